From an optimization exercise on the open Yosys and OpenROAD flow, aimed at small area; shortcuts taken in it are not production practice. Function was checked by simulation only, so behaviour that the tests miss may differ from the original. Order is by start time. A run may have started before the one above it ended, and the first run may already hold edits. The series may have gaps, and a smaller design here may also do less where the tests do not look.

File: run.sh
#!/bin/bash
# synth_recipe.tcl (not shown) runs the flow's synth.tcl, then flattens the netlist and writes it again
# the make line also repeats each setting of config.mk as NAME=value (left out here)
make -C /OpenROAD-flow-scripts/flow DESIGN_CONFIG=/design/flow/config.mk WORK_HOME=/design/flow/orfs CLKGATE_MAP_FILE= SYNTH_SCRIPT=/design/flow/synth_recipe.tcl finish
File: config.mk
export PLATFORM = sky130hd
export DESIGN_NAME = mon_decim
export DESIGN_NICKNAME = mon_decim
export VERILOG_FILES = /design/flow/design.v
export SDC_FILE = /design/flow/constraint.sdc
export NUM_CORES = 4
export LEC_CHECK = 0
export CAP_MARGIN = 20
export CORE_MARGIN = 2
export CORE_UTILIZATION = 40
export SLEW_MARGIN = 20
File: constraint.sdc
create_clock -name core_clock -period 12.5 [get_ports {clk}]
set_input_delay 2.5000 -clock core_clock [delete_from_list [all_inputs] [get_ports {clk}]]
set_output_delay 2.5000 -clock core_clock [all_outputs]
set_load 0.01 [all_outputs]
File: design.v
module mon_decim (
    input  wire        clk,
    input  wire        rst,         
    input  wire        en,
    input  wire [1:0]  order,       
    input  wire [12:0] decim,       
    input  wire [4:0]  shift_cic,   
    input  wire [4:0]  dc_k,        
    input  wire        dc_en,
    input  wire        freeze,
    input  wire        hi_en,
    input  wire        lo_en,
    input  wire [3:0]  trip_cnt,    
    input  wire [23:0] thr_hi,
    input  wire [23:0] thr_lo,
    input  wire        clr_hi,
    input  wire        clr_lo,
    input  wire        in_valid,
    input  wire [23:0] in_data,     
    output reg         out_valid,
    output reg  [23:0] out_value,
    output reg         out_clip,
    output reg         trip_hi,
    output reg         trip_lo
);
    localparam W = 84;
    reg  signed [W-1:0] integ [0:4];
    reg  [23:0]  x_hold;
    reg  [4:0]   istep;       
    reg  [4:0]   iend;        
    wire signed [W-1:0] x_ext = {{(W-24){x_hold[23]}}, x_hold};
    wire [2:0]  nstages = {1'b0, order} + 3'd3;
    wire [12:0] r_last  = decim - 13'd1;
    reg  [12:0] phase;           
    integer i;
    always @(posedge clk) begin
        if (rst || !en) begin
            for (i = 0; i < 5; i = i + 1) integ[i] <= {W{1'b0}};
            x_hold <= 24'd0;
            istep  <= 5'd0;
            iend   <= 5'd0;
            phase  <= 13'd0;
        end else begin
            istep <= {istep[3:0], in_valid};
            iend  <= {iend[3:0], in_valid && (phase == r_last)};
            if (in_valid) begin
                x_hold <= in_data;
                phase  <= (phase == r_last) ? 13'd0 : phase + 13'd1;
            end
            if (istep[0]) integ[0] <= integ[0] + x_ext;
            for (i = 1; i < 5; i = i + 1)
                if (istep[i]) integ[i] <= integ[i] + integ[i-1];
        end
    end
    reg signed [W-1:0] integ_out;
    always @(*) begin
        case (nstages)
            3'd3:    integ_out = integ[2];
            3'd4:    integ_out = integ[3];
            default: integ_out = integ[4];
        endcase
    end
    reg  signed [W-1:0] cdel [0:4];     
    reg  signed [W-1:0] cval [0:4];     
    reg  [5:0]          cstep;          
    wire signed [W-1:0] cin [0:4];
    assign cin[0] = integ_out;
    assign cin[1] = cval[0];
    assign cin[2] = cval[1];
    assign cin[3] = cval[2];
    assign cin[4] = cval[3];
    always @(posedge clk) begin
        if (rst || !en) begin
            for (i = 0; i < 5; i = i + 1) begin
                cdel[i] <= {W{1'b0}};
                cval[i] <= {W{1'b0}};
            end
            cstep <= 6'd0;
        end else begin
            cstep <= {cstep[4:0], iend[4]};
            for (i = 0; i < 5; i = i + 1)
                if (cstep[i] && i < nstages) begin
                    cval[i] <= cin[i] - cdel[i];
                    cdel[i] <= cin[i];
                end
        end
    end
    reg signed [W-1:0] cic_out;
    always @(*) begin
        case (nstages)
            3'd3:    cic_out = cval[2];
            3'd4:    cic_out = cval[3];
            default: cic_out = cval[4];
        endcase
    end
    wire cic_vld = cstep[5];
    wire signed [W:0] cic_wide = {cic_out[W-1], cic_out};
    wire signed [W:0] rnd      = (shift_cic == 5'd0) ? {(W+1){1'b0}}
                                 : ({{W{1'b0}}, 1'b1} << (shift_cic - 5'd1));
    wire signed [W:0] shifted  = (cic_wide + rnd) >>> shift_cic;
    wire sh_pos_ovf = !shifted[W] && (shifted[W-1:23] != {(W-23){1'b0}});
    wire sh_neg_ovf =  shifted[W] && (shifted[W-1:23] != {(W-23){1'b1}});
    wire [23:0] sh_sat = sh_pos_ovf ? 24'h7FFFFF :
                         sh_neg_ovf ? 24'h800000 : shifted[23:0];
    reg  [23:0] xs;
    reg         xs_clip;
    reg         xs_vld;
    always @(posedge clk) begin
        if (rst || !en) begin
            xs      <= 24'd0;
            xs_clip <= 1'b0;
            xs_vld  <= 1'b0;
        end else begin
            xs_vld <= cic_vld;
            if (cic_vld) begin
                xs      <= sh_sat;
                xs_clip <= sh_pos_ovf | sh_neg_ovf;
            end
        end
    end
    reg  signed [43:0] mean;
    wire signed [43:0] x_fix   = {xs, 20'd0};
    wire signed [44:0] m_diff  = {x_fix[43], x_fix} - {mean[43], mean};
    wire signed [44:0] m_step  = m_diff >>> dc_k;
    wire signed [43:0] m_next  = mean + m_step[43:0];    
    wire signed [24:0] y_diff  = {xs[23], xs} - {mean[43], mean[43:20]};
    wire dc_pos_ovf = (y_diff[24:23] == 2'b01);
    wire dc_neg_ovf = (y_diff[24:23] == 2'b10);
    wire [23:0] y_dc = dc_pos_ovf ? 24'h7FFFFF :
                       dc_neg_ovf ? 24'h800000 : y_diff[23:0];
    wire [23:0] y      = dc_en ? y_dc : xs;
    wire        y_clip = xs_clip | (dc_en & (dc_pos_ovf | dc_neg_ovf));
    always @(posedge clk) begin
        if (rst || !en || !dc_en)
            mean <= 44'd0;
        else if (xs_vld && !freeze)
            mean <= m_next;
    end
    wire above = hi_en && ($signed(y) > $signed(thr_hi));
    wire below = lo_en && ($signed(y) < $signed(thr_lo));
    reg  [3:0] run_hi, run_lo;
    wire [3:0] run_hi_next = above ? ((run_hi == 4'd15) ? 4'd15 : run_hi + 4'd1) : 4'd0;
    wire [3:0] run_lo_next = below ? ((run_lo == 4'd15) ? 4'd15 : run_lo + 4'd1) : 4'd0;
    always @(posedge clk) begin
        if (rst) begin
            run_hi  <= 4'd0;
            run_lo  <= 4'd0;
            trip_hi <= 1'b0;
            trip_lo <= 1'b0;
        end else begin
            if (clr_hi) begin
                trip_hi <= 1'b0;
                run_hi  <= 4'd0;
            end
            if (clr_lo) begin
                trip_lo <= 1'b0;
                run_lo  <= 4'd0;
            end
            if (!en) begin
                run_hi <= 4'd0;
                run_lo <= 4'd0;
            end else if (xs_vld) begin
                run_hi <= run_hi_next;
                run_lo <= run_lo_next;
                if (run_hi_next >= trip_cnt && above) trip_hi <= 1'b1;
                if (run_lo_next >= trip_cnt && below) trip_lo <= 1'b1;
            end
        end
    end
    always @(posedge clk) begin
        if (rst || !en) begin
            out_valid <= 1'b0;
            out_value <= 24'd0;
            out_clip  <= 1'b0;
        end else begin
            out_valid <= xs_vld;
            if (xs_vld) begin
                out_value <= y;
                out_clip  <= y_clip;
            end
        end
    end
endmodule
==> summary.txt, run 1 <==
- Once detail routing completed, the nets flagged for antenna violations numbered 0.
- Across every metal layer, demand over resource in global routing totals 0.218.
- The half-perimeter wire length after placement is 250 mm.
- The core region is around 290,000 µm².
- The post-synthesis cell area is 116,000 µm².
- From left edge to right edge, the die measures 542 µm.
- Dividing the detail-routed via count by the number of cells gives 5.53.
- The required arrival time at the worst endpoint is 13,240 ps.
- The type of the most critical hold path is flip-flop to flip-flop.
- The layout filler cell count is 29.7k.
- For this run, the detailed router's first-pass iteration total came to 6.
- The detailed-route wire length is 332 mm.
- Counting every net in the synthesized netlist gives between 15k and 20k.
- By count the netlist is led by 2,433 x sky130_fd_sc_hd__nand2_1, 1,959 x sky130_fd_sc_hd__a21oi_1, 1,419 x sky130_fd_sc_hd__dfxtp_1.
- The number of levels in the clock H-tree is 4.
- In the synthesized netlist the async set-or-reset flop fraction comes to 0.
- The mean cell area of the mapped netlist is 7.41 µm².
- The depth of the worst hold-timing path is 1.
- Dividing the detail-routed wire length by the instance count gives around 17 µm.
- The floorplan step defined a die boundary enclosing roughly 300,000 µm².
- In the final layout, the share of cells above drive strength 1 is 0.0429.
- The standard-cell row count is a little under 200.
- The setup total negative slack is 0 ps.
- Buffers inserted during clock tree synthesis total 177.
- The detailed router finished its first iteration with 7,050 violations.
- The total number of yosys warnings is 4.
- The last weighted congestion value of the routability-driven placer is 0.936.
- For the pin with the worst max-slew slack, the measured transition is 1210 ps.
- Summed over all instances, the cell type with the most area after synthesis is sky130_fd_sc_hd__dfxtp_1.
- TritonCTS built the clock tree.
- By area the synthesized netlist is led by sky130_fd_sc_hd__dfxtp_1 25%, sky130_fd_sc_hd__ha_1 11%, sky130_fd_sc_hd__a21oi_1 8.5%.
- Detailed routing inserted a total of 106k vias.
- The number of endpoints failing setup at the final stage is 0.
- The clock latency reported for the late side of the worst-skew pair is 890 ps.
- The hold violation total from the final report came to 0.
- For this run, the register share of the synthesized area comes to 0.245.
- The run finished with no timing, DRC or antenna violations.
- Measured against its own limit, the worst slew margin works out to 0.175.
- The I/O pin count is 139.
- The unique cell type count in the Yosys netlist is 104.
- The share of synthesized area in the top cell type comes to 0.245.
- Max-cap violations in this run came to 0.
- In the finished design, the share of the clock period the worst path needs comes to 0.819.
- Static timing analysis puts the maximum clock frequency at 0.0977 GHz.
- The first global-routing pass estimated 537 mm of wire.
- Setup repair after global routing left no endpoint under its margin.
- At the end of the flow, the number of nets in the layout was 16.4k.
- The kind of launch point of the worst setup path is an input port.
- The residual overflow from global routing is 0.
- The cell sitting at the root of the clock tree is a sky130_fd_sc_hd__clkbuf_16.
- Entering global routing, the biggest net connects 184 pins.
- The number of hold buffers added after CTS is 0.
- The maximum clock path buffer count is 4.
- The number of cell instances on the worst register-to-register path is 35.
- The count of buffers inserted at the top-level ports is between 100 and 150.
- The most instantiated flip-flop cell in the synthesis netlist is sky130_fd_sc_hd__dfxtp_1.
- Hold is met by 425 ps.
- The count of final max-slew check failures came to 0.
- After clock tree synthesis, the clock-pin slew on the worst setup and hold paths is 60 ps.
- The area of all sequential standard cells is 28,400 µm².
- In the final layout, the multi-input gates occupy 81,700 µm².
- In the post-synthesis netlist, the cell with the most instances is sky130_fd_sc_hd__nand2_1.
- The post-route clock skew is 63.5 ps.
- The number of sinks driven by the clock tree is 1,419.
- The count of flip-flops with a built-in enable after synthesis is 0.
- After detailed routing, the number of remaining DRC violations is 0.
- The number of global-route vias before repair is about 99k.
- The endpoint class of the critical path is a flip-flop.
- From synthesis to final layout, the design area changed by 8.82%.
- The smallest clock period supported by the final layout is computed as 10,240 ps.
- Counting flops and latches in the post-synthesis netlist gives about 1.4k.
- The total of cells resized after clock tree synthesis is 0.
- The critical path in this run is classified as input port to flip-flop.
- The largest driver fanout on the critical path is just over 40.
- The number of antenna violations at the first check in global routing was 5.
- The number of setup buffers added after CTS is 0.
- The effective utilization at floorplan is 0.402.
- Synthesis produced 15.6k cells.
- The die span in y is between 500 and 600 µm.
- The worst endpoint data arrival time is between 10,000 and 15,000 ps.
-- metal layers --
metal | wire [µm] | global-route usage
met1 | 162000 | 0.304
met2 | 147000 | 0.354
met3 | 13500 | 0.0218
met4 | 9190 | 0.0605
met5 | 25 | 0
-- area by class of cell --
| type | instances | share of cell area |
|---|---|---|
| multi-input cells | 12700 | 0.648 |
| flip-flops and latches | 1419 | 0.226 |
| clock buffers | 261 | 0.0420 |
| well taps | 3781 | 0.0376 |
| inverters | 742 | 0.0221 |
| repair buffers | 261 | 0.0186 |
| clock inverters | 56 | 0.00572 |
| diodes | 1 | 0.0000199 |
-- placed cells by master, fill, tap and decap left out, types with 35 or more instances in the layout --
cell type,n
sky130_fd_sc_hd__and3_1,126
sky130_fd_sc_hd__xnor2_1,585
sky130_fd_sc_hd__nand2_1,2429
sky130_fd_sc_hd__a22oi_1,156
sky130_fd_sc_hd__a22o_1,42
sky130_fd_sc_hd__nor2_1,1275
sky130_fd_sc_hd__nor3_1,209
sky130_fd_sc_hd__dfxtp_1,1412
sky130_fd_sc_hd__o22ai_1,42
sky130_fd_sc_hd__a21o_1,719
sky130_fd_sc_hd__clkbuf_8,50
sky130_fd_sc_hd__nor4_1,40
sky130_fd_sc_hd__nand3b_1,40
sky130_fd_sc_hd__a211oi_1,165
sky130_fd_sc_hd__and4_1,35
sky130_fd_sc_hd__o21a_1,133
sky130_fd_sc_hd__nor3b_1,35
sky130_fd_sc_hd__o31ai_1,46
sky130_fd_sc_hd__buf_4,120
sky130_fd_sc_hd__inv_1,736
sky130_fd_sc_hd__a211o_1,35
sky130_fd_sc_hd__nor2b_1,161
sky130_fd_sc_hd__nand2b_1,174
sky130_fd_sc_hd__ha_1,995
sky130_fd_sc_hd__mux2i_1,578
sky130_fd_sc_hd__a21oi_1,1958
sky130_fd_sc_hd__o21bai_1,150
sky130_fd_sc_hd__clkbuf_16,179
sky130_fd_sc_hd__mux2_2,53
sky130_fd_sc_hd__nand4_1,167
sky130_fd_sc_hd__or2_2,50
sky130_fd_sc_hd__a221oi_1,39
sky130_fd_sc_hd__nand3_1,297
sky130_fd_sc_hd__xor2_1,318
sky130_fd_sc_hd__or3_1,83
sky130_fd_sc_hd__clkdlybuf4s50_1,128
sky130_fd_sc_hd__o211ai_1,74
sky130_fd_sc_hd__a31oi_1,139
sky130_fd_sc_hd__o21ai_0,667
sky130_fd_sc_hd__and2_1,106
-- logic make-up (layout without fill, tap and decap cells) --
| kind of cell | Yosys count | count (layout) | synth area share |
|---|---|---|---|
| AND/OR/NAND/NOR | 5331 | 5331 | 0.206 |
| AO/OA/AOI/OAI | 4781 | 4781 | 0.259 |
| buffers and inverters | 1527 | 1320 | 0.0504 |
| flip-flops | 1419 | 1419 | 0.245 |
| adder cells (fa/ha/maj) | 1011 | 1011 | 0.110 |
| XOR/XNOR | 903 | 903 | 0.0683 |
| multiplexers | 658 | 658 | 0.0604 |
| other | 1 | 2 | 0.0000324 |
-- worst paths after layout --
| check | start | to | slack, ps |
|---|---|---|---|
| setup reg to reg | mean[1]$_SDFFE_PP0P_ | mean[42]$_SDFFE_PP0P_ | 3380 |
| setup / recovery | order[0] | xs[20]$_SDFFE_PP0P_ | 2260 |
| hold / removal | iend[3]$_SDFF_PP0_ | iend[4]$_SDFF_PP0_ | 430 |
| hold reg to reg | iend[3]$_SDFF_PP0_ | iend[4]$_SDFF_PP0_ | 430 |
-- per-stage QoR --
step	setup WS (ps)	cell area [µm²]	utilization	instances
floorplan	2130	116000	-	15600
global placement	1540	120000	0.417	18900
detailed placement	1480	120000	0.417	18900
CTS	2360	126000	0.438	19200
global route	1830	126000	0.438	19200
finish	2260	126000	0.438	19200
-- state kept, by name, indices dropped and copies added, names as in the netlist, 4 cells and up --
signal	cells
cdel	420
cstep	6
integ	420
run_lo	4
out_value	24
istep	5
iend	5
mean	44
x_hold	24
xs	24
run_hi	4
cval	420
phase	13
-- worst max-delay path: stages --
cell and delay, ps:
sky130_fd_sc_hd__clkdlybuf4s50_1 610, sky130_fd_sc_hd__inv_1 140, sky130_fd_sc_hd__ha_4 300, sky130_fd_sc_hd__nor2_4 600
sky130_fd_sc_hd__buf_4 560, sky130_fd_sc_hd__nand2_1 100, sky130_fd_sc_hd__nand2_1 100, sky130_fd_sc_hd__ha_1 340
sky130_fd_sc_hd__and2_1 360, sky130_fd_sc_hd__a221o_1 270, sky130_fd_sc_hd__nand2_1 100, sky130_fd_sc_hd__a31oi_1 650
sky130_fd_sc_hd__nand4_1 280, sky130_fd_sc_hd__a31oi_1 650, sky130_fd_sc_hd__and2_1 310, sky130_fd_sc_hd__a211oi_1 110
sky130_fd_sc_hd__a31oi_2 530, sky130_fd_sc_hd__mux2i_1 240, sky130_fd_sc_hd__mux4_2 520, sky130_fd_sc_hd__nor2_1 150
sky130_fd_sc_hd__nand4_1 110, sky130_fd_sc_hd__nor4_1 490, sky130_fd_sc_hd__a31oi_4 340, sky130_fd_sc_hd__or3_1 450
sky130_fd_sc_hd__o31ai_1 80
Power of run 1 is not shown: the default activity estimate is doubtful for this run.
==> inputs of run 2 (changes only) <==
==> design.v (replaced) <==
module mon_decim (
    input  wire        clk,
    input  wire        rst,         
    input  wire        en,
    input  wire [1:0]  order,       
    input  wire [12:0] decim,       
    input  wire [4:0]  shift_cic,   
    input  wire [4:0]  dc_k,        
    input  wire        dc_en,
    input  wire        freeze,
    input  wire        hi_en,
    input  wire        lo_en,
    input  wire [3:0]  trip_cnt,    
    input  wire [23:0] thr_hi,
    input  wire [23:0] thr_lo,
    input  wire        clr_hi,
    input  wire        clr_lo,
    input  wire        in_valid,
    input  wire [23:0] in_data,     
    output reg         out_valid,
    output wire [23:0] out_value,
    output wire        out_clip,
    output reg         trip_hi,
    output reg         trip_lo
);
    wire kill = rst | ~en;
    wire take = ~kill & in_valid;
    reg [2:0] ph;
    wire ph0 = (ph == 3'd0);
    wire ph1 = (ph == 3'd1);
    wire ph6 = (ph >= 3'd6);
    always @(posedge clk) ph <= (kill | ph6) ? 3'd0 : ph + 3'd1;
    reg [2:0] zcnt;
    always @(posedge clk)
        if (kill)             zcnt <= 3'd6;
        else if (zcnt != 3'd0) zcnt <= zcnt - 3'd1;
    wire zf = kill | (zcnt != 3'd0);
    reg [11:0] gcnt;                
    wire [11:0] ginc_l;
    wire        ginc_c;
    rca #(12) ug (gcnt, 12'd0, 1'b1, ginc_l, ginc_c);
    wire [12:0] ginc   = {ginc_c, ginc_l};
    wire        glast  = (ginc == decim);
    wire        gfirst = (gcnt == 12'd0);
    always @(posedge clk)
        if (kill)      gcnt <= 12'd0;
        else if (take) gcnt <= glast ? 12'd0 : ginc[11:0];
    reg [23:0] x_hold;
    reg        xsgn;
    always @(posedge clk) begin
        if (take) x_hold <= in_data;
        if (ph1)  xsgn   <= x_hold[23];
    end
    reg pend, pend_first, pend_last;
    reg ip, ip_first, ip_last;
    wire start = ph6 & (pend | take);
    always @(posedge clk) begin
        if (take) begin
            pend_first <= gfirst;
            pend_last  <= glast;
        end
        if (start) begin
            ip_first <= take ? gfirst : pend_first;
            ip_last  <= take ? glast  : pend_last;
        end
        if (kill) begin
            pend <= 1'b0;
            ip   <= 1'b0;
        end else begin
            pend <= start ? 1'b0 : (pend | take);
            ip   <= start | (ip & ~ph6);
        end
    end
    wire ipk = ip & ~kill;
    wire cp  = ipk & ip_last;           
    wire ci  = ipk & ~ph0;              
    reg [83:0] I1, I2, I3, I4, A;
    reg c1, c2, c3, c4, cA;
    wire n5 = (order == 2'd2);
    wire n4 = (order != 2'd0);
    wire [11:0] xd = ~ipk ? 12'd0 :
                     ph0  ? x_hold[11:0] :
                     ph1  ? x_hold[23:12] : {12{xsgn}};
    wire [11:0] r1 = I1[11:0] & {12{~zf & n5}};
    wire [11:0] r2 = I2[11:0] & {12{~zf & n4}};
    wire [11:0] r3 = I3[11:0] & {12{~zf}};
    wire [11:0] r4 = I4[11:0] & {12{~zf}};
    wire [11:0] rA = A[11:0]  & {12{~(ipk & ip_first)}};
    wire [11:0] s1, s2, s3, s4, sA;
    wire o1, o2, o3, o4, oA;
    rca #(12) u1 (r1, xd, c1 & ci, s1, o1);
    rca #(12) u2 (r2, s1 & {12{ipk}}, c2 & ci, s2, o2);
    rca #(12) u3 (r3, s2 & {12{ipk}}, c3 & ci, s3, o3);
    rca #(12) u4 (r4, s3 & {12{ipk}}, c4 & ci, s4, o4);
    rca #(12) uA (rA, s4 & {12{ipk}}, cA & ci, sA, oA);
    always @(posedge clk) begin
        I1 <= {s1, I1[83:12]};
        I2 <= {s2, I2[83:12]};
        I3 <= {s3, I3[83:12]};
        I4 <= {s4, I4[83:12]};
        A  <= {sA, A[83:12]};
        c1 <= o1; c2 <= o2; c3 <= o3; c4 <= o4; cA <= oA;
    end
    reg [83:0] Ca, Cb, Cc, Cd;
    reg ca, cb, cc, cd;
    wire [11:0] ra = Ca[11:0] & {12{~zf & n5}};
    wire [11:0] rb = Cb[11:0] & {12{~zf & n4}};
    wire [11:0] rc = Cc[11:0] & {12{~zf}};
    wire [11:0] rd = Cd[11:0] & {12{~zf}};
    wire [11:0] na = ~ra, nb = ~rb, nc = ~rc, nd = ~rd;
    wire [11:0] ta, tb, tc, td;
    wire oa, ob, oc, od;
    rca #(12) ua (sA, na, ph0 | ca, ta, oa);
    rca #(12) ub (ta, nb, ph0 | cb, tb, ob);
    rca #(12) uc (tb, nc, ph0 | cc, tc, oc);
    rca #(12) ud (tc, nd, ph0 | cd, td, od);
    always @(posedge clk) begin
        Ca <= {cp ? sA : ra, Ca[83:12]};
        Cb <= {cp ? ta : rb, Cb[83:12]};
        Cc <= {cp ? tb : rc, Cc[83:12]};
        Cd <= {cp ? tc : rd, Cd[83:12]};
        ca <= oa; cb <= ob; cc <= oc; cd <= od;
    end
    wire [4:0] s    = shift_cic;
    wire [4:0] sm1  = s - 5'd1;
    wire [1:0] rdig = sm1 / 12;
    wire [3:0] rbit = sm1 % 12;
    wire [11:0] rnd = ((s != 5'd0) && (ph == {1'b0, rdig})) ? (12'd1 << rbit) : 12'd0;
    reg  rcar;
    wire [11:0] sd;
    wire        ro;
    rca #(12) ur (td, rnd, rcar & ~ph0, sd, ro);
    always @(posedge clk) rcar <= ro;
    wire [1:0] wdig = s / 12;
    wire [3:0] wbit = s % 12;
    reg  [11:0] pdig;
    always @(posedge clk) pdig <= sd;
    wire [23:0] fun = {sd, pdig} >> wbit;
    reg  [23:0] W;
    always @(posedge clk) begin
        if (cp && ph == {1'b0, wdig} + 3'd1) W[11:0]  <= fun[11:0];
        if (cp && ph == {1'b0, wdig} + 3'd2) W[23:12] <= fun[11:0];
    end
    wire [5:0] q    = {1'b0, s} + 6'd23;
    wire [2:0] mdig = q / 12;
    wire [3:0] mbit = q % 12;
    wire [11:0] mask = (ph > mdig) ? 12'hFFF :
                       (ph == mdig) ? (12'hFFF << mbit) : 12'd0;
    reg any0, any1, b84;
    always @(posedge clk) if (cp) begin
        any1 <= (any1 & ~ph0) | (|(sd & mask));
        any0 <= (any0 & ~ph0) | (|(~sd & mask));
        if (ph6) b84 <= td[11] ^ ro;
    end
    reg pe;        
    always @(posedge clk) pe <= cp & ph6;
    wire        xs_clip = b84 ? any0 : any1;
    wire [23:0] xs      = xs_clip ? {b84, {23{~b84}}} : W;
    reg  [43:0] mean;
    wire [24:0] xs25 = {xs[23], xs};
    wire [24:0] nmh  = ~{mean[43], mean[43:20]};
    wire [24:0] y_diff;
    rca #(25) uy (xs25, nmh, 1'b1, y_diff, );
    wire [19:0] dlo;
    wire        lz;                        
    rca #(20) ul (~mean[19:0], 20'd0, 1'b1, dlo, lz);
    wire [24:0] dhi;
    rca #(25) uh (xs25, nmh, lz, dhi, );
    wire [40:0] d4     = {dhi, dlo[19:4]};
    wire [4:0]  kk     = dc_k - 5'd4;
    wire [40:0] m_step = $signed(d4) >>> kk;
    wire [43:0] m_next;
    rca #(44) um (mean, {{3{m_step[40]}}, m_step}, 1'b0, m_next, );
    wire dc_pos_ovf = (y_diff[24:23] == 2'b01);
    wire dc_neg_ovf = (y_diff[24:23] == 2'b10);
    wire [23:0] y_dc = dc_pos_ovf ? 24'h7FFFFF :
                       dc_neg_ovf ? 24'h800000 : y_diff[23:0];
    wire [23:0] y      = dc_en ? y_dc : xs;
    wire        y_clip = xs_clip | (dc_en & (dc_pos_ovf | dc_neg_ovf));
    always @(posedge clk) begin
        if (kill || !dc_en)
            mean <= 44'd0;
        else if (out_valid && !freeze)
            mean <= m_next;
    end
    assign out_value = y;
    assign out_clip  = y_clip;
    wire [24:0] dhi_t, dlo_t;
    rca #(25) uth ({thr_hi[23], thr_hi}, ~{y[23], y}, 1'b1, dhi_t, );
    rca #(25) utl ({y[23], y}, ~{thr_lo[23], thr_lo}, 1'b1, dlo_t, );
    wire above = hi_en & dhi_t[24];
    wire below = lo_en & dlo_t[24];
    reg  [3:0] run_hi, run_lo;
    wire [3:0] run_hi_next = above ? ((run_hi == 4'd15) ? 4'd15 : run_hi + 4'd1) : 4'd0;
    wire [3:0] run_lo_next = below ? ((run_lo == 4'd15) ? 4'd15 : run_lo + 4'd1) : 4'd0;
    always @(posedge clk) begin
        if (rst) begin
            run_hi  <= 4'd0;
            run_lo  <= 4'd0;
            trip_hi <= 1'b0;
            trip_lo <= 1'b0;
        end else begin
            if (clr_hi) begin
                trip_hi <= 1'b0;
                run_hi  <= 4'd0;
            end
            if (clr_lo) begin
                trip_lo <= 1'b0;
                run_lo  <= 4'd0;
            end
            if (!en) begin
                run_hi <= 4'd0;
                run_lo <= 4'd0;
            end else if (pe) begin
                run_hi <= run_hi_next;
                run_lo <= run_lo_next;
                if (run_hi_next >= trip_cnt && above) trip_hi <= 1'b1;
                if (run_lo_next >= trip_cnt && below) trip_lo <= 1'b1;
            end
        end
    end
    always @(posedge clk)
        out_valid <= ~kill & pe;
endmodule
module rca #(parameter W = 12) (
    input  wire [W-1:0] a,
    input  wire [W-1:0] b,
    input  wire         ci,
    output wire [W-1:0] s,
    output wire         co
);
    wire [W:0] c;
    assign c[0] = ci;
    genvar i;
    generate for (i = 0; i < W; i = i + 1) begin : g
        assign s[i]   = a[i] ^ b[i] ^ c[i];
        assign c[i+1] = (a[i] & b[i]) | (c[i] & (a[i] ^ b[i]));
    end endgenerate
    assign co = c[W];
endmodule
==> run 2 against run 1 <==
Now fails the layout checks on setup timing; setup slack got worse by 15000 ps; die area shrank 71%; clock skew shrank 11 ps; count of clock-buffer cells in the layout down 143; critical path type is now flip-flop to flip-flop; largest cell class is now sequential cells; highest routed layer is now met4.
==> summary.txt, run 2 <==
- The HPWL after detailed placement is about 57 mm.
- By area the synthesized netlist is led by sky130_fd_sc_hd__dfxtp_1 52%, sky130_fd_sc_hd__fa_1 13%, sky130_fd_sc_hd__edfxtp_1 4.9%.
- The relative max-transition margin is 0.272.
- The hold violation total from the final report is 0.
- In this run the standard cell core region covers 82,100 µm².
- The post-route clock skew is 53.0 ps.
- The total number of yosys warnings is 1.
- The number of sinks driven by the clock tree is 910.
- The detailed-route wire length is 77.0 mm.
- For this configuration, the core starts out at a cell density of 0.404.
- The required arrival time at the worst endpoint is 12,980 ps.
- The reasons given for failing layout checks are setup timing.
- The run finished, with violations left.
- The last weighted congestion value of the routability-driven placer is between 0.8 and 0.9.
- For the pin with the worst max-slew slack, the measured transition is between 1000 and 1500 ps.
- Among all stages on the critical path, the largest delay is contributed by sky130_fd_sc_hd__fa_2.
- The worst setup slack after layout is -12,860 ps.
- The violation count after the first detailed-route iteration is 1,030.
- The root buffer cell is sky130_fd_sc_hd__clkbuf_16.
- Entering global routing, the biggest net connects 87 pins.
- The post-place setup slack is -12,980 ps.
- The most instantiated flip-flop cell in the synthesis netlist is sky130_fd_sc_hd__dfxtp_1.
- The dominant cell type by area after synthesis is sky130_fd_sc_hd__dfxtp_1.
- The number of hold buffers added after CTS was 0.
- The floorplan has around 110 rows.
- After detailed routing, the number of vias per cell comes to 4.70.
- The I/O pin count is 139.
- The setup total negative slack is -277,940 ps.
- Setup repair after global routing could not meet its margin everywhere.
- The number of antenna violations at the first check in global routing came to 1.
- The share of synthesized area in the top cell type comes to 0.517.
- The number of levels in the clock H-tree is 3.
- Derived from the worst setup path, the maximum achievable clock frequency is 0.0394 GHz.
- The clock-pin slew of the registers on the worst-case setup and hold paths is roughly 60 ps.
- The number of endpoints failing setup at the final stage is 77.
- The count of final max-slew check failures is 0.
- The cell type group with the largest total delay on the critical path is adder cells.
- Input and output buffers added on the ports amount to 138.
- The number of routed nets with antenna violations is 0.
- The library cells used most frequently in the layout, excluding fill and tap cells, are 851 x sky130_fd_sc_hd__dfxtp_1, 409 x sky130_fd_sc_hd__buf_4, 297 x sky130_fd_sc_hd__nand2_1.
- The maximum clock path buffer count is 3.
- The buffering stage count on the worst path with inverters included is 0.
- The floorplan die area is 85,200 µm².
- Final hold analysis gives a worst-case slack of 284 ps.
- Synthesis produced a netlist with a net count of 3,293.
- The residual overflow from global routing is 0.
- The stage delay of the slowest cell on the critical path is 550 ps.
- The die is 292 µm wide.
- STA classifies the critical path startpoint as a flip-flop.
- The compound-gate portion of the synthesized area is 0.0851.
- The most numerous cell type found on the critical path is sky130_fd_sc_hd__fa_2.
- At the end of the flow, the number of nets in the layout was just under 4k.
- The fraction of the cycle the final worst path needs is 2.03.
- The endpoint class of the critical path is a flip-flop.
- The worst hold path belongs to the class flip-flop to flip-flop.
- The count of flip-flops with a built-in enable after synthesis is 54.
- The first global-routing pass estimated 123 mm of wire.
- The cell count after placement is 4,315.
- The number of vias in the routed layout is 21.5k.
- After synthesis, the mean cell area works out to 11.6 µm².
- The share of flip-flops with an asynchronous set or reset is 0.
- The largest driver fanout on the critical path is 2.
- The synthesized design contains 910 register bits.
- The share of synthesized area spent on multiplexers is 0.0397.
- The global-route total usage across every layer is 0.182.
- By area, the combinational part of the netlist is dominated by adder cells.
- The filler-free cell count of the finished design is roughly 4.6k.
- The first TritonRoute pass finished after 5 iterations.
- The die span in y is between 200 and 300 µm.
- Of the cells placed in the final design, the portion with a size suffix greater than 1 is 0.306.
- For this run, the register share of the synthesized area comes to 0.566.
- The cell count after synthesis is 2,863.
- The area growth from synthesis to layout is 31.2%.
- Of the total synthesized cell area, the portion taken by full adders, half adders and majority gates is 0.168.
- The unique cell type count in the Yosys netlist is 72.
- The tool flagged a number of max-cap violations equal to 0.
- Of the total synthesized cell area, the portion taken by AND, OR, NAND and NOR gates is 0.0916.
- The number of diodes added for antenna fixing is 0.
- The clock latency reported for the late side of the worst-skew pair is 650 ps.
- The CTS tree is built.
- The residual DRC count is 0.
- sky130_fd_sc_hd__dfxtp_1 is the most common cell in the netlist.
- The number of buffers created by CTS is 87.
- The path type of the worst setup path is flip-flop to flip-flop.
- The mapped netlist covers 33,200 µm².
- The post-layout minimum cycle time is roughly 25,000 ps.
- The xor and xnor fraction of the mapped netlist area is 0.00898.
- The mean routed wirelength per cell is 16.8 µm.
- The number of global-route vias before repair is 23.0k.
- In the synthesized netlist, the cells that appear most often are 856 x sky130_fd_sc_hd__dfxtp_1, 318 x sky130_fd_sc_hd__nand2_1, 236 x sky130_fd_sc_hd__inv_1.
- The library cell used most frequently in the layout, excluding fill and tap cells, is sky130_fd_sc_hd__dfxtp_1.
- Data on the critical path arrives at its endpoint at 25,840 ps.
[run 2: cell count changes after synthesis, sizes merged, moves of 307 or more]
cell    previous run  this run
o21ai            668       124
mux2i            578        74
xor2             318        11
nand2           2433       318
a21o             719        35
ha               997       110
inv              739       239
dfxtp           1419       856
xnor2            585        20
clkbuf           646        86
a21oi           1959        93
nor2            1279       196
[run 2: kinds of logic (layout without fill, tap and decap cells)]
group / after synthesis / count (layout)
flip-flops: 910 / 910
adder cells (fa/ha/maj): 319 / 319
AO/OA/AOI/OAI: 443 / 443
XOR/XNOR: 31 / 31
multiplexers: 107 / 107
AND/OR/NAND/NOR: 694 / 694
buffers and inverters: 359 / 999
[run 2: path summary, 6_finish.rpt]
| check | to | cells after the start | start | slack [ps] |
|---|---|---|---|---|
| worst min register to register | I2[36]$_DFF_P_ | 0 | I2[48]$_DFF_P_ | 280 |
| worst min-delay path | I2[36]$_DFF_P_ | 0 | I2[48]$_DFF_P_ | 280 |
| worst max register to register | mean[43]$_SDFFE_PP0P_ | 87 | mean[2]$_SDFFE_PP0P_ | -12860 |
| worst max-delay path | mean[43]$_SDFFE_PP0P_ | 87 | mean[2]$_SDFFE_PP0P_ | -12860 |
[run 2: worst register-to-register path: cells and delay by family (launching register included)]
family | cells | cell delay [ps]
AOI/OAI and AO/OA | 2 | 220
muxes | 2 | 300
and+or+nand+nor | 6 | 460
xor gates and xnor gates | 2 | 350
DFF | 1 | 340
adders and majority gates | 75 | 23460
[run 2: what timing repair did]
item                       CTS  global route
cloned                       3             0
setup buffers               88            10
pin swaps                   81            28
gates resized for setup    362            43
setup endpoints to repair   91            86
[run 2: metal layers]
layer | global-route usage | up-vias | routed length (µm)
met5 | 0 | - | 0
met1 | 0.243 | 10500 | 35600
met3 | 0.0231 | 116 | 2670
met4 | 0.0547 | 0 | 1750
met2 | 0.310 | 392 | 37000
li1 | - | 10500 | -
[run 2: cell type report]
type	instances	area (µm²)
Clock buffer	118	2470
Clock inverter	39	468
Fill cell	6944	38600
Inverter	243	920
Multi-Input combinational cell	1594	14500
Sequential cell	910	18800
Tap cell	1070	1340
Timing Repair Buffer	599	5070
[run 2: through the flow]
stage / util / instance area (µm²)
2_1_floorplan: - / 33900
5_1_grt: 0.530 / 43500
3_3_place_gp: 0.474 / 38900
3_5_place_dp: 0.474 / 38900
4_1_cts: 0.527 / 43300
6_report: 0.530 / 43500
Power of run 2 is not shown: the default activity estimate is doubtful for this run.
==> inputs of run 3 (changes only) <==
--- a/design.v
+++ b/design.v
@@ -41,7 +41,6 @@
     rca #(12) ug (gcnt, 12'd0, 1'b1, ginc_l, ginc_c);
     wire [12:0] ginc   = {ginc_c, ginc_l};
     wire        glast  = (ginc == decim);
-    wire        gfirst = (gcnt == 12'd0);
     always @(posedge clk)
         if (kill)      gcnt <= 12'd0;
         else if (take) gcnt <= glast ? 12'd0 : ginc[11:0];
@@ -51,8 +50,10 @@
         if (take) x_hold <= in_data;
         if (ph1)  xsgn   <= x_hold[23];
     end
+    wire gfirst = (gcnt == 12'd0);
     reg pend, pend_first, pend_last;
     reg ip, ip_first, ip_last;
+    reg cp;                             
     wire start = ph6 & (pend | take);
     always @(posedge clk) begin
         if (take) begin
@@ -66,13 +67,14 @@
         if (kill) begin
             pend <= 1'b0;
             ip   <= 1'b0;
+            cp   <= 1'b0;
         end else begin
             pend <= start ? 1'b0 : (pend | take);
             ip   <= start | (ip & ~ph6);
+            cp   <= ph6 ? (ip & ip_last) : cp;
         end
     end
     wire ipk = ip & ~kill;
-    wire cp  = ipk & ip_last;           
     wire ci  = ipk & ~ph0;              
     reg [83:0] I1, I2, I3, I4, A;
     reg c1, c2, c3, c4, cA;
@@ -81,11 +83,11 @@
     wire [11:0] xd = ~ipk ? 12'd0 :
                      ph0  ? x_hold[11:0] :
                      ph1  ? x_hold[23:12] : {12{xsgn}};
-    wire [11:0] r1 = I1[11:0] & {12{~zf & n5}};
-    wire [11:0] r2 = I2[11:0] & {12{~zf & n4}};
-    wire [11:0] r3 = I3[11:0] & {12{~zf}};
-    wire [11:0] r4 = I4[11:0] & {12{~zf}};
-    wire [11:0] rA = A[11:0]  & {12{~(ipk & ip_first)}};
+    wire [11:0] r1 = I1[11:0];
+    wire [11:0] r2 = I2[11:0];
+    wire [11:0] r3 = I3[11:0];
+    wire [11:0] r4 = I4[11:0];
+    wire [11:0] rA = A[11:0] & {12{~(ipk & ip_first)}};    
     wire [11:0] s1, s2, s3, s4, sA;
     wire o1, o2, o3, o4, oA;
     rca #(12) u1 (r1, xd, c1 & ci, s1, o1);
@@ -94,31 +96,31 @@
     rca #(12) u4 (r4, s3 & {12{ipk}}, c4 & ci, s4, o4);
     rca #(12) uA (rA, s4 & {12{ipk}}, cA & ci, sA, oA);
     always @(posedge clk) begin
-        I1 <= {s1, I1[83:12]};
-        I2 <= {s2, I2[83:12]};
-        I3 <= {s3, I3[83:12]};
-        I4 <= {s4, I4[83:12]};
+        I1 <= {s1 & {12{~zf & n5}}, I1[83:12]};
+        I2 <= {s2 & {12{~zf & n4}}, I2[83:12]};
+        I3 <= {s3 & {12{~zf}}, I3[83:12]};
+        I4 <= {s4 & {12{~zf}}, I4[83:12]};
         A  <= {sA, A[83:12]};
         c1 <= o1; c2 <= o2; c3 <= o3; c4 <= o4; cA <= oA;
     end
     reg [83:0] Ca, Cb, Cc, Cd;
     reg ca, cb, cc, cd;
-    wire [11:0] ra = Ca[11:0] & {12{~zf & n5}};
-    wire [11:0] rb = Cb[11:0] & {12{~zf & n4}};
-    wire [11:0] rc = Cc[11:0] & {12{~zf}};
-    wire [11:0] rd = Cd[11:0] & {12{~zf}};
+    wire [11:0] ra = Ca[11:0];
+    wire [11:0] rb = Cb[11:0];
+    wire [11:0] rc = Cc[11:0];
+    wire [11:0] rd = Cd[11:0];
     wire [11:0] na = ~ra, nb = ~rb, nc = ~rc, nd = ~rd;
     wire [11:0] ta, tb, tc, td;
     wire oa, ob, oc, od;
-    rca #(12) ua (sA, na, ph0 | ca, ta, oa);
+    rca #(12) ua (A[11:0], na, ph0 | ca, ta, oa);
     rca #(12) ub (ta, nb, ph0 | cb, tb, ob);
     rca #(12) uc (tb, nc, ph0 | cc, tc, oc);
     rca #(12) ud (tc, nd, ph0 | cd, td, od);
     always @(posedge clk) begin
-        Ca <= {cp ? sA : ra, Ca[83:12]};
-        Cb <= {cp ? ta : rb, Cb[83:12]};
-        Cc <= {cp ? tb : rc, Cc[83:12]};
-        Cd <= {cp ? tc : rd, Cd[83:12]};
+        Ca <= {(cp & n5) ? A[11:0] : ra & {12{~zf}}, Ca[83:12]};
+        Cb <= {(cp & n4) ? ta : rb & {12{~zf}}, Cb[83:12]};
+        Cc <= {cp ? tb : rc & {12{~zf}}, Cc[83:12]};
+        Cd <= {cp ? tc : rd & {12{~zf}}, Cd[83:12]};
         ca <= oa; cb <= ob; cc <= oc; cd <= od;
     end
     wire [4:0] s    = shift_cic;
@@ -156,33 +158,60 @@
     always @(posedge clk) pe <= cp & ph6;
     wire        xs_clip = b84 ? any0 : any1;
     wire [23:0] xs      = xs_clip ? {b84, {23{~b84}}} : W;
+    reg p1, p2;
+    always @(posedge clk) begin
+        p1 <= pe & ~kill;
+        p2 <= p1 & ~kill;
+        out_valid <= p2 & ~kill;
+    end
+    wire p3 = out_valid;
     reg  [43:0] mean;
     wire [24:0] xs25 = {xs[23], xs};
     wire [24:0] nmh  = ~{mean[43], mean[43:20]};
     wire [24:0] y_diff;
     rca #(25) uy (xs25, nmh, 1'b1, y_diff, );
+    reg  [24:0] ydq;
+    always @(posedge clk) if (pe) ydq <= y_diff;
     wire [19:0] dlo;
     wire        lz;                        
     rca #(20) ul (~mean[19:0], 20'd0, 1'b1, dlo, lz);
+    reg         bq;
+    always @(posedge clk) if (p1) bq <= ~lz;
     wire [24:0] dhi;
-    rca #(25) uh (xs25, nmh, lz, dhi, );
+    wire [25:0] bw;
+    assign bw[0] = p1 ? ~lz : bq;
+    genvar gi;
+    generate for (gi = 0; gi < 25; gi = gi + 1) begin : gdec
+        assign dhi[gi]  = ydq[gi] ^ bw[gi];
+        assign bw[gi+1] = bw[gi] & ~ydq[gi];
+    end endgenerate
     wire [40:0] d4     = {dhi, dlo[19:4]};
     wire [4:0]  kk     = dc_k - 5'd4;
     wire [40:0] m_step = $signed(d4) >>> kk;
-    wire [43:0] m_next;
-    rca #(44) um (mean, {{3{m_step[40]}}, m_step}, 1'b0, m_next, );
-    wire dc_pos_ovf = (y_diff[24:23] == 2'b01);
-    wire dc_neg_ovf = (y_diff[24:23] == 2'b10);
-    wire [23:0] y_dc = dc_pos_ovf ? 24'h7FFFFF :
-                       dc_neg_ovf ? 24'h800000 : y_diff[23:0];
-    wire [23:0] y      = dc_en ? y_dc : xs;
-    wire        y_clip = xs_clip | (dc_en & (dc_pos_ovf | dc_neg_ovf));
-    always @(posedge clk) begin
+    wire [43:0] ms     = {{3{m_step[40]}}, m_step};
+    wire [15:0] mn0;
+    wire [13:0] mn1, mn2;
+    wire        mc0, mc1;
+    reg         mq0, mq1;
+    rca #(16) um0 (mean[15:0],  ms[15:0],  1'b0, mn0, mc0);
+    rca #(14) um1 (mean[29:16], ms[29:16], mq0,  mn1, mc1);
+    rca #(14) um2 (mean[43:30], ms[43:30], mq1,  mn2, );
+    always @(posedge clk) begin
+        mq0 <= mc0;
+        mq1 <= mc1;
         if (kill || !dc_en)
             mean <= 44'd0;
-        else if (out_valid && !freeze)
-            mean <= m_next;
-    end
+        else if (!freeze) begin
+            if (p1) mean[15:0]  <= mn0;
+            if (p2) mean[29:16] <= mn1;
+            if (p3) mean[43:30] <= mn2;
+        end
+    end
+    wire dc_pos_ovf = (ydq[24:23] == 2'b01);
+    wire dc_neg_ovf = (ydq[24:23] == 2'b10);
+    wire [23:0] y = dc_pos_ovf ? 24'h7FFFFF :
+                    dc_neg_ovf ? 24'h800000 : ydq[23:0];
+    wire y_clip = xs_clip | dc_pos_ovf | dc_neg_ovf;
     assign out_value = y;
     assign out_clip  = y_clip;
     wire [24:0] dhi_t, dlo_t;
@@ -211,7 +240,7 @@
             if (!en) begin
                 run_hi <= 4'd0;
                 run_lo <= 4'd0;
-            end else if (pe) begin
+            end else if (p2) begin
                 run_hi <= run_hi_next;
                 run_lo <= run_lo_next;
                 if (run_hi_next >= trip_cnt && above) trip_hi <= 1'b1;
@@ -219,8 +248,6 @@
             end
         end
     end
-    always @(posedge clk)
-        out_valid <= ~kill & pe;
 endmodule
 module rca #(parameter W = 12) (
     input  wire [W-1:0] a,
==> run 3 against run 2 <==
The layout still fails its checks (setup timing); clock skew fell by 26 ps; worst hold slack improved by 20 ps; non-clock buffer count fell by 388; critical endpoint is now mean[29]$_SDFFE_PP0P_; largest cell class unchanged; highest routed layer is now met5.
==> summary.txt, run 3 <==
- The final route contains 19.9k vias.
- Headroom to the max-slew limit came out at 0.306.
- The floorplan die area is 86,800 µm².
- For this run, the detailed router's first-pass iteration total came to 5.
- Of the total synthesized cell area, the portion taken by XOR and XNOR cells is 0.00852.
- For this block, the initial DRC count from the detailed router was 948.
- The unique cell type count in the Yosys netlist is 82.
- The number of placed instances, taps included, is approximately 4k.
- In this run, post-CTS hold repair placed 0 buffers.
- The slowest library cell on the worst path is sky130_fd_sc_hd__fa_1.
- The number of antenna violations at the first check in global routing was 3.
- The compound-gate portion of the synthesized area is 0.0885.
- In this run the count of I/O pins placed on the die edge is 139.
- Max-cap violations in this run came to 0.
- In this run the worst setup path begins at mean[1]$_SDFFE_PP0P_.
- After floorplanning, the core was sized to cover roughly 84,000 µm².
- The checks that failed: setup timing.
- Yosys instantiated no cell more often than sky130_fd_sc_hd__dfxtp_1.
- Across all setup checks in the final design, the least slack found is -98.5 ps.
- After synthesis, the largest family of logic cells by area is adder cells.
- Setup repair after global routing could not meet its margin everywhere.
- STA classifies the critical path endpoint as a flip-flop.
- The clock drives approximately 940 sinks.
- The mean cell area of the mapped netlist is approximately 12 µm².
- Of the total synthesized cell area, the portion taken by full adders, half adders and majority gates is 0.158.
- TritonCTS built the clock tree.
- The fraction of post-synthesis cell area in the top cell type by area is 0.511.
- The first global-routing pass estimated 114 mm of wire.
- For this run, the leading register cell type out of synthesis is sky130_fd_sc_hd__dfxtp_1.
- The critical path is of the flip-flop to flip-flop type.
- The hold violation total from the final report is 0.
- The setup slack on the worst flop-to-flop path is -100 ps.
- The largest driver fanout on the critical path is 2.
- Clock-pin slew was measured on the worst setup and hold paths at 70 ps.
- The filler-free cell count of the finished design is ~4.2k.
- Of the cells placed in the final design, the portion with a size suffix greater than 1 is 0.129.
- The worst setup path is launched from a flip-flop.
- The number of levels in the clock H-tree is 3.
- The biggest area contributor in the post-synthesis netlist is sky130_fd_sc_hd__dfxtp_1.
- The clock latency reported for the late side of the worst-skew pair is 640 ps.
- After synthesis, the cell types taking the most area are sky130_fd_sc_hd__dfxtp_1 51%, sky130_fd_sc_hd__fa_1 11%, sky130_fd_sc_hd__edfxtp_1 7.0%.
- From synthesis to final layout, the design area changed by 20.0%.
- The floorplan has about 110 rows.
- The half-perimeter wire length after placement is 52.7 mm.
- The residual DRC count is 0.
- The count of flip-flops with a built-in enable after synthesis is 79.
- The final net count is between 3k and 4k.
- The die is a little under 300 µm wide.
- For this run, the number of Yosys warnings is 1.
- The congestion estimate from routability-driven global placement came to ~0.89.
- Using the TritonRoute via totals, the vias-per-cell ratio works out to 4.76.
- The commonest cells after synthesis are 862 x sky130_fd_sc_hd__dfxtp_1, 255 x sky130_fd_sc_hd__inv_1, 185 x sky130_fd_sc_hd__fa_1.
- Dividing the detail-routed wire length by the instance count gives ~17 µm.
- The global-route total usage across every layer is 0.169.
- The post-layout minimum cycle time is 12,600 ps.
- Dividing the final minimum period by the clock period gives 1.01.
- When the netlist entered floorplanning its net count stood at 3,195.
- The cell area that synthesis handed to floorplanning was 33,800 µm².
- The depth of the worst hold-timing path is 0.
- The proportion of synthesized chip area in sequential cells is 0.581.
- The simple-gate portion of the synthesized area is 0.0739.
- The path with the worst hold slack has its endpoint at A[30]$_DFF_P_.
- The detailed-route wire length is just over 70 mm.
- The number of routed nets with antenna violations is 0.
- The count of final max-slew check failures was 0.
- The fmax is roughly 0.079 GHz.
- The initial utilization of the core area, before any placement, comes to 0.404.
- The number of synthesized register bits is 941.
- The residual overflow from global routing is 0.
- The post-route clock skew is between 20 and 30 ps.
- The share of synthesized area spent on multiplexers is 0.0491.
- For this run, the slowest stage of the critical path takes 400 ps.
- The tightest min-delay check is of the flip-flop to flip-flop type.
- By instance count, the cell type seen most on the critical path is sky130_fd_sc_hd__ha_4.
- The root buffer cell is sky130_fd_sc_hd__clkbuf_16.
- The flow ran to the end, but the layout failed its checks.
- For the worst setup path, the data arrival time is 13,110 ps.
- Entering global routing, the biggest net connects 53 pins.
- STA puts the critical path data required time at 13,010 ps.
- The number of global-route vias before repair is 20.8k.
- The terminus of the critical flop-to-flop path is mean[29]$_SDFFE_PP0P_.
- Counting flops with an async set or reset pin after synthesis yields a share of 0.
- The actual slew at the worst max-slew pin is 1030 ps.
- The number of cell instances on the worst register-to-register path is 69.
- Synthesis produced a netlist whose cell count is 2,769.
- In the layout the commonest cells are 859 x sky130_fd_sc_hd__dfxtp_1, 251 x sky130_fd_sc_hd__inv_1, 179 x sky130_fd_sc_hd__nor2_1.
- The maximum clock path buffer count is 3.
- The number of endpoints failing setup at the final stage is 1.
- The most common library cell in the layout ignoring fill and taps is sky130_fd_sc_hd__dfxtp_1.
- The die is slightly below 300 µm tall.
- The launch instance of the worst min-delay path is A[42]$_DFF_P_.
- Port buffering added 138 buffers.
- Counting the buffers created by CTS gives 91.
- The worst register-to-register path begins at mean[1]$_SDFFE_PP0P_.
[run 3: changes by cell type after synthesis, sizes merged, moves of 23 or more]
cell / change
edfxtp: +25
fa: -24
a21boi: +23
nand2: -146
a21o: -26
[run 3: cells by family after synthesis]
kind of cell	Yosys count
compound gates	454
xor+xnor	32
fa+ha+maj	315
buf+inv	363
flops	941
mux	125
simple gates	539
[run 3: what timing repair did]
item | 4_1_cts | 5_1_grt
setup buffers | 5 | 3
gates resized for setup | 22 | 16
setup endpoints to repair | 7 | 7
pin swaps | 14 | 8
endpoints found under the hold margin | 0 | 0
[run 3: worst max-delay path by stage]
stage | end | slack (ps) | depth (start not counted)
5_1_grt | mean[29]$_SDFFE_PP0P_ | -530 | 69
2_1_floorplan | mean[43]$_SDFFE_PP0P_ | -40 | 67
6_report | mean[29]$_SDFFE_PP0P_ | -100 | 69
3_3_place_gp | mean[15]$_SDFFE_PP0P_ | -340 | 60
3_5_place_dp | mean[15]$_SDFFE_PP0P_ | -540 | 60
4_1_cts | mean[29]$_SDFFE_PP0P_ | -120 | 69
[run 3: final cells by class]
type,count,area [µm²]
Multi-Input combinational cell,1465,13500
Tap cell,1134,1420
Antenna cell,1,2.50
Sequential cell,941,19600
Inverter,261,982
Clock inverter,40,518
Fill cell,7348,43100
Timing Repair Buffer,211,1920
Clock buffer,125,2610
[run 3: per-layer routing]
| metal | GRT usage | part of all wire | vias up | wire length (µm) |
|---|---|---|---|---|
| met5 | 0 | 0.00022 | - | 16 |
| met4 | 0.0665 | 0.033 | 4 | 2380 |
| met3 | 0.0303 | 0.051 | 138 | 3670 |
| met2 | 0.281 | 0.47 | 435 | 34000 |
| met1 | 0.218 | 0.44 | 9673 | 31900 |
| li1 | - | - | 9619 | - |
[run 3: critical path, delay by kind of cell (launching register included)]
| family | cells | cell delay (ps) |
|---|---|---|
| simple gates | 5 | 600 |
| buf+inv | 3 | 160 |
| compound gates | 6 | 540 |
| fa+ha+maj | 54 | 10600 |
| mux | 1 | 150 |
| flops | 1 | 330 |
[run 3: per-stage QoR]
step	worst slack (ps)	cell area, µm²	setup TNS, ps	hold slack (ps)	util
2_1_floorplan	-38.0	34300	-38.0	310	-
5_1_grt	-531	40500	-1550	302	0.484
3_5_place_dp	-542	37200	-1660	312	0.445
3_3_place_gp	-339	37200	-968	310	0.445
6_report	-98.5	40500	-98.5	304	0.484
4_1_cts	-117	40500	-220	303	0.483
Power of run 3 is not shown: the default activity estimate is doubtful for this run.
==> inputs of run 4 (changes only) <==
--- a/config.mk
+++ b/config.mk
@@ -7,5 +7,7 @@
 export LEC_CHECK = 0
 export CAP_MARGIN = 20
 export CORE_MARGIN = 2
-export CORE_UTILIZATION = 40
+export CORE_UTILIZATION = 60
+export CTS_CLUSTER_DIAMETER = 200
+export CTS_CLUSTER_SIZE = 30
 export SLEW_MARGIN = 20
==> run 4 against run 3 <==
The layout still fails its checks (setup timing); critical endpoint unchanged; sequential share of layout area is 2.9 points higher; global-route usage grew 7.9 points; synthesized cell count unchanged; critical path depth shrank 1; highest routed layer is now met4; first-iteration DRC count up 25%; cell count fell by 11%.
==> summary.txt, run 4 <==
- For this run, global-route usage on met3 was measured as 0.0242.
- The hold violation total from the final report is 0.
- The fraction of post-synthesis cell area in the top cell type by area is 0.511.
- After detailed routing, the average wire length per cell comes to 18.9 µm.
- The detail route stage leaves a number of antenna-violating nets equal to 0.
- The count of buffers inserted at the top-level ports is 138.
- The largest driver fanout on the critical path is 3.
- The endpoint identified for the worst register-to-register timing path is mean[29]$_SDFFE_PP0P_.
- The number of cell instances on the worst register-to-register path is a little under 70.
- The worst endpoint data arrival time is 13,300 ps.
- Together, buffers and inverters on the worst path number 5.
- Data on the critical path is required at its endpoint by about 13,000 ps.
- Between clock sinks in the finished design, the worst skew comes to 25.8 ps.
- The standard-cell row count is between 80 and 90.
- TritonCTS created 37 clock buffers.
- The stage delay of the slowest cell on the critical path is ~520 ps.
- The residual DRC count is 0.
- The dominant cell type by area after synthesis is sky130_fd_sc_hd__dfxtp_1.
- The peak-usage layer in the global routing report is met2.
- sky130_fd_sc_hd__dfxtp_1 is the most common cell in the netlist.
- In the global route stage, met1 resource usage came out at 0.339.
- The most used flip-flop cell after synthesis is sky130_fd_sc_hd__dfxtp_1.
- The synthesized design contains 941 register bits.
- For this block, the initial DRC count from the detailed router was 1,183.
- The fraction of the cycle the final worst path needs is 1.03.
- The detailed-route wire length is 70.0 mm.
- The worst hold path was traced through 0 stages.
- The number of antenna violations at the first check in global routing is 0.
- Setup repair after global routing could not meet its margin everywhere.
- The commonest cells after synthesis are 862 x sky130_fd_sc_hd__dfxtp_1, 255 x sky130_fd_sc_hd__inv_1, 185 x sky130_fd_sc_hd__fa_1.
- The run finished, with violations left.
- For this run, the number of Yosys warnings is 1.
- The relative max-transition margin is 0.278.
- After detailed routing, the number of vias per cell comes to 5.30.
- The worst flop-to-flop path startpoint is mean[1]$_SDFFE_PP0P_.
- The path type of the worst setup path is flip-flop to flip-flop.
- The final net count is 3,372.
- For the pin with the worst max-slew slack, the measured transition is 1080 ps.
- The number of levels in the clock H-tree is 2.
- The number of global-route vias before repair is 20.5k.
- The setup total negative slack is -763 ps.
- After technology mapping, the gate count stands at between 2k and 3k.
- The most numerous cell on the critical path is sky130_fd_sc_hd__ha_4.
- From synthesis to final layout, the design area changed by 13.3%.
- The worst setup path is launched from a flip-flop.
- Each instance of the synthesized netlist takes up on average 12.2 µm².
- In the synthesized netlist the async set-or-reset flop fraction comes to 0.
- The kind of cell with the highest combined delay along the critical path is adder cells.
- At the end of routability-driven placement, the weighted congestion stood at 0.914.
- In this run, distinct cell masters in the synthesized netlist total 82.
- The proportion of synthesized chip area in sequential cells is 0.581.
- The root buffer cell is sky130_fd_sc_hd__clkbuf_16.
- Across the run, the number of max-cap violations was 0.
- The core area is 55,400 µm².
- The floorplan step set the die height to 241 µm.
- After clock tree synthesis, the clock-pin slew on the worst setup and hold paths is 120 ps.
- The number of vias in the routed layout is 19.6k.
- The x dimension of the die is 241 µm.
- The worst setup slack after layout is -335 ps.
- 139 I/O pins were placed.
- STA classifies the critical path endpoint as a flip-flop.
- The worst hold path begins at Cc[59]$_DFF_P_.
- In the final layout, the share of cells above drive strength 1 is 0.109.
- For this design, the sink count on the clock tree is 941.
- The slowest library cell on the worst path is sky130_fd_sc_hd__mux4_2.
- The global-route wire length before repair is 112 mm.
- The maximum number of pins on one net before global-route repair is 58.
- The clock latency reported for the late side of the worst-skew pair is 590 ps.
- The filler cells instantiated in the layout total ~4k.
- The most common library cell in the layout ignoring fill and taps is sky130_fd_sc_hd__dfxtp_1.
- The total overflow left after global routing is 0.
- The number of hold buffers added after CTS is 0.
- For the finished layout, the period the worst path requires is 12,840 ps.
- The fmax is 0.0779 GHz.
- The post-synthesis cell area is 33,800 µm².
- OpenSTA, run right after detailed placement, puts the worst setup slack at -531 ps.
- The count of flip-flops with a built-in enable after synthesis is roughly 80.
- Setup violations remaining at the end of the flow were counted as 4.
- The number of diodes added for antenna fixing is 0.
- The clock passes through at most 3 buffers.
- The synthesized netlist net count is 3,195.
- The run did not pass the layout checks because of setup timing.
- The floorplan step defined a die boundary enclosing slightly below 60,000 µm².
- The fraction of the core area covered by cells at the end of the flow is 0.691.
- The type of the most critical hold path is flip-flop to flip-flop.
- The setup slack on the worst flop-to-flop path is -340 ps.
- The iteration count of the initial detailed-routing pass is 5.
- The global-route total usage across every layer is 0.248.
- Ranked by total cell area, the synthesized netlist is headed by sky130_fd_sc_hd__dfxtp_1 51%, sky130_fd_sc_hd__fa_1 11%, sky130_fd_sc_hd__edfxtp_1 7.0%.
- The count of final max-slew check failures is 0.
- The sink of the worst hold path is Cc[47]$_DFF_P_.
- The half-perimeter wire length after placement is 51.0 mm.
- The CTS tree is built.
- In the layout the commonest cells are 859 x sky130_fd_sc_hd__dfxtp_1, 251 x sky130_fd_sc_hd__inv_1, 176 x sky130_fd_sc_hd__nor2_1.
- In the global route stage, met2 resource usage came out at 0.423.
- The effective utilization at floorplan is 0.610.
[run 4: how the worst max path moves through the flow]
stage                          from               endpoint  slack [ps]  depth (start not counted)
6_report       mean[1]$_SDFFE_PP0P_  mean[29]$_SDFFE_PP0P_        -340                         68
5_1_grt        mean[1]$_SDFFE_PP0P_  mean[29]$_SDFFE_PP0P_        -730                         68
2_1_floorplan  mean[0]$_SDFFE_PP0P_  mean[43]$_SDFFE_PP0P_         -40                         67
3_3_place_gp   mean[0]$_SDFFE_PP0P_  mean[29]$_SDFFE_PP0P_        -250                         69
3_5_place_dp   mean[0]$_SDFFE_PP0P_  mean[29]$_SDFFE_PP0P_        -530                         69
4_1_cts        mean[0]$_SDFFE_PP0P_  mean[29]$_SDFFE_PP0P_        -350                         69
[run 4: kinds of logic after synthesis]
kind of cell / Yosys count / share of synthesized area
and+or+nand+nor: 539 / 0.0739
muxes: 125 / 0.0491
DFF: 941 / 0.581
buffers and inverters: 363 / 0.0411
xor gates and xnor gates: 32 / 0.00852
AOI/OAI and AO/OA: 454 / 0.0886
adders and majority gates: 315 / 0.158
[run 4: per-stage QoR]
stage / cell area (µm²) / hold slack, ps / instances
3_3_place_gp: 36700 / 310 / 3612
6_report: 38300 / 324 / 3705
4_1_cts: 38100 / 325 / 3702
5_1_grt: 38300 / 327 / 3705
2_1_floorplan: 34300 / 310 / 2769
3_5_place_dp: 36700 / 312 / 3612
[run 4: metal layers]
metal | vias to the layer above | routed length, µm
met4 | 0 | 2050
li1 | 9497 | -
met5 | - | 0
met3 | 119 | 2720
met2 | 464 | 34400
met1 | 9568 | 30800
[run 4: cell type report]
type | count | area (µm²) | share of cell area
Clock buffer | 47 | 985 | 0.0257
Multi-Input combinational cell | 1465 | 13500 | 0.353
Sequential cell | 941 | 19600 | 0.513
Tap cell | 748 | 936 | 0.0245
Timing Repair Buffer | 240 | 2150 | 0.0562
Inverter | 261 | 982 | 0.0257
Clock inverter | 3 | 58.8 | 0.00154
[run 4: timing repair]
| action | CTS | global route |
|---|---|---|
| pin swaps | 16 | 16 |
| setup endpoints to repair | 7 | 10 |
| setup buffers | 40 | 9 |
| gates cloned | 0 | 0 |
| gates resized for setup | 23 | 28 |
Power of run 4 is not shown: the default activity estimate is doubtful for this run.
==> inputs of run 5 (changes only) <==
--- a/design.v
+++ b/design.v
@@ -74,8 +74,13 @@
             cp   <= ph6 ? (ip & ip_last) : cp;
         end
     end
-    wire ipk = ip & ~kill;
+    wire ipk = ip;
     wire ci  = ipk & ~ph0;              
+    reg [4:0] s, K;
+    always @(posedge clk) begin
+        s <= shift_cic;
+        K <= dc_k;
+    end
     reg [83:0] I1, I2, I3, I4, A;
     reg c1, c2, c3, c4, cA;
     wire n5 = (order == 2'd2);
@@ -123,7 +128,6 @@
         Cd <= {cp ? tc : rd & {12{~zf}}, Cd[83:12]};
         ca <= oa; cb <= ob; cc <= oc; cd <= od;
     end
-    wire [4:0] s    = shift_cic;
     wire [4:0] sm1  = s - 5'd1;
     wire [1:0] rdig = sm1 / 12;
     wire [3:0] rbit = sm1 % 12;
@@ -139,9 +143,19 @@
     always @(posedge clk) pdig <= sd;
     wire [23:0] fun = {sd, pdig} >> wbit;
     reg  [23:0] W;
-    always @(posedge clk) begin
-        if (cp && ph == {1'b0, wdig} + 3'd1) W[11:0]  <= fun[11:0];
-        if (cp && ph == {1'b0, wdig} + 3'd2) W[23:12] <= fun[11:0];
+    reg         W24;
+    wire [24:0] y_diff;
+    wire        wshift;
+    always @(posedge clk) begin
+        if (pe) begin
+            W   <= y_diff[23:0];
+            W24 <= y_diff[24];
+        end else if (wshift) begin
+            W   <= {{7{W24}}, W[23:7]};
+        end else begin
+            if (cp && ph == {1'b0, wdig} + 3'd1) W[11:0]  <= fun[11:0];
+            if (cp && ph == {1'b0, wdig} + 3'd2) W[23:12] <= fun[11:0];
+        end
     end
     wire [5:0] q    = {1'b0, s} + 6'd23;
     wire [2:0] mdig = q / 12;
@@ -158,54 +172,70 @@
     always @(posedge clk) pe <= cp & ph6;
     wire        xs_clip = b84 ? any0 : any1;
     wire [23:0] xs      = xs_clip ? {b84, {23{~b84}}} : W;
-    reg p1, p2;
+    reg p1;
     always @(posedge clk) begin
         p1 <= pe & ~kill;
-        p2 <= p1 & ~kill;
-        out_valid <= p2 & ~kill;
-    end
-    wire p3 = out_valid;
-    reg  [43:0] mean;
+        out_valid <= p1 & ~kill;
+    end
+    reg  [48:0] mr;
+    wire [48:0] mpe;
+    genvar gm;
+    generate for (gm = 0; gm < 49; gm = gm + 1) begin : gmpe
+        assign mpe[gm] = mr[7 * (((gm / 7) + 2) % 7) + (gm % 7)];
+    end endgenerate
     wire [24:0] xs25 = {xs[23], xs};
-    wire [24:0] nmh  = ~{mean[43], mean[43:20]};
-    wire [24:0] y_diff;
+    wire [24:0] nmh  = ~{mpe[43], mpe[43:20]};
     rca #(25) uy (xs25, nmh, 1'b1, y_diff, );
-    reg  [24:0] ydq;
-    always @(posedge clk) if (pe) ydq <= y_diff;
-    wire [19:0] dlo;
-    wire        lz;                        
-    rca #(20) ul (~mean[19:0], 20'd0, 1'b1, dlo, lz);
-    reg         bq;
-    always @(posedge clk) if (p1) bq <= ~lz;
-    wire [24:0] dhi;
-    wire [25:0] bw;
-    assign bw[0] = p1 ? ~lz : bq;
-    genvar gi;
-    generate for (gi = 0; gi < 25; gi = gi + 1) begin : gdec
-        assign dhi[gi]  = ydq[gi] ^ bw[gi];
-        assign bw[gi+1] = bw[gi] & ~ydq[gi];
-    end endgenerate
-    wire [40:0] d4     = {dhi, dlo[19:4]};
-    wire [4:0]  kk     = dc_k - 5'd4;
-    wire [40:0] m_step = $signed(d4) >>> kk;
-    wire [43:0] ms     = {{3{m_step[40]}}, m_step};
-    wire [15:0] mn0;
-    wire [13:0] mn1, mn2;
-    wire        mc0, mc1;
-    reg         mq0, mq1;
-    rca #(16) um0 (mean[15:0],  ms[15:0],  1'b0, mn0, mc0);
-    rca #(14) um1 (mean[29:16], ms[29:16], mq0,  mn1, mc1);
-    rca #(14) um2 (mean[43:30], ms[43:30], mq1,  mn2, );
-    always @(posedge clk) begin
-        mq0 <= mc0;
-        mq1 <= mc1;
-        if (kill || !dc_en)
-            mean <= 44'd0;
-        else if (!freeze) begin
-            if (p1) mean[15:0]  <= mn0;
-            if (p2) mean[29:16] <= mn1;
-            if (p3) mean[43:30] <= mn2;
-        end
+    wire [24:0] ydq = {W24, W};
+    wire       mkill = kill | ~dc_en;
+    reg  [2:0] mzc;
+    always @(posedge clk)
+        if (mkill)            mzc <= 3'd6;
+        else if (mzc != 3'd0) mzc <= mzc - 3'd1;
+    wire mzf = mkill | (mzc != 3'd0);
+    reg dp;
+    always @(posedge clk)
+        if (mzf) dp <= 1'b0;
+        else     dp <= (p1 & ~freeze) | (dp & ~(ph == 3'd1));
+    wire       dpk  = dp & ~mzf;
+    wire [2:0] dcc  = (ph >= 3'd2) ? ph - 3'd2 : ph + 3'd5;
+    wire       dc0  = (ph == 3'd2);
+    wire signed [6:0] base = $signed({1'b0, dcc, 3'b0} - {3'b0, dcc}) + $signed({2'b0, K}) - 7'sd20;
+    wire [4:0] tk   = 5'd20 - K;
+    wire [2:0] cs   = (tk + 5'd6) / 7;
+    wire [3:0] e    = {cs, 3'b0} - {1'b0, cs} - {1'b0, tk[2:0]} - {tk[4:3], 3'b0};
+    wire       wsh  = (dcc >= cs);
+    assign wshift   = dpk & wsh & (dcc <= 3'd5);
+    wire [4:0]  kk   = K - 5'd4;
+    wire [22:0] mwin = mr[26:4] >> kk;
+    wire [6:0]  mt   = mwin[6:0];                  
+    wire [3:0]  woff = wsh ? e + 4'd7 : e;
+    wire [31:0] wwin = {W24, W, 7'd0} >> woff;
+    wire [6:0]  wt   = wwin[6:0];                  
+    wire [19:0] kmask;
+    generate for (gm = 0; gm < 20; gm = gm + 1) begin : gkm
+        assign kmask[gm] = (gm < K);
+    end endgenerate
+    wire lzk = ~|(mr[19:0] & kmask);
+    reg cyq, acq;
+    wire [7:0] cy;
+    wire [6:0] dd;
+    assign cy[0] = dc0 ? lzk : cyq;
+    generate for (gm = 0; gm < 7; gm = gm + 1) begin : gdd
+        wire signed [6:0] pos = base + gm;
+        wire lo = pos[6];                          
+        wire eq = (pos == 7'sd0);                  
+        wire bi = eq ? ~cy[gm] : cy[gm];
+        assign dd[gm]   = lo ? (~mt[gm] ^ cy[gm]) : (wt[gm] ^ bi);
+        assign cy[gm+1] = lo ? (~mt[gm] & cy[gm]) : (bi & ~wt[gm]);
+    end endgenerate
+    wire [6:0] msum;
+    wire       mco;
+    rca #(7) umu (mr[6:0], dd, acq & ~dc0, msum, mco);
+    always @(posedge clk) begin
+        cyq <= cy[7];
+        acq <= mco;
+        mr  <= {mzf ? 7'd0 : dpk ? msum : mr[6:0], mr[48:7]};
     end
     wire dc_pos_ovf = (ydq[24:23] == 2'b01);
     wire dc_neg_ovf = (ydq[24:23] == 2'b10);
@@ -240,7 +270,7 @@
             if (!en) begin
                 run_hi <= 4'd0;
                 run_lo <= 4'd0;
-            end else if (p2) begin
+            end else if (p1) begin
                 run_hi <= run_hi_next;
                 run_lo <= run_lo_next;
                 if (run_hi_next >= trip_cnt && above) trip_hi <= 1'b1;
--- a/config.mk
+++ b/config.mk
@@ -9,5 +9,5 @@
 export CORE_MARGIN = 2
 export CORE_UTILIZATION = 60
 export CTS_CLUSTER_DIAMETER = 200
-export CTS_CLUSTER_SIZE = 30
+export CTS_CLUSTER_SIZE = 20
 export SLEW_MARGIN = 20
==> run 5 against run 4 <==
The run now finishes clean; die area fell by 1.3%; setup slack better by 1100 ps; sequential share of layout area is 0.55 points higher; final area is 3.0% lower; utilization down 1.5 points; register-to-register slack gained 1100 ps; critical path depth fell by 13; via count hardly changed; fmax is 9.0% higher.
==> summary.txt, run 5 <==
- The run finished with no timing, DRC or antenna violations.
- Setup total negative slack on the finished layout was measured at 0 ps.
- Registers take 19,300 µm².
- The share of the Yosys chip area taken by registers is 0.577.
- The number of levels in the clock H-tree is 2.
- The most instantiated flip-flop cell in the synthesis netlist is sky130_fd_sc_hd__dfxtp_1.
- The synthesized netlist net count is 3,227.
- The total area inside the core boundary comes to 55,000 µm².
- The number of vias per cell after detailed routing is 5.30.
- The count of final max-slew check failures is 0.
- The endpoint class of the critical path is a flip-flop.
- The first global-routing pass estimated around 110 mm of wire.
- After detailed placement, the total cell area comes to 35,600 µm².
- After synthesis the cells add up to 33,300 µm².
- The share of flip-flops with an asynchronous set or reset is 0.
- By area the synthesized netlist is led by sky130_fd_sc_hd__dfxtp_1 53%, sky130_fd_sc_hd__fa_1 9.2%, sky130_fd_sc_hd__ha_1 5.4%.
- The leading cell type by number of instances after synthesis is sky130_fd_sc_hd__dfxtp_1.
- Setup repair after global routing left no endpoint under its margin.
- The multi-input gate area in the final layout is 12,900 µm².
- The hold violation total from the final report is 0.
- The path type of the worst setup path is flip-flop to flip-flop.
- Of all nets on the critical path, the largest fanout is 11.
- The unique cell type count in the Yosys netlist is 71.
- The maximum number of pins on one net before global-route repair is 66.
- For this configuration, the core starts out at a cell density of 0.606.
- For met2 alone, demand over resource in global routing was 0.434.
- Of the post-synthesis cell area, the dominant cell type holds 0.528.
- The worst setup path startpoint is K[0]$_DFF_P_.
- The worst pin sits at a relative slew slack of 0.289.
- The residual overflow from global routing is 0.
- Across the run, the number of max-cap violations was 0.
- The worst hold path begins at Cd[35]$_DFF_P_.
- The root buffer cell is sky130_fd_sc_hd__clkbuf_16.
- A synthesized cell averages between 10 and 15 µm².
- The global-route total usage across every layer is 0.244.
- Synthesis inferred 934 register bits.
- The number of sinks driven by the clock tree is 934.
- The number of hold buffers added after CTS is 0.
- The maximum clock path buffer count is 3.
- Port buffering added between 100 and 150 buffers.
- The last weighted congestion value of the routability-driven placer is 0.929.
- The most common library cell in the layout ignoring fill and taps is sky130_fd_sc_hd__dfxtp_1.
- The post-layout minimum cycle time is 11,770 ps.
- Timing would allow up to 0.0849 GHz.
- In this run the most used layer during global routing was met2.
- The final standard cell area without fillers is around 37,000 µm².
- The standard-cell row count is 86.
- The worst hold slack after final layout is 317 ps.
- The fraction of the cycle the final worst path needs is 0.942.
- For this run, the number of Yosys warnings is 1.
- The biggest area contributor in the post-synthesis netlist is sky130_fd_sc_hd__dfxtp_1.
- The final net count is 3,361.
- In the layout the commonest cells are 876 x sky130_fd_sc_hd__dfxtp_1, 246 x sky130_fd_sc_hd__inv_1, 197 x sky130_fd_sc_hd__nor2_1.
- The actual slew at the worst max-slew pin is 1060 ps.
- The layout overhead on the synthesized area is 11.4%.
- STA classifies the critical path startpoint as a flip-flop.
- The slowest stage of the critical path belongs to the cell sky130_fd_sc_hd__xnor3_1.
- The CTS tree is built.
- The post-route clock skew is 28.9 ps.
- The fraction of final layout cells sized beyond drive strength 1 is 0.0567.
- The number of vias in the routed layout is a little under 20k.
- The number of buffers created by CTS is 52.
- The first TritonRoute pass finished after 6 iterations.
- The required arrival time at the worst endpoint is ~13,000 ps.
- The stage delay of the slowest cell on the critical path is 450 ps.
- The post-place setup slack is -112 ps.
- For met3 alone, demand over resource in global routing was 0.0293.
- The worst endpoint data arrival time is approximately 12,000 ps.
- From left edge to right edge, the die measures 240 µm.
- The number of antenna violations at the first check in global routing was 1.
- The residual DRC count is 0.
- The worst flop-to-flop path startpoint is K[0]$_DFF_P_.
- Counting the fill cells in the layout gives between 4k and 5k.
- The I/O pin count is 139.
- The mean routed wirelength per cell is between 15 and 20 µm.
- The number of global-route vias before repair is 20.5k.
- The clock-pin slew of the registers on the worst-case setup and hold paths is 90 ps.
- Sorting the synthesized cells by how often they occur yields 879 x sky130_fd_sc_hd__dfxtp_1, 248 x sky130_fd_sc_hd__inv_1, 198 x sky130_fd_sc_hd__nor2_1.
- In this run, the number of DRC markers left after iteration 0 of detailed routing was 1,032.
- In this design, the critical path's most frequently occurring cell is sky130_fd_sc_hd__ha_1.
- The setup slack on the worst flop-to-flop path is 730 ps.
- The floorplan step defined a die boundary enclosing 57,500 µm².
- The met1 global-route usage is 0.311.
- The detail route stage leaves a number of antenna-violating nets equal to 0.
- Summed over all nets, the half-perimeter wirelength after detailed placement is 49.5 mm.
- The die span in y is ~240 µm.
- Setup violations remaining at the end of the flow were counted as 0.
- For this block, the routed nets add up to 68.3 mm of wire.
- The type of the most critical hold path is flip-flop to flip-flop.
- For the worst-skew pair, the clock arrives at the later sink with an insertion delay of 620 ps.
- The worst setup slack after layout is between 700 and 800 ps.
- In the synthesized netlist, the number of instances is 2,818.
- The count of flip-flops with a built-in enable after synthesis is 55.
run 5: worst paths after layout:
kind	cells past startpoint	end
setup reg to reg	55	mr[48]$_SDFF_PP0_
hold reg to reg	0	Cd[23]$_DFF_P_
hold / removal	0	Cd[23]$_DFF_P_
setup / recovery	55	mr[48]$_SDFF_PP0_
run 5: kinds of logic after synthesis:
group | after synthesis | synth area share
muxes | 122 | 0.0462
DFF | 934 | 0.577
adders and majority gates | 298 | 0.146
buffers and inverters | 348 | 0.0396
AOI/OAI and AO/OA | 456 | 0.0884
xor gates and xnor gates | 66 | 0.0189
and+or+nand+nor | 594 | 0.0833
run 5: per-layer routing:
| layer | wire, µm | vias to the layer above | part of all wire |
|---|---|---|---|
| met5 | 0 | - | 0 |
| met4 | 2040 | 0 | 0.030 |
| met3 | 2130 | 122 | 0.031 |
| met2 | 34600 | 350 | 0.51 |
| met1 | 29600 | 9573 | 0.43 |
| li1 | - | 9611 | - |
run 5: cell type report:
| type | count | area share |
|---|---|---|
| antenna | 1 | 0.0000674 |
| clock buffer | 61 | 0.0360 |
| clock inverter | 4 | 0.00182 |
| inverter | 248 | 0.0251 |
| multi-input combinational | 1537 | 0.348 |
| sequential | 934 | 0.518 |
| tap | 748 | 0.0252 |
| timing repair buffer | 179 | 0.0457 |
run 5: repair_timing:
item                       CTS  global route
gates cloned                 0             1
pin swaps                    1             6
setup buffers                3             6
setup endpoints to repair    1             4
gates resized for setup      2            15
run 5: critical path, delay by kind of cell, from the launching register on:
| family | cells | cell delay (ps) |
|---|---|---|
| xor+xnor | 14 | 2760 |
| simple gates | 2 | 290 |
| flops | 1 | 360 |
| compound gates | 7 | 1440 |
| mux | 9 | 2160 |
| fa+ha+maj | 17 | 4150 |
| buf+inv | 6 | 460 |
run 5: through the flow:
stage,utilization,std cells
floorplan,-,2818
global placement,0.647,3636
detailed placement,0.647,3636
CTS,0.673,3704
global route,0.675,3712
finish,0.675,3712
Power of run 5 is not shown: the default activity estimate is doubtful for this run.

[static timing again, ports no longer ideal]
How much do the figures lean on ideal ports? The routed layouts below were timed once more, with nothing changed but the port constraints. Step 1 sets driving cells, clkbuf_16 on the clock port and buf_2 on the other inputs (assumed; they add their load-dependent delay and slew). Step 2 moves the port delays by t, midway between the first and last clock arrival at a register: inputs arrive t later, outputs are due t later. That takes back most of the time a late clock gives input paths. a / b / c = no drivers / after step 1 / after step 2; a / b = the first two.
run | t, ns | setup slack, ns | hold WS [ns] | latest minus earliest clock arrival (ns) | worst register clock-pin slew, ns
run 1 | 0.959 | 2.260 / 2.252 / 1.293 | 0.425 / 0.425 / 0.425 | 0.072 / 0.072 | 0.07 / 0.07
run 2 | 0.688 | -12.860 / -12.860 / -12.860 | 0.284 / 0.284 / 0.284 | 0.054 / 0.055 | 0.07 / 0.07
run 3 | 0.691 | -0.098 / -0.098 / -0.098 | 0.304 / 0.304 / 0.304 | 0.030 / 0.030 | 0.07 / 0.07
run 4 | 0.641 | -0.335 / -0.335 / -0.335 | 0.324 / 0.324 / 0.324 | 0.030 / 0.031 | 0.13 / 0.13
run 5 | 0.661 | 0.727 / 0.727 / 0.727 | 0.317 / 0.317 / 0.317 | 0.030 / 0.030 | 0.09 / 0.09
For run 1, which loses most, drivers alone change the setup slack by -0.008 ns; drivers and shift together by -0.967 ns.
